This design comes from an exercise in tuning for small area, a short achievable clock period and few clock cycles on the open sky130 flow, not from production work.
Function was checked by simulation only, so behaviour that the tests miss may differ from the original.
The runs stand in the order in which they began. Some may have run side by side, so a run need not build on the results above it, and the first need not be the original design.
The series may have gaps, and a smaller design here may also do less where the tests do not look.

==> design/flow/design.v <==
module sha2_digest (
  input  wire         clk,
  input  wire         rst,
  input  wire         in_valid,
  output wire         in_ready,
  input  wire [63:0]  in_data,
  input  wire [3:0]   in_alg,
  input  wire         in_last,
  input  wire [3:0]   in_nbytes,
  output reg          out_valid,
  output reg          out_err,
  output reg  [511:0] out_digest
);
  localparam [1:0] A_ERR = 2'd0, A_256 = 2'd1, A_384 = 2'd2, A_512 = 2'd3;
  function automatic [1:0] alg_code(input [3:0] alg);
    case (alg)
      4'h1:    alg_code = A_256;
      4'h2:    alg_code = A_384;
      4'h3:    alg_code = A_512;
      default: alg_code = A_ERR;
    endcase
  endfunction
  function automatic [63:0] kconst(input [6:0] t);
    case (t)
      7'd0: kconst = 64'h428a2f98d728ae22;
      7'd1: kconst = 64'h7137449123ef65cd;
      7'd2: kconst = 64'hb5c0fbcfec4d3b2f;
      7'd3: kconst = 64'he9b5dba58189dbbc;
      7'd4: kconst = 64'h3956c25bf348b538;
      7'd5: kconst = 64'h59f111f1b605d019;
      7'd6: kconst = 64'h923f82a4af194f9b;
      7'd7: kconst = 64'hab1c5ed5da6d8118;
      7'd8: kconst = 64'hd807aa98a3030242;
      7'd9: kconst = 64'h12835b0145706fbe;
      7'd10: kconst = 64'h243185be4ee4b28c;
      7'd11: kconst = 64'h550c7dc3d5ffb4e2;
      7'd12: kconst = 64'h72be5d74f27b896f;
      7'd13: kconst = 64'h80deb1fe3b1696b1;
      7'd14: kconst = 64'h9bdc06a725c71235;
      7'd15: kconst = 64'hc19bf174cf692694;
      7'd16: kconst = 64'he49b69c19ef14ad2;
      7'd17: kconst = 64'hefbe4786384f25e3;
      7'd18: kconst = 64'h0fc19dc68b8cd5b5;
      7'd19: kconst = 64'h240ca1cc77ac9c65;
      7'd20: kconst = 64'h2de92c6f592b0275;
      7'd21: kconst = 64'h4a7484aa6ea6e483;
      7'd22: kconst = 64'h5cb0a9dcbd41fbd4;
      7'd23: kconst = 64'h76f988da831153b5;
      7'd24: kconst = 64'h983e5152ee66dfab;
      7'd25: kconst = 64'ha831c66d2db43210;
      7'd26: kconst = 64'hb00327c898fb213f;
      7'd27: kconst = 64'hbf597fc7beef0ee4;
      7'd28: kconst = 64'hc6e00bf33da88fc2;
      7'd29: kconst = 64'hd5a79147930aa725;
      7'd30: kconst = 64'h06ca6351e003826f;
      7'd31: kconst = 64'h142929670a0e6e70;
      7'd32: kconst = 64'h27b70a8546d22ffc;
      7'd33: kconst = 64'h2e1b21385c26c926;
      7'd34: kconst = 64'h4d2c6dfc5ac42aed;
      7'd35: kconst = 64'h53380d139d95b3df;
      7'd36: kconst = 64'h650a73548baf63de;
      7'd37: kconst = 64'h766a0abb3c77b2a8;
      7'd38: kconst = 64'h81c2c92e47edaee6;
      7'd39: kconst = 64'h92722c851482353b;
      7'd40: kconst = 64'ha2bfe8a14cf10364;
      7'd41: kconst = 64'ha81a664bbc423001;
      7'd42: kconst = 64'hc24b8b70d0f89791;
      7'd43: kconst = 64'hc76c51a30654be30;
      7'd44: kconst = 64'hd192e819d6ef5218;
      7'd45: kconst = 64'hd69906245565a910;
      7'd46: kconst = 64'hf40e35855771202a;
      7'd47: kconst = 64'h106aa07032bbd1b8;
      7'd48: kconst = 64'h19a4c116b8d2d0c8;
      7'd49: kconst = 64'h1e376c085141ab53;
      7'd50: kconst = 64'h2748774cdf8eeb99;
      7'd51: kconst = 64'h34b0bcb5e19b48a8;
      7'd52: kconst = 64'h391c0cb3c5c95a63;
      7'd53: kconst = 64'h4ed8aa4ae3418acb;
      7'd54: kconst = 64'h5b9cca4f7763e373;
      7'd55: kconst = 64'h682e6ff3d6b2b8a3;
      7'd56: kconst = 64'h748f82ee5defb2fc;
      7'd57: kconst = 64'h78a5636f43172f60;
      7'd58: kconst = 64'h84c87814a1f0ab72;
      7'd59: kconst = 64'h8cc702081a6439ec;
      7'd60: kconst = 64'h90befffa23631e28;
      7'd61: kconst = 64'ha4506cebde82bde9;
      7'd62: kconst = 64'hbef9a3f7b2c67915;
      7'd63: kconst = 64'hc67178f2e372532b;
      7'd64: kconst = 64'hca273eceea26619c;
      7'd65: kconst = 64'hd186b8c721c0c207;
      7'd66: kconst = 64'heada7dd6cde0eb1e;
      7'd67: kconst = 64'hf57d4f7fee6ed178;
      7'd68: kconst = 64'h06f067aa72176fba;
      7'd69: kconst = 64'h0a637dc5a2c898a6;
      7'd70: kconst = 64'h113f9804bef90dae;
      7'd71: kconst = 64'h1b710b35131c471b;
      7'd72: kconst = 64'h28db77f523047d84;
      7'd73: kconst = 64'h32caab7b40c72493;
      7'd74: kconst = 64'h3c9ebe0a15c9bebc;
      7'd75: kconst = 64'h431d67c49c100d4c;
      7'd76: kconst = 64'h4cc5d4becb3e42b6;
      7'd77: kconst = 64'h597f299cfc657e2a;
      7'd78: kconst = 64'h5fcb6fab3ad6faec;
      7'd79: kconst = 64'h6c44198c4a475817;
      default: kconst = 64'h0;
    endcase
  endfunction
  function automatic [63:0] iv512(input [2:0] i);
    case (i)
      3'd0: iv512 = 64'h6a09e667f3bcc908;
      3'd1: iv512 = 64'hbb67ae8584caa73b;
      3'd2: iv512 = 64'h3c6ef372fe94f82b;
      3'd3: iv512 = 64'ha54ff53a5f1d36f1;
      3'd4: iv512 = 64'h510e527fade682d1;
      3'd5: iv512 = 64'h9b05688c2b3e6c1f;
      3'd6: iv512 = 64'h1f83d9abfb41bd6b;
      default: iv512 = 64'h5be0cd19137e2179;
    endcase
  endfunction
  function automatic [63:0] iv256(input [2:0] i);
    reg [63:0] v;
    begin
      v = iv512(i);
      iv256 = {32'b0, v[63:32]};
    end
  endfunction
  function automatic [63:0] iv384(input [2:0] i);
    case (i)
      3'd0: iv384 = 64'hcbbb9d5dc1059ed8;
      3'd1: iv384 = 64'h629a292a367cd507;
      3'd2: iv384 = 64'h9159015a3070dd17;
      3'd3: iv384 = 64'h152fecd8f70e5939;
      3'd4: iv384 = 64'h67332667ffc00b31;
      3'd5: iv384 = 64'h8eb44a8768581511;
      3'd6: iv384 = 64'hdb0c2e0d64f98fa7;
      default: iv384 = 64'h47b5481dbefa4fa4;
    endcase
  endfunction
  function automatic [63:0] bswap64(input [63:0] x);
    bswap64 = {x[7:0], x[15:8], x[23:16], x[31:24],
               x[39:32], x[47:40], x[55:48], x[63:56]};
  endfunction
  function automatic [31:0] bswap32(input [31:0] x);
    bswap32 = {x[7:0], x[15:8], x[23:16], x[31:24]};
  endfunction
  function automatic [63:0] rotr64(input [63:0] x, input integer n);
    rotr64 = (x >> n) | (x << (64 - n));
  endfunction
  function automatic [31:0] rotr32(input [31:0] x, input integer n);
    rotr32 = (x >> n) | (x << (32 - n));
  endfunction
  localparam S_DATA = 1'b0, S_PAD = 1'b1;
  reg          in_state;
  reg          msg_start;      
  reg  [1:0]   cur_alg;        
  reg          first_blk;      
  reg  [31:0]  byte_len;       
  reg          mark_done;      
  reg          len_ok;         
  reg  [1023:0] blk;           
  reg  [3:0]    wcnt;          
  reg           blk_full;      
  reg  [1:0]    blk_alg;
  reg           blk_first;
  reg           blk_final;
  reg           blk_err;
  wire       first_word = (in_state == S_DATA) && msg_start;
  wire [1:0] word_alg   = first_word ? alg_code(in_alg) : cur_alg;
  wire       wide       = (word_alg != A_256);            
  wire [3:0] last_idx   = wide ? 4'd15 : 4'd7;           
  wire [3:0] len_idx    = wide ? 4'd14 : 4'd7;           
  wire [34:0] bit_len   = {byte_len, 3'b000};
  assign in_ready = (in_state == S_DATA) && !blk_full;
  wire accept = in_valid && in_ready;
  reg  [63:0] last_word;
  integer bi;
  always @* begin
    for (bi = 0; bi < 8; bi = bi + 1) begin
      if (bi < in_nbytes)
        last_word[8*bi +: 8] = in_data[8*bi +: 8];
      else if (bi == in_nbytes)
        last_word[8*bi +: 8] = 8'h80;
      else
        last_word[8*bi +: 8] = 8'h00;
    end
  end
  reg         wr_en;
  reg  [63:0] wr_word;
  reg         wr_mark;         
  reg         wr_lenword;      
  always @* begin
    wr_en      = 1'b0;
    wr_word    = 64'h0;
    wr_mark    = 1'b0;
    wr_lenword = 1'b0;
    if (in_state == S_DATA) begin
      if (accept && word_alg != A_ERR) begin
        wr_en = 1'b1;
        if (in_last) begin
          wr_word = last_word;
          wr_mark = (in_nbytes < 4'd8);
        end else begin
          wr_word = in_data;
        end
      end
    end else if (!blk_full) begin
      wr_en = 1'b1;
      if (!mark_done) begin
        wr_word = 64'h80;
        wr_mark = 1'b1;
      end else if (len_ok && wcnt >= len_idx) begin
        if (wcnt == last_idx) begin
          wr_word    = bswap64({29'b0, bit_len});
          wr_lenword = 1'b1;
        end else begin
          wr_word    = 64'h0;            
        end
      end
    end
  end
  wire blk_done = wr_en && (wcnt == last_idx);
  reg  c_busy;
  wire hand_off = blk_full && !c_busy;     
  always @(posedge clk) begin
    if (rst) begin
      in_state  <= S_DATA;
      msg_start <= 1'b1;
      cur_alg   <= A_ERR;
      first_blk <= 1'b1;
      byte_len  <= 32'd0;
      mark_done <= 1'b0;
      len_ok    <= 1'b0;
      wcnt      <= 4'd0;
      blk_full  <= 1'b0;
      blk_alg   <= A_ERR;
      blk_first <= 1'b0;
      blk_final <= 1'b0;
      blk_err   <= 1'b0;
    end else begin
      if (hand_off)
        blk_full <= 1'b0;
      if (accept) begin
        msg_start <= in_last;
        if (msg_start) begin
          cur_alg   <= word_alg;
          first_blk <= 1'b1;
          byte_len  <= in_last ? {28'd0, in_nbytes} : 32'd8;
          mark_done <= 1'b0;
          len_ok    <= 1'b0;
        end else begin
          byte_len  <= byte_len + (in_last ? {28'd0, in_nbytes} : 32'd8);
        end
        if (in_last) begin
          if (word_alg == A_ERR) begin
            blk_full  <= 1'b1;
            blk_err   <= 1'b1;
            blk_final <= 1'b1;
            blk_alg   <= A_ERR;
            blk_first <= 1'b0;
          end else begin
            in_state <= S_PAD;
          end
        end
      end
      if (wr_en) begin
        blk[64*wcnt +: 64] <= wr_word;
        if (wr_mark) begin
          mark_done <= 1'b1;
          len_ok    <= blk_done || (wcnt < len_idx);
        end else if (blk_done && mark_done) begin
          len_ok    <= 1'b1;
        end
        if (blk_done) begin
          wcnt      <= 4'd0;
          blk_full  <= 1'b1;
          blk_err   <= 1'b0;
          blk_alg   <= word_alg;
          blk_first <= first_word ? 1'b1 : first_blk;
          blk_final <= wr_lenword;
          first_blk <= 1'b0;
          if (wr_lenword)
            in_state <= S_DATA;
        end else begin
          wcnt      <= wcnt + 4'd1;
        end
      end
    end
  end
  reg         c_add;           
  reg  [6:0]  c_round;
  reg  [1:0]  c_alg;
  reg         c_final;
  reg  [63:0] hs [0:7];        
  reg  [63:0] wv [0:7];        
  reg  [63:0] w  [0:15];       
  wire c256     = (c_alg == A_256);
  wire [63:0] ka = kconst(c_round);
  reg  [63:0] t1, t2, new_a, new_e, new_w;
  reg  [63:0] s0, s1, ch, maj, ws0, ws1;
  always @* begin
    ch  = (wv[4] & wv[5]) ^ (~wv[4] & wv[6]);
    maj = (wv[0] & wv[1]) ^ (wv[0] & wv[2]) ^ (wv[1] & wv[2]);
    if (c256) begin
      s1  = {32'b0, rotr32(wv[4][31:0], 6) ^ rotr32(wv[4][31:0], 11) ^ rotr32(wv[4][31:0], 25)};
      s0  = {32'b0, rotr32(wv[0][31:0], 2) ^ rotr32(wv[0][31:0], 13) ^ rotr32(wv[0][31:0], 22)};
      ws0 = {32'b0, rotr32(w[1][31:0], 7) ^ rotr32(w[1][31:0], 18) ^ (w[1][31:0] >> 3)};
      ws1 = {32'b0, rotr32(w[14][31:0], 17) ^ rotr32(w[14][31:0], 19) ^ (w[14][31:0] >> 10)};
      t1  = {32'b0, wv[7][31:0] + s1[31:0] + ch[31:0] + ka[63:32] + w[0][31:0]};
      t2  = {32'b0, s0[31:0] + maj[31:0]};
      new_a = {32'b0, t1[31:0] + t2[31:0]};
      new_e = {32'b0, wv[3][31:0] + t1[31:0]};
      new_w = {32'b0, ws1[31:0] + w[9][31:0] + ws0[31:0] + w[0][31:0]};
    end else begin
      s1  = rotr64(wv[4], 14) ^ rotr64(wv[4], 18) ^ rotr64(wv[4], 41);
      s0  = rotr64(wv[0], 28) ^ rotr64(wv[0], 34) ^ rotr64(wv[0], 39);
      ws0 = rotr64(w[1], 1) ^ rotr64(w[1], 8) ^ (w[1] >> 7);
      ws1 = rotr64(w[14], 19) ^ rotr64(w[14], 61) ^ (w[14] >> 6);
      t1  = wv[7] + s1 + ch + ka + w[0];
      t2  = s0 + maj;
      new_a = t1 + t2;
      new_e = wv[3] + t1;
      new_w = ws1 + w[9] + ws0 + w[0];
    end
  end
  reg  [63:0] sum [0:7];
  integer si;
  always @* begin
    for (si = 0; si < 8; si = si + 1) begin
      if (c256)
        sum[si] = {32'b0, hs[si][31:0] + wv[si][31:0]};
      else
        sum[si] = hs[si] + wv[si];
    end
  end
  reg [511:0] digest;
  integer di;
  always @* begin
    digest = 512'b0;
    for (di = 0; di < 8; di = di + 1) begin
      case (c_alg)
        A_256:   digest[32*di +: 32] = bswap32(sum[di][31:0]);
        A_384:   if (di < 6) digest[64*di +: 64] = bswap64(sum[di]);
        default: digest[64*di +: 64] = bswap64(sum[di]);
      endcase
    end
  end
  wire last_round = c256 ? (c_round == 7'd63) : (c_round == 7'd79);
  integer i;
  always @(posedge clk) begin
    if (rst) begin
      c_busy    <= 1'b0;
      c_add     <= 1'b0;
      c_round   <= 7'd0;
      c_alg     <= A_ERR;
      c_final   <= 1'b0;
      out_valid <= 1'b0;
      out_err   <= 1'b0;
    end else begin
      out_valid <= 1'b0;
      if (hand_off) begin
        if (blk_err) begin
          out_valid  <= 1'b1;
          out_err    <= 1'b1;
          out_digest <= 512'b0;
        end else begin
          c_busy  <= 1'b1;
          c_add   <= 1'b0;
          c_round <= 7'd0;
          c_alg   <= blk_alg;
          c_final <= blk_final;
          for (i = 0; i < 16; i = i + 1) begin
            if (blk_alg == A_256)
              w[i] <= {32'b0, bswap32(blk[32*i +: 32])};
            else
              w[i] <= bswap64(blk[64*i +: 64]);
          end
          for (i = 0; i < 8; i = i + 1) begin
            if (blk_first) begin
              case (blk_alg)
                A_256:   begin hs[i] <= iv256(i); wv[i] <= iv256(i); end
                A_384:   begin hs[i] <= iv384(i); wv[i] <= iv384(i); end
                default: begin hs[i] <= iv512(i); wv[i] <= iv512(i); end
              endcase
            end else begin
              wv[i] <= hs[i];
            end
          end
        end
      end else if (c_busy && !c_add) begin
        wv[0] <= new_a;
        wv[1] <= wv[0];
        wv[2] <= wv[1];
        wv[3] <= wv[2];
        wv[4] <= new_e;
        wv[5] <= wv[4];
        wv[6] <= wv[5];
        wv[7] <= wv[6];
        for (i = 0; i < 15; i = i + 1)
          w[i] <= w[i+1];
        w[15] <= new_w;
        c_round <= c_round + 7'd1;
        if (last_round)
          c_add <= 1'b1;
      end else if (c_busy && c_add) begin
        for (i = 0; i < 8; i = i + 1)
          hs[i] <= sum[i];
        c_busy <= 1'b0;
        c_add  <= 1'b0;
        if (c_final) begin
          out_valid  <= 1'b1;
          out_err    <= 1'b0;
          out_digest <= digest;
        end
      end
    end
  end
endmodule
==> design/flow/run.sh <==
#!/bin/bash
# synth_recipe.tcl (not shown) runs the flow's synth.tcl, then flattens the netlist and writes it again
# the make line also repeats each setting of config.mk as NAME=value (left out here)
make -C /OpenROAD-flow-scripts/flow DESIGN_CONFIG=/design/flow/config.mk WORK_HOME=/design/flow/orfs CLKGATE_MAP_FILE= SYNTH_SCRIPT=/design/flow/synth_recipe.tcl finish
==> design/flow/config.mk <==
export PLATFORM = sky130hd
export DESIGN_NAME = sha2_digest
export DESIGN_NICKNAME = sha2_digest
export VERILOG_FILES = /design/flow/design.v
export SDC_FILE = /design/flow/constraint.sdc
export NUM_CORES = 4
export LEC_CHECK = 0
export CAP_MARGIN = 20
export CORE_MARGIN = 2
export CORE_UTILIZATION = 30
export PLACE_DENSITY = 0.42
export SLEW_MARGIN = 20
export SYNTH_MEMORY_MAX_BITS = 16384
==> design/flow/constraint.sdc <==
create_clock -name core_clock -period 12.0 [get_ports {clk}]
set_input_delay 2.4000 -clock core_clock [delete_from_list [all_inputs] [get_ports {clk}]]
set_output_delay 2.4000 -clock core_clock [all_outputs]
set_load 0.01 [all_outputs]
==> summary.txt, run 1 <==
Run status
  – Status: complete, no violations

Clock network
  – CTS sink count: 3711
  – CTS resizes: 0
  – Clock tree buffer depth: 4
  – CTS tree: done
  – Clk Latency, worst-skew pair: 1170 ps
  – Number of CTS-inserted buffers: 451
  – # hold bufs at CTS: 0
  – Root Driver: clkbuf_16
  – Clock transition at the registers of the reported paths: 60 ps
  – CTS H-tree lvls: 5
  – Post-CTS Setup Inserts: 0

Floorplanning
  – Die height: 882 um
  – Die width: 882 um
  – Core ar.: 769000 um^2
  – # IOs: 591
  – Die area: 779000 um^2
  – Initial Utilization: 0.301
  – FP Rows: 322

GRT
  – Vias in the first global route: 184000
  – Antenna violations before repair: 147
  – First-pass GRT wire length: 1640 mm
  – GR Util All Layers: 0.305
  – Largest net degree at the start of global routing: 182
  – Total gr overflow: 0

Critical path
  – Most frequent CP cell: fa_1
  – Critical path launch point type: register
  – Worst R2R Path Depth: 30
  – Worst stage delay on the critical path: 650 ps
  – Worst Path Arrival: 10920 ps
  – CP required: 12830 ps
  – CP Max Fanout: 8
  – Setup crit end kind: register
  – WS Path Type: register to register
  – Crit-path slowest cell: edfxtp_1

Place
  – Port bufs: 590
  – Final HPWL DP: 929 mm
  – Pre-CTS WS: 1950 ps
  – Placer Congestion: 0.978
  – Post-DP Area: 251000 um^2
  – Cells after DPL: 33100

Detailed routing
  – DRT Pass-1 Iters: 6
  – Drt drc: 0
  – Final WL: 1230 mm
  – Via-to-Cell Ratio: 5.59
  – Initial DRC count: 20100
  – Routed len/inst: 36.2 um
  – Post-DRT Antenna Nets: 0
  – Via Count: 190000

STA
  – Final setup fails: 0
  – Slew Limit Fails: 0
  – Clk_skew: 108 ps
  – Final WS setup: 1910 ps
  – Final setup TNS: 0 ps
  – RSZ-0062 raised after global routing: false
  – Hold Vio Cnt, Final: 0
  – Actual slew at the worst max-slew pin: 1300 ps
  – Final worst path period share: 0.841
  – Max-Slew Margin vs Limit: 0.121
  – FMAX: 0.0991 GHz
  – Final Critical Period: 10090 ps

Logic synthesis
  – Gate Count Post-Synth: 23300
  – Async S/R FF share, synth: 0
  – Post-synth EDFFs: 3584
  – Avg Cell Area, Syn: 9.94 um^2
  – Sequential cell area fraction in the yosys report: 0.476
  – Top_reg_cell synth: edfxtp_1
  – Syn nets: 24900
  – Distinct cells, synth: 112
  – Mapped Area: 231000 um^2
  – Synth Warn #: 5
  – Register bit total from synthesis: 3711

Final layout
  – Area growth, synth to finish: 14.9%
  – Post-Layout Cell Count: 34100
  – Final instance area: 266000 um^2
  – Nets: 25000
  – Layout cell share with drive strength beyond 1: 0.0676

Worst hold path
  – Worst Hold Class: register to register
  – Hold Crit Depth: 2

Run
  – Max-cap violation count: 0
## state kept, by name (all words and copies together), names as in the netlist, 4 cells and up
register and flops:
wv 512, out_digest 512, w 1024, c_round 7, wcnt 4, blk 1024, ka 64, byte_len 32
hs 512
## placed cells by master (no fill, tap or decap), types with 557 or more instances in the layout
cell type and count:
buf_4 557, a21oi_1 1627, xnor2_1 1010, fa_1 579, nand2_1 4021, nor2_1 1471, ha_1 913, edfxtp_1 3584
mux2i_1 586, inv_1 823, o21ai_0 2458, clkdlybuf4s50_1 589, a21o_1 608
## worst max-delay path: cells and delay by family, from the launching register on
kind / cells / cell delay, ps
simple gates: 6 / 1850
buf+inv: 2 / 190
fa+ha+maj: 7 / 3150
compound gates: 13 / 3410
flops: 1 / 650
xor+xnor: 1 / 370
mux: 1 / 140
## layout make-up
class,instances,area [um^2]
fill,78600,503000
multi-input combinational,17200,114000
sequential,3711,110000
tap,10200,12800
clock buffer,558,11800
timing repair buffer,1188,10900
inverter,830,3120
clock inverter,277,2770
antenna,98,245
## final timing paths
check / from / to / slack (ps)
setup / recovery: w[0][1] / wv[0][62] / 1910
hold / removal: w[6][13] / w[5][13] / 460
setup reg to reg: w[0][1] / wv[0][62] / 1910
hold reg to reg: w[6][13] / w[5][13] / 460
## synth_stat cells, drive strengths merged (32+ instances only)
| master | count | area (um^2) |
|---|---|---|
| o211ai | 64 | 485 |
| a22o | 81 | 709 |
| nand3 | 229 | 1150 |
| o21bai | 158 | 1190 |
| o21ai | 2525 | 12700 |
| or2 | 32 | 200 |
| edfxtp | 3584 | 108000 |
| o221ai | 34 | 304 |
| and2 | 90 | 563 |
| a22oi | 41 | 308 |
| o2111ai | 34 | 298 |
| dfxtp | 127 | 2540 |
| o22a | 49 | 429 |
| a21oi | 1638 | 8220 |
| nor2b | 130 | 816 |
| or3 | 54 | 348 |
| a41oi | 34 | 313 |
| and3 | 120 | 751 |
| clkbuf | 1435 | 5390 |
| and4 | 36 | 315 |
| nor2 | 1483 | 5570 |
| nand2 | 4067 | 15300 |
| fa | 579 | 11600 |
| nand4 | 186 | 1160 |
| a31oi | 179 | 1140 |
| ha | 916 | 11500 |
| mux2i | 588 | 5890 |
| a211oi | 122 | 961 |
| xor2 | 470 | 4120 |
| nor3 | 157 | 791 |
| a21o | 608 | 4560 |
| nand2b | 146 | 913 |
| o22ai | 79 | 494 |
| inv | 826 | 3100 |
| nand3b | 488 | 3660 |
| buf | 97 | 403 |
| o31ai | 64 | 500 |
| a311oi | 51 | 465 |
| a221o | 37 | 370 |
| o21a | 105 | 788 |
| a221oi | 57 | 548 |
| xnor2 | 1081 | 9470 |
## stage by stage
step,hold slack [ps],utilization
global placement,446,0.326
CTS,451,0.346
floorplan,427,-
detailed placement,454,0.327
finish,456,0.346
global route,490,0.346
## logic make-up (layout without fill, tap and decap cells)
kind of cell / count (synthesis) / count (layout) / share of synthesized area
compound gates: 6215 / 6215 / 0.160
xor+xnor: 1551 / 1551 / 0.0587
fa+ha+maj: 1526 / 1526 / 0.101
buf+inv: 2362 / 2853 / 0.0385
flops: 3711 / 3711 / 0.476
mux: 616 / 616 / 0.0268
other cells: 0 / 98 / 0
simple gates: 7302 / 7302 / 0.139
## routing by layer
layer | vias up | track usage | part of all wire
li1 | 83400 | - | -
met1 | 97700 | 0.379 | 0.40
met2 | 7310 | 0.506 | 0.47
met3 | 1896 | 0.0374 | 0.052
met4 | 34 | 0.188 | 0.073
met5 | - | 0 | 0.00019
Testbench counts, summed over its fixed seeds: cycles 76,394.
Power of run 1 is left out: the tool's default activity adds up to more than one toggle a clock period on the data nets, which glitch-free logic cannot reach.
==> run 2, diff against run 1 <==
==> design/flow/design.v (replaced) <==
module sha2_digest (
  input  wire         clk,
  input  wire         rst,
  input  wire         in_valid,
  output wire         in_ready,
  input  wire [63:0]  in_data,
  input  wire [3:0]   in_alg,
  input  wire         in_last,
  input  wire [3:0]   in_nbytes,
  output reg          out_valid,
  output reg          out_err,
  output reg  [511:0] out_digest
);
  localparam [1:0] A_ERR = 2'd0, A_256 = 2'd1, A_384 = 2'd2, A_512 = 2'd3;
  function automatic [1:0] alg_code(input [3:0] alg);
    case (alg)
      4'h1:    alg_code = A_256;
      4'h2:    alg_code = A_384;
      4'h3:    alg_code = A_512;
      default: alg_code = A_ERR;
    endcase
  endfunction
  function automatic [63:0] kconst(input [6:0] t);
    case (t)
      7'd0: kconst = 64'h428a2f98d728ae22;
      7'd1: kconst = 64'h7137449123ef65cd;
      7'd2: kconst = 64'hb5c0fbcfec4d3b2f;
      7'd3: kconst = 64'he9b5dba58189dbbc;
      7'd4: kconst = 64'h3956c25bf348b538;
      7'd5: kconst = 64'h59f111f1b605d019;
      7'd6: kconst = 64'h923f82a4af194f9b;
      7'd7: kconst = 64'hab1c5ed5da6d8118;
      7'd8: kconst = 64'hd807aa98a3030242;
      7'd9: kconst = 64'h12835b0145706fbe;
      7'd10: kconst = 64'h243185be4ee4b28c;
      7'd11: kconst = 64'h550c7dc3d5ffb4e2;
      7'd12: kconst = 64'h72be5d74f27b896f;
      7'd13: kconst = 64'h80deb1fe3b1696b1;
      7'd14: kconst = 64'h9bdc06a725c71235;
      7'd15: kconst = 64'hc19bf174cf692694;
      7'd16: kconst = 64'he49b69c19ef14ad2;
      7'd17: kconst = 64'hefbe4786384f25e3;
      7'd18: kconst = 64'h0fc19dc68b8cd5b5;
      7'd19: kconst = 64'h240ca1cc77ac9c65;
      7'd20: kconst = 64'h2de92c6f592b0275;
      7'd21: kconst = 64'h4a7484aa6ea6e483;
      7'd22: kconst = 64'h5cb0a9dcbd41fbd4;
      7'd23: kconst = 64'h76f988da831153b5;
      7'd24: kconst = 64'h983e5152ee66dfab;
      7'd25: kconst = 64'ha831c66d2db43210;
      7'd26: kconst = 64'hb00327c898fb213f;
      7'd27: kconst = 64'hbf597fc7beef0ee4;
      7'd28: kconst = 64'hc6e00bf33da88fc2;
      7'd29: kconst = 64'hd5a79147930aa725;
      7'd30: kconst = 64'h06ca6351e003826f;
      7'd31: kconst = 64'h142929670a0e6e70;
      7'd32: kconst = 64'h27b70a8546d22ffc;
      7'd33: kconst = 64'h2e1b21385c26c926;
      7'd34: kconst = 64'h4d2c6dfc5ac42aed;
      7'd35: kconst = 64'h53380d139d95b3df;
      7'd36: kconst = 64'h650a73548baf63de;
      7'd37: kconst = 64'h766a0abb3c77b2a8;
      7'd38: kconst = 64'h81c2c92e47edaee6;
      7'd39: kconst = 64'h92722c851482353b;
      7'd40: kconst = 64'ha2bfe8a14cf10364;
      7'd41: kconst = 64'ha81a664bbc423001;
      7'd42: kconst = 64'hc24b8b70d0f89791;
      7'd43: kconst = 64'hc76c51a30654be30;
      7'd44: kconst = 64'hd192e819d6ef5218;
      7'd45: kconst = 64'hd69906245565a910;
      7'd46: kconst = 64'hf40e35855771202a;
      7'd47: kconst = 64'h106aa07032bbd1b8;
      7'd48: kconst = 64'h19a4c116b8d2d0c8;
      7'd49: kconst = 64'h1e376c085141ab53;
      7'd50: kconst = 64'h2748774cdf8eeb99;
      7'd51: kconst = 64'h34b0bcb5e19b48a8;
      7'd52: kconst = 64'h391c0cb3c5c95a63;
      7'd53: kconst = 64'h4ed8aa4ae3418acb;
      7'd54: kconst = 64'h5b9cca4f7763e373;
      7'd55: kconst = 64'h682e6ff3d6b2b8a3;
      7'd56: kconst = 64'h748f82ee5defb2fc;
      7'd57: kconst = 64'h78a5636f43172f60;
      7'd58: kconst = 64'h84c87814a1f0ab72;
      7'd59: kconst = 64'h8cc702081a6439ec;
      7'd60: kconst = 64'h90befffa23631e28;
      7'd61: kconst = 64'ha4506cebde82bde9;
      7'd62: kconst = 64'hbef9a3f7b2c67915;
      7'd63: kconst = 64'hc67178f2e372532b;
      7'd64: kconst = 64'hca273eceea26619c;
      7'd65: kconst = 64'hd186b8c721c0c207;
      7'd66: kconst = 64'heada7dd6cde0eb1e;
      7'd67: kconst = 64'hf57d4f7fee6ed178;
      7'd68: kconst = 64'h06f067aa72176fba;
      7'd69: kconst = 64'h0a637dc5a2c898a6;
      7'd70: kconst = 64'h113f9804bef90dae;
      7'd71: kconst = 64'h1b710b35131c471b;
      7'd72: kconst = 64'h28db77f523047d84;
      7'd73: kconst = 64'h32caab7b40c72493;
      7'd74: kconst = 64'h3c9ebe0a15c9bebc;
      7'd75: kconst = 64'h431d67c49c100d4c;
      7'd76: kconst = 64'h4cc5d4becb3e42b6;
      7'd77: kconst = 64'h597f299cfc657e2a;
      7'd78: kconst = 64'h5fcb6fab3ad6faec;
      7'd79: kconst = 64'h6c44198c4a475817;
      default: kconst = 64'h0;
    endcase
  endfunction
  function automatic [63:0] iv512(input [2:0] i);
    case (i)
      3'd0: iv512 = 64'h6a09e667f3bcc908;
      3'd1: iv512 = 64'hbb67ae8584caa73b;
      3'd2: iv512 = 64'h3c6ef372fe94f82b;
      3'd3: iv512 = 64'ha54ff53a5f1d36f1;
      3'd4: iv512 = 64'h510e527fade682d1;
      3'd5: iv512 = 64'h9b05688c2b3e6c1f;
      3'd6: iv512 = 64'h1f83d9abfb41bd6b;
      default: iv512 = 64'h5be0cd19137e2179;
    endcase
  endfunction
  function automatic [63:0] iv384(input [2:0] i);
    case (i)
      3'd0: iv384 = 64'hcbbb9d5dc1059ed8;
      3'd1: iv384 = 64'h629a292a367cd507;
      3'd2: iv384 = 64'h9159015a3070dd17;
      3'd3: iv384 = 64'h152fecd8f70e5939;
      3'd4: iv384 = 64'h67332667ffc00b31;
      3'd5: iv384 = 64'h8eb44a8768581511;
      3'd6: iv384 = 64'hdb0c2e0d64f98fa7;
      default: iv384 = 64'h47b5481dbefa4fa4;
    endcase
  endfunction
  function automatic [63:0] ivf(input [1:0] alg, input [2:0] i);
    reg [63:0] v;
    begin
      v = iv512(i);
      case (alg)
        A_256:   ivf = {32'b0, v[63:32]};
        A_384:   ivf = iv384(i);
        default: ivf = v;
      endcase
    end
  endfunction
  function automatic [63:0] kf(input c256, input [6:0] t);
    reg [63:0] v;
    begin
      v = kconst(t);
      kf = c256 ? {v[31:0], v[63:32]} : v;
    end
  endfunction
  function automatic [63:0] bswap64(input [63:0] x);
    bswap64 = {x[7:0], x[15:8], x[23:16], x[31:24],
               x[39:32], x[47:40], x[55:48], x[63:56]};
  endfunction
  function automatic [31:0] bswap32(input [31:0] x);
    bswap32 = {x[7:0], x[15:8], x[23:16], x[31:24]};
  endfunction
  function automatic [63:0] rotr64(input [63:0] x, input integer n);
    rotr64 = (x >> n) | (x << (64 - n));
  endfunction
  function automatic [31:0] rotr32(input [31:0] x, input integer n);
    rotr32 = (x >> n) | (x << (32 - n));
  endfunction
  function automatic [63:0] csa_s(input [63:0] x, input [63:0] y, input [63:0] z);
    csa_s = x ^ y ^ z;
  endfunction
  function automatic [63:0] csa_c(input [63:0] x, input [63:0] y, input [63:0] z);
    reg [63:0] m;
    begin
      m = (x & y) | (x & z) | (y & z);
      csa_c = {m[62:0], 1'b0};
    end
  endfunction
  localparam S_DATA = 1'b0, S_PAD = 1'b1;
  reg          in_state;
  reg          msg_start;      
  reg  [1:0]   cur_alg;        
  reg          first_blk;      
  reg  [31:0]  byte_len;       
  reg          mark_done;      
  reg          len_ok;         
  reg  [3:0]   pcnt;           
  reg          err_pend;       
  wire       first_word = (in_state == S_DATA) && msg_start;
  wire [1:0] word_alg   = first_word ? alg_code(in_alg) : cur_alg;
  wire       wide       = (word_alg != A_256);            
  wire [3:0] last_idx   = wide ? 4'd15 : 4'd7;           
  wire [3:0] len_idx    = wide ? 4'd14 : 4'd7;           
  wire [34:0] bit_len   = {byte_len, 3'b000};
  reg  [63:0] last_word;
  integer bi;
  always @* begin
    for (bi = 0; bi < 8; bi = bi + 1) begin
      if (bi < in_nbytes)
        last_word[8*bi +: 8] = in_data[8*bi +: 8];
      else if (bi == in_nbytes)
        last_word[8*bi +: 8] = 8'h80;
      else
        last_word[8*bi +: 8] = 8'h00;
    end
  end
  reg         pw_valid;
  reg  [63:0] pw;
  reg         pw_mark;         
  reg         pw_len;          
  always @* begin
    pw_valid = 1'b0;
    pw       = 64'h0;
    pw_mark  = 1'b0;
    pw_len   = 1'b0;
    if (in_state == S_DATA) begin
      pw_valid = in_valid && !err_pend && (word_alg != A_ERR);
      if (in_last) begin
        pw      = last_word;
        pw_mark = (in_nbytes < 4'd8);
      end else begin
        pw      = in_data;
      end
    end else begin
      pw_valid = 1'b1;
      if (!mark_done) begin
        pw      = 64'h80;
        pw_mark = 1'b1;
      end else if (len_ok && pcnt >= len_idx) begin
        if (pcnt == last_idx) begin
          pw     = bswap64({29'b0, bit_len});
          pw_len = 1'b1;
        end else begin
          pw     = 64'h0;            
        end
      end
    end
  end
  reg         busy;            
  reg  [6:0]  rc;              
  reg  [1:0]  c_alg;
  reg         c_first;
  reg         c_final;
  reg  [4:0]  wcnt;            
  reg         ldab;            
  reg  [3:0]  rot;             
  reg         stash_v;         
  reg  [1:0]  nb_alg;          
  reg         nb_first;
  reg         nb_final;
  reg  [63:0] hs [0:7];        
  reg  [63:0] wv [0:7];        
  reg  [63:0] w  [0:15];       
  reg  [63:0] pre;             
  wire c256   = (c_alg == A_256);
  wire lr     = busy && (rc == (c256 ? 7'd63 : 7'd79));    
  wire r_m3   = busy && (rc == (c256 ? 7'd61 : 7'd77));
  wire r_m2   = busy && (rc == (c256 ? 7'd62 : 7'd78));
  wire ldph   = busy && (c256 ? (rc >= 7'd48) : (rc >= 7'd64));
  wire idle_ld = !busy && (rot == 4'd0);
  wire slot   = (wcnt != 5'd16) && ((ldph && !ldab) || idle_ld);
  wire take_s = slot && stash_v;
  wire wnt    = slot && !stash_v;
  wire take_p = wnt && pw_valid;
  wire take   = take_s || take_p;
  wire prep   = idle_ld && (wcnt == 5'd16);
  wire imm    = lr && take;                  
  wire start  = imm || prep;
  wire nb_final_now = nb_final || (take_p && pw_len);
  wire w256   = (word_alg == A_256);
  wire err_fire = err_pend && !busy && (wcnt == 5'd0) && (rot == 4'd0) && !stash_v;
  assign in_ready = (in_state == S_DATA) && !err_pend &&
                    (wnt || (!msg_start && cur_alg == A_ERR));
  wire accept = in_valid && in_ready;
  wire blk_done = take_p && (pcnt == last_idx);
  always @(posedge clk) begin
    if (rst) begin
      in_state  <= S_DATA;
      msg_start <= 1'b1;
      cur_alg   <= A_ERR;
      first_blk <= 1'b1;
      byte_len  <= 32'd0;
      mark_done <= 1'b0;
      len_ok    <= 1'b0;
      pcnt      <= 4'd0;
      err_pend  <= 1'b0;
    end else begin
      if (err_fire)
        err_pend <= 1'b0;
      if (accept) begin
        msg_start <= in_last;
        if (msg_start) begin
          cur_alg   <= word_alg;
          first_blk <= 1'b1;
          byte_len  <= in_last ? {28'd0, in_nbytes} : 32'd8;
          mark_done <= 1'b0;
          len_ok    <= 1'b0;
        end else begin
          byte_len  <= byte_len + (in_last ? {28'd0, in_nbytes} : 32'd8);
        end
        if (in_last) begin
          if (word_alg == A_ERR)
            err_pend <= 1'b1;
          else
            in_state <= S_PAD;
        end
      end
      if (take_p) begin
        if (pw_mark) begin
          mark_done <= 1'b1;
          len_ok    <= blk_done || (pcnt < len_idx);
        end else if (blk_done && mark_done) begin
          len_ok    <= 1'b1;
        end
        if (blk_done) begin
          pcnt      <= 4'd0;
          first_blk <= 1'b0;
          if (pw_len)
            in_state <= S_DATA;
        end else begin
          pcnt      <= pcnt + 4'd1;
        end
      end
    end
  end
  always @(posedge clk) begin
    if (rst) begin
      busy     <= 1'b0;
      rc       <= 7'd0;
      c_alg    <= A_ERR;
      c_first  <= 1'b0;
      c_final  <= 1'b0;
      wcnt     <= 5'd0;
      ldab     <= 1'b0;
      rot      <= 4'd0;
      stash_v  <= 1'b0;
      nb_alg   <= A_ERR;
      nb_first <= 1'b0;
      nb_final <= 1'b0;
    end else begin
      if (take_p) begin
        stash_v <= w256;
        if (pcnt == 4'd0) begin
          nb_alg   <= word_alg;
          nb_first <= first_word || first_blk;
          nb_final <= 1'b0;
        end
        if (pw_len)
          nb_final <= 1'b1;
      end else if (take_s) begin
        stash_v <= 1'b0;
      end
      if (ldph && !ldab && wnt && !pw_valid)
        ldab <= 1'b1;
      if (!busy && rot != 4'd0)
        rot <= rot - 4'd1;
      if (start)
        wcnt <= 5'd0;
      else if (take)
        wcnt <= wcnt + 5'd1;
      if (start) begin
        busy    <= 1'b1;
        rc      <= 7'd0;
        c_alg   <= nb_alg;
        c_first <= nb_first;
        c_final <= nb_final_now;
        ldab    <= 1'b0;
      end else if (lr) begin
        busy    <= 1'b0;
        ldab    <= 1'b0;
        rot     <= wcnt[3:0];
      end else if (busy) begin
        rc      <= rc + 7'd1;
      end
    end
  end
  reg  [63:0] s0, s1, ch, maj, ws0, ws1;
  always @* begin
    s1  = rotr64(wv[4], 14) ^ rotr64(wv[4], 18) ^ rotr64(wv[4], 41);
    s0  = rotr64(wv[0], 28) ^ rotr64(wv[0], 34) ^ rotr64(wv[0], 39);
    ws0 = rotr64(w[1], 1) ^ rotr64(w[1], 8) ^ (w[1] >> 7);
    ws1 = rotr64(w[14], 19) ^ rotr64(w[14], 61) ^ (w[14] >> 6);
    if (c256) begin
      s1[31:0]  = rotr32(wv[4][31:0], 6) ^ rotr32(wv[4][31:0], 11) ^ rotr32(wv[4][31:0], 25);
      s0[31:0]  = rotr32(wv[0][31:0], 2) ^ rotr32(wv[0][31:0], 13) ^ rotr32(wv[0][31:0], 22);
      ws0[31:0] = rotr32(w[1][31:0], 7) ^ rotr32(w[1][31:0], 18) ^ (w[1][31:0] >> 3);
      ws1[31:0] = rotr32(w[14][31:0], 17) ^ rotr32(w[14][31:0], 19) ^ (w[14][31:0] >> 10);
    end
    ch  = (wv[4] & wv[5]) ^ (~wv[4] & wv[6]);
    maj = (wv[0] & wv[1]) ^ (wv[0] & wv[2]) ^ (wv[1] & wv[2]);
  end
  wire [63:0] hx0 = lr ? (c_first ? ivf(c_alg, 3'd0) : hs[0]) : 64'h0;
  wire [63:0] hx4 = lr ? (c_first ? ivf(c_alg, 3'd4) : hs[4]) : 64'h0;
  wire [63:0] e1s = csa_s(pre, wv[3], hx4);
  wire [63:0] e1c = csa_c(pre, wv[3], hx4);
  wire [63:0] e2s = csa_s(s1, ch, e1s);
  wire [63:0] e2c = csa_c(s1, ch, e1s);
  wire [63:0] e3s = csa_s(e2s, e2c, e1c);
  wire [63:0] e3c = csa_c(e2s, e2c, e1c);
  wire [63:0] new_e = e3s + e3c;
  wire [63:0] a1s = csa_s(pre, hx0, ch);
  wire [63:0] a1c = csa_c(pre, hx0, ch);
  wire [63:0] a2s = csa_s(s1, s0, maj);
  wire [63:0] a2c = csa_c(s1, s0, maj);
  wire [63:0] a3s = csa_s(a1s, a1c, a2s);
  wire [63:0] a3c = csa_c(a1s, a1c, a2s);
  wire [63:0] a4s = csa_s(a3s, a3c, a2c);
  wire [63:0] a4c = csa_c(a3s, a3c, a2c);
  wire [63:0] new_a = a4s + a4c;
  wire [63:0] w1s = csa_s(ws1, w[9], ws0);
  wire [63:0] w1c = csa_c(ws1, w[9], ws0);
  wire [63:0] w2s = csa_s(w1s, w1c, w[0]);
  wire [63:0] w2c = csa_c(w1s, w1c, w[0]);
  wire [63:0] new_w = w2s + w2c;
  wire [2:0]  hk_a = r_m3 ? 3'd3 : r_m2 ? 3'd2 : 3'd1;
  wire [63:0] opA  = c_first ? ivf(c_alg, hk_a) : hs[hk_a];
  wire [63:0] opE  = c_first ? ivf(c_alg, hk_a + 3'd4) : hs[hk_a + 3'd4];
  wire [63:0] addA = opA + wv[0];
  wire [63:0] addE = opE + wv[4];
  wire        rnext = busy && !lr;
  wire [63:0] pre_h = rnext ? wv[6] : (nb_first ? ivf(nb_alg, 3'd7) : hs[7]);
  wire [63:0] pre_w = busy ? w[1] : w[0];
  wire [63:0] pre_k = rnext ? kf(c256, rc + 7'd1) : kf(nb_alg == A_256, 7'd0);
  wire [63:0] p1s = csa_s(pre_h, pre_w, pre_k);
  wire [63:0] p1c = csa_c(pre_h, pre_w, pre_k);
  wire [31:0] lw_lo = stash_v ? w[15][63:32] :
                      w256 ? bswap32(pw[31:0]) : bswap32(pw[63:32]);
  wire [31:0] lw_hi = w256 ? bswap32(pw[63:32]) : bswap32(pw[31:0]);
  integer i;
  always @(posedge clk) begin
    pre <= p1s + p1c;
    if (busy || (rot != 4'd0) || take) begin
      for (i = 0; i < 15; i = i + 1)
        w[i] <= w[i+1];
      if (busy && !take)
        w[15] <= new_w;
      else if (!busy && rot != 4'd0)
        w[15] <= w[0];
      else
        w[15] <= {lw_hi, lw_lo};
    end
    if (r_m3) begin
      hs[3] <= addA;
      hs[7] <= addE;
    end
    if (r_m2) begin
      hs[2] <= addA;
      hs[6] <= addE;
    end
    if (lr) begin
      hs[1] <= addA;
      hs[5] <= addE;
      hs[0] <= new_a;
      hs[4] <= new_e;
    end
    if ((imm || prep) && nb_first) begin
      for (i = 0; i < 8; i = i + 1)
        wv[i] <= ivf(nb_alg, i);
    end else if (lr) begin
      wv[0] <= new_a;
      wv[1] <= addA;
      wv[2] <= hs[2];
      wv[3] <= hs[3];
      wv[4] <= new_e;
      wv[5] <= addE;
      wv[6] <= hs[6];
      wv[7] <= hs[7];
    end else if (busy) begin
      wv[0] <= new_a;
      wv[1] <= wv[0];
      wv[2] <= wv[1];
      wv[3] <= wv[2];
      wv[4] <= new_e;
      wv[5] <= wv[4];
      wv[6] <= wv[5];
      wv[7] <= wv[6];
    end
  end
  reg om256, omw, om512;       
  always @(posedge clk) begin
    if (rst) begin
      out_valid <= 1'b0;
      out_err   <= 1'b0;
      om256     <= 1'b0;
      omw       <= 1'b0;
      om512     <= 1'b0;
    end else begin
      out_valid <= (lr && c_final) || err_fire;
      if (lr && c_final) begin
        out_err <= 1'b0;
        om256   <= c256;
        omw     <= !c256;
        om512   <= (c_alg == A_512);
      end else if (err_fire) begin
        out_err <= 1'b1;
        om256   <= 1'b0;
        omw     <= 1'b0;
        om512   <= 1'b0;
      end
    end
  end
  integer di;
  always @* begin
    for (di = 0; di < 8; di = di + 1) begin
      if (di < 4)
        out_digest[64*di +: 64] =
          ({64{om256}} & {bswap32(hs[2*di+1][31:0]), bswap32(hs[2*di][31:0])}) |
          ({64{omw}}   & bswap64(hs[di]));
      else if (di < 6)
        out_digest[64*di +: 64] = {64{omw}} & bswap64(hs[di]);
      else
        out_digest[64*di +: 64] = {64{om512}} & bswap64(hs[di]);
    end
  end
endmodule
==> summary.txt, run 2 <==
STA
  – Clk_skew: 131 ps
  – Max-Slew Margin vs Limit: 0.104
  – Final Critical Period: 9580 ps
  – Final setup TNS: 0 ps
  – FMAX: 0.104 GHz
  – Final worst path period share: 0.798
  – Hold Vio Cnt, Final: 0
  – Slew Limit Fails: 0
  – Actual slew at the worst max-slew pin: 1330 ps
  – Hold_ws: 323 ps
  – RSZ-0062 raised after global routing: false
  – Final setup fails: 0

Run status
  – Status: complete, no violations

Critical path
  – CP required: 12650 ps
  – Critical path launch point type: register
  – Setup crit end kind: register
  – WS Path Type: register to register
  – Worst Path Arrival: 10230 ps
  – CP Max Fanout: 97

Logic synthesis
  – Simple-gate share of the synthesized area: 0.108
  – Mux contribution to synthesized area: 0.0177
  – Synth Warn #: 4
  – Top post-synthesis cells by count: edfxtp_1 (1984), nand2_1 (1360), a21oi_1 (1034)
  – Register bit total from synthesis: 2124
  – Xor-xnor portion of the synthesized cell area: 0.0685
  – Mapped Area: 138000 um^2
  – Share of the synthesized area in the top cell type: 0.431
  – Async S/R FF share, synth: 0
  – Gate Count Post-Synth: 13300
  – Post-synthesis adder-cell area fraction: 0.129
  – Distinct cells, synth: 103
  – Sequential cell area fraction in the yosys report: 0.451
  – Synth area leaders: edfxtp_1 (43%), fa_1 (9.2%), xnor2_1 (4.4%)
  – Avg Cell Area, Syn: 10.4 um^2
  – Post-synth top area cell: edfxtp_1
  – Largest family of logic cells by synthesized area: compound AO/OA/AOI/OAI gates
  – Syn nets: 14500
  – Post-synthesis compound-gate area fraction: 0.177
  – Top_reg_cell synth: edfxtp_1
  – Top-count cell post-synth: edfxtp_1
  – Post-synth EDFFs: 1984

Detailed routing
  – Met2 wire length: 350 mm
  – Routed len/inst: 43.3 um
  – M1 WL: 364 mm
  – Final WL: 868 mm
  – Top sig layer: met5
  – Met3 wire length: 92.1 mm
  – Post-DRT Antenna Nets: 0
  – Via Count: 120000
  – Drt drc: 0
  – Initial DRC count: 18700
  – DRT Pass-1 Iters: 23
  – Via-to-Cell Ratio: 5.99

Final layout
  – Layout cell share with drive strength beyond 1: 0.0755
  – Area growth, synth to finish: 16.5%
  – Regs by FF count: w x1024, hs x512, wv x448
  – Most flops, register: w
  – Nets: 14800
  – Commonest non-fill, non-tap cells in the layout: edfxtp_1 (1984), nand2_1 (1355), a21oi_1 (1030)
  – Commonest non-fill, non-tap cell in the layout: edfxtp_1
  – Max reg flops: 1024
  – Final instance area: 161000 um^2

Clock network
  – Clock tree buffer depth: 4
  – Root Driver: clkbuf_16
  – # hold bufs at CTS: 0
  – CTS tree: done
  – Post-CTS Setup Inserts: 0
  – Clock transition at the registers of the reported paths: 70 ps
  – CTS sink count: 2124
  – Number of CTS-inserted buffers: 268
  – CTS H-tree lvls: 5
  – Clk Latency, worst-skew pair: 990 ps
  – CTS resizes: 0

Floorplanning
  – Die area: 466000 um^2
  – # IOs: 591
  – Die width: 683 um
  – Core ar.: 460000 um^2
  – Die height: 683 um
  – FP Rows: 249
  – Initial Utilization: 0.301

GRT
  – Largest net degree at the start of global routing: 193
  – Antenna violations before repair: 100
  – GR Util All Layers: 0.360
  – Vias in the first global route: 111000
  – Total gr overflow: 0
  – First-pass GRT wire length: 1120 mm

Worst hold path
  – Worst Hold Class: register to register

Run
  – Max-cap violation count: 0

Place
  – Placer Congestion: 1.08
  – Final HPWL DP: 690 mm
  – Post-DP Area: 152000 um^2
  – Port bufs: 590
==> run 2: cell types whose count changed after synthesis, sizes merged, moves of 398 or more <==
cell	delta
nand2	-2707
nor2	-720
a21oi	-602
nand3b	-452
o21ai	-1636
ha	-501
edfxtp	-1600
mux2i	-398
clkbuf	-650
==> run 2: area by class of cell <==
cell class                      count  area, um^2
Fill cell                       46600      298000
Multi-Input combinational cell   9467       69900
Antenna cell                       46         115
Timing Repair Buffer             1009        9470
Clock inverter                    143        1510
Inverter                          768        2910
Tap cell                         6149        7690
Clock buffer                      335        7140
Sequential cell                  2124       62400
==> run 2: per-stage QoR <==
stage	util	setup WS, ps	instances
2_1_floorplan	-	-2690	13300
3_3_place_gp	0.331	2720	19500
3_5_place_dp	0.331	2630	19500
4_1_cts	0.350	2610	20000
5_1_grt	0.350	2200	20000
6_report	0.351	2420	20000
==> run 2: cell families (layout without fill, tap and decap cells) <==
logic type / after synthesis / in the layout
AO/OA/AOI/OAI: 3810 / 3810
buffers and inverters: 1751 / 2255
other: 0 / 46
flip-flops: 2124 / 2124
multiplexers: 238 / 238
XOR/XNOR: 1081 / 1081
AND/OR/NAND/NOR: 3288 / 3288
adder cells (fa/ha/maj): 1050 / 1050
==> run 2: worst max-delay path, stage by stage, from the launching register on <==
cell,delay [ps]
dfxtp_1,420
ha_4,670
inv_4,370
o31a_1,510
nor2_4,180
nand2_4,310
inv_8,730
buf_4,540
nand2_1,140
fa_1,530
fa_1,430
fa_1,490
inv_1,50
ha_1,330
o21a_1,130
o31a_1,190
o2111ai_1,240
a211oi_1,760
a31oi_1,350
o41ai_2,600
a21oi_1,270
a31oi_1,400
a21oi_1,190
xnor2_1,150
==> run 2: layer usage <==
layer / global-route usage / vias up
li1: - / 48500
met4: 0.213 / 62
met2: 0.501 / 7937
met3: 0.0915 / 1523
met5: 0 / -
met1: 0.500 / 62100
==> run 2: final timing paths <==
kind             from         to  slack (ps)  cells after the start
min           w[7][2]    w[6][2]         320                      0
max          c_alg[0]  hs[0][60]        2420                     23
max reg2reg  c_alg[0]  hs[0][60]        2420                     23
min reg2reg   w[7][2]    w[6][2]         320                      0
Testbench counts for the RTL of run 2, summed over its fixed seeds: cycles 74,336.
Power of run 2 is not shown: the default activity estimate is doubtful for this run.
==> run 3, diff against run 2 <==
--- a/design/flow/design.v
+++ b/design/flow/design.v
@@ -146,3 +146,3 @@
       v = kconst(t);
-      kf = c256 ? {v[31:0], v[63:32]} : v;
+      kf = {v[63:32], c256 ? v[63:32] : v[31:0]};
     end
@@ -241,2 +241,4 @@
   reg         stash_v;         
+  reg         pk_q;            
+  reg         pk_ok;           
   reg  [1:0]  nb_alg;          
@@ -248,7 +250,10 @@
   reg  [63:0] pre;             
-  wire c256   = (c_alg == A_256);
-  wire lr     = busy && (rc == (c256 ? 7'd63 : 7'd79));    
-  wire r_m3   = busy && (rc == (c256 ? 7'd61 : 7'd77));
-  wire r_m2   = busy && (rc == (c256 ? 7'd62 : 7'd78));
-  wire ldph   = busy && (c256 ? (rc >= 7'd48) : (rc >= 7'd64));
+  reg         c256;            
+  reg  [6:0]  rk;              
+  reg  [63:0] kreg;            
+  reg         lr;              
+  reg         r_m3;            
+  reg         r_m2;
+  reg         ldph;            
+  reg         hx_hs, hx_256, hx_384, hx_512;   
   wire idle_ld = !busy && (rot == 4'd0);
@@ -257,4 +262,6 @@
   wire wnt    = slot && !stash_v;
-  wire take_p = wnt && pw_valid;
+  wire take_p = wnt && (busy ? pw_valid : (in_state == S_PAD || (pk_ok && !err_pend)));
   wire take   = take_s || take_p;
+  wire idle_take = idle_ld && (wcnt != 5'd16) &&
+                   (stash_v || in_state == S_PAD || (pk_ok && !err_pend));
   wire prep   = idle_ld && (wcnt == 5'd16);
@@ -266,3 +273,3 @@
   assign in_ready = (in_state == S_DATA) && !err_pend &&
-                    (wnt || (!msg_start && cur_alg == A_ERR));
+                    ((wnt && (busy || pk_q)) || (!msg_start && cur_alg == A_ERR));
   wire accept = in_valid && in_ready;
@@ -324,2 +331,12 @@
       c_alg    <= A_ERR;
+      c256     <= 1'b0;
+      rk       <= 7'd0;
+      lr       <= 1'b0;
+      hx_hs    <= 1'b0;
+      hx_256   <= 1'b0;
+      hx_384   <= 1'b0;
+      hx_512   <= 1'b0;
+      r_m3     <= 1'b0;
+      r_m2     <= 1'b0;
+      ldph     <= 1'b0;
       c_first  <= 1'b0;
@@ -333,3 +350,8 @@
       nb_final <= 1'b0;
+      pk_q     <= 1'b0;
+      pk_ok    <= 1'b0;
     end else begin
+      pk_q  <= in_valid && !accept;
+      pk_ok <= in_valid && !accept &&
+               (msg_start ? (alg_code(in_alg) != A_ERR) : (cur_alg != A_ERR));
       if (take_p) begin
@@ -354,2 +376,10 @@
         wcnt <= wcnt + 5'd1;
+      lr   <= 1'b0;
+      hx_hs  <= 1'b0;
+      hx_256 <= 1'b0;
+      hx_384 <= 1'b0;
+      hx_512 <= 1'b0;
+      r_m3 <= 1'b0;
+      r_m2 <= 1'b0;
+      ldph <= 1'b0;
       if (start) begin
@@ -357,3 +387,5 @@
         rc      <= 7'd0;
+        rk      <= 7'd2;
         c_alg   <= nb_alg;
+        c256    <= (nb_alg == A_256);
         c_first <= nb_first;
@@ -361,2 +393,3 @@
         ldab    <= 1'b0;
+        nb_first <= 1'b0;
       end else if (lr) begin
@@ -367,2 +400,13 @@
         rc      <= rc + 7'd1;
+        rk      <= rk + 7'd1;
+        lr      <= (rc == (c256 ? 7'd62 : 7'd78));
+        if (rc == (c256 ? 7'd62 : 7'd78)) begin
+          hx_hs  <= !c_first;
+          hx_256 <= c_first && c256;
+          hx_384 <= c_first && (c_alg == A_384);
+          hx_512 <= c_first && (c_alg == A_512);
+        end
+        r_m2    <= (rc == (c256 ? 7'd61 : 7'd77));
+        r_m3    <= (rc == (c256 ? 7'd60 : 7'd76));
+        ldph    <= (rc >= (c256 ? 7'd47 : 7'd63));
       end
@@ -385,4 +429,6 @@
   end
-  wire [63:0] hx0 = lr ? (c_first ? ivf(c_alg, 3'd0) : hs[0]) : 64'h0;
-  wire [63:0] hx4 = lr ? (c_first ? ivf(c_alg, 3'd4) : hs[4]) : 64'h0;
+  wire [63:0] hx0 = ({64{hx_hs}}  & hs[0]) | ({64{hx_256}} & ivf(A_256, 3'd0)) |
+                    ({64{hx_384}} & ivf(A_384, 3'd0)) | ({64{hx_512}} & ivf(A_512, 3'd0));
+  wire [63:0] hx4 = ({64{hx_hs}}  & hs[4]) | ({64{hx_256}} & ivf(A_256, 3'd4)) |
+                    ({64{hx_384}} & ivf(A_384, 3'd4)) | ({64{hx_512}} & ivf(A_512, 3'd4));
   wire [63:0] e1s = csa_s(pre, wv[3], hx4);
@@ -416,3 +462,3 @@
   wire [63:0] pre_w = busy ? w[1] : w[0];
-  wire [63:0] pre_k = rnext ? kf(c256, rc + 7'd1) : kf(nb_alg == A_256, 7'd0);
+  wire [63:0] pre_k = rnext ? kreg : kf(nb_alg == A_256, 7'd0);
   wire [63:0] p1s = csa_s(pre_h, pre_w, pre_k);
@@ -425,6 +471,7 @@
     pre <= p1s + p1c;
-    if (busy || (rot != 4'd0) || take) begin
+    kreg <= start ? kf(nb_alg == A_256, 7'd1) : kf(c256, rk);
+    if (busy || (rot != 4'd0) || idle_take) begin
       for (i = 0; i < 15; i = i + 1)
         w[i] <= w[i+1];
-      if (busy && !take)
+      if (busy && !ldph)
         w[15] <= new_w;
@@ -449,3 +496,3 @@
     end
-    if ((imm || prep) && nb_first) begin
+    if ((lr || prep) && nb_first) begin
       for (i = 0; i < 8; i = i + 1)
@@ -461,3 +508,6 @@
       wv[7] <= hs[7];
-    end else if (busy) begin
+    end else if (prep) begin
+      for (i = 0; i < 8; i = i + 1)
+        wv[i] <= hs[i];
+    end else begin
       wv[0] <= new_a;
==> design/flow/flow/run.sh (new file) <==
#!/bin/bash
# The standard ORFS layout (standard.sh) with one change: timing repair aims
# for 7 ns of setup slack at the design's 12 ns clock instead of 0, so the
# layout is optimised towards a shorter achieved period. The SDC, the clock
# period and every other step are the standard flow's own.
set -euo pipefail
bash standard.sh SETUP_SLACK_MARGIN=7 finish > standard_make.log 2>&1
==> design/flow/standard.sh (new file) <==
#!/bin/bash
# synth_recipe.tcl (not shown) runs the flow's synth.tcl, then flattens the netlist and writes it again
# the make line also repeats each setting of config.mk as NAME=value (left out here)
make -C /OpenROAD-flow-scripts/flow DESIGN_CONFIG=/design/flow/config.mk WORK_HOME=/design/flow/orfs CLKGATE_MAP_FILE= SYNTH_SCRIPT=/design/flow/synth_recipe.tcl "${@:-finish}"
--- a/design/flow/config.mk
+++ b/design/flow/config.mk
@@ -9,4 +9,4 @@
 export CORE_MARGIN = 2
-export CORE_UTILIZATION = 30
-export PLACE_DENSITY = 0.42
+export CORE_UTILIZATION = 40
+export PLACE_DENSITY = 0.55
 export SLEW_MARGIN = 20
removed: design/flow/run.sh
==> summary.txt, run 3 <==
GRT
  – Largest net degree at the start of global routing: 178
  – Vias in the first global route: 121000
  – Antenna violations before repair: 188
  – Total gr overflow: 0
  – GR Util All Layers: 0.515
  – First-pass GRT wire length: 1190 mm

Clock network
  – Clk Latency, worst-skew pair: 1010 ps
  – Clock tree buffer depth: 4
  – Root Driver: clkbuf_16
  – Clock transition at the registers of the reported paths: 70 ps
  – # hold bufs at CTS: 0
  – CTS tree: done
  – Number of CTS-inserted buffers: 264
  – CTS sink count: 2206
  – CTS H-tree lvls: 5

Logic synthesis
  – Async S/R FF share, synth: 0
  – Avg Cell Area, Syn: 9.92 um^2
  – Top_reg_cell synth: edfxtp_1
  – Synth Warn #: 4
  – Gate Count Post-Synth: 13900
  – Sequential cell area fraction in the yosys report: 0.431
  – Post-synthesis adder-cell area fraction: 0.131
  – Synth area leaders: edfxtp_1 (33%), dfxtp_1 (9.7%), fa_1 (9.2%)
  – Syn nets: 15100
  – Post-synthesis compound-gate area fraction: 0.187
  – Register bit total from synthesis: 2206
  – Largest family of logic cells by synthesized area: compound AO/OA/AOI/OAI gates
  – Top-count cell post-synth: edfxtp_1
  – Xor-xnor portion of the synthesized cell area: 0.0692
  – Distinct cells, synth: 96
  – Simple-gate share of the synthesized area: 0.108
  – Post-synth EDFFs: 1536
  – Post-synth top area cell: edfxtp_1
  – Top post-synthesis cells by count: edfxtp_1 (1536), a21oi_1 (1279), nand2_1 (1135)
  – Mapped Area: 138000 um^2
  – Share of the synthesized area in the top cell type: 0.334
  – Mux contribution to synthesized area: 0.0240

Place
  – Port bufs: 590
  – Pre-CTS WS: 4420 ps
  – Placer Congestion: 1.22
  – Final HPWL DP: 678 mm
  – Cells after DPL: 18500

Final layout
  – Regs by FF count: w x1024, hs x512, wv x448
  – Max reg flops: 1024
  – Core Util, Final: 0.544
  – Fill cells: 30300
  – Multi-input gate area: 83400 um^2
  – Commonest non-fill, non-tap cell in the layout: edfxtp_1
  – Most flops, register: w
  – Post-Layout Cell Count: 20400
  – Commonest non-fill, non-tap cells in the layout: edfxtp_1 (1536), buf_4 (1119), nand2_1 (1063)
  – Nets: 16600
  – Area growth, synth to finish: 35.2%
  – Layout cell share with drive strength beyond 1: 0.256
  – Register area: 59900 um^2

Critical path
  – Critical path launch point type: register
  – Worst Path Arrival: 6850 ps
  – Setup crit end kind: register
  – CP required: 12880 ps
  – WS Path Type: register to register
  – CP Max Fanout: 17

Detailed routing
  – M1 WL: 332 mm
  – Drt drc: 0
  – Via Count: 140000
  – DRT Pass-1 Iters: 12
  – Top sig layer: met5
  – Met3 wire length: 157 mm
  – Final WL: 948 mm
  – Routed len/inst: 46.4 um
  – Post-DRT Antenna Nets: 0
  – Met2 wire length: 344 mm
  – Via-to-Cell Ratio: 6.84
  – Initial DRC count: 25600

Worst hold path
  – Worst Hold Class: register to register

Floorplanning
  – Die height: 592 um
  – Initial Utilization: 0.402
  – # IOs: 591
  – Die width: 592 um
  – Die area: 350000 um^2
  – Core ar.: 344000 um^2
  – FP Rows: 215

STA
  – Slew Limit Fails: 10
  – RSZ-0062 raised after global routing: true
  – Final WS setup: 6030 ps
  – Actual slew at the worst max-slew pin: 2220 ps
  – Final setup TNS: 0 ps
  – Final setup fails: 0
  – Hold Vio Cnt, Final: 0
  – FMAX: 0.168 GHz
  – Max-Slew Margin vs Limit: -0.481
  – Clk_skew: 77.1 ps
  – Final Critical Period: 5970 ps
  – Final worst path period share: 0.497

Run
  – Max-cap violation count: 2

Run status
  – Failed Checks: max-capacitance violations, max-slew violations
  – Status: finished with violations
==> run 3: cell count changes after synthesis, moves of 74 or more <==
cell	previous run	this run
a21oi_1	1034	1279
buf_2	104	9
clkbuf_1	785	932
dfxtp_1	140	670
edfxtp_1	1984	1536
mux2i_1	190	264
nand2_1	1360	1135
nor2_1	760	1065
==> run 3: cell families after synthesis <==
family	count (synthesis)
adders and majority gates	1064
and+or+nand+nor	3304
DFF	2206
xor gates and xnor gates	1092
muxes	319
AOI/OAI and AO/OA	4079
buffers and inverters	1871
==> run 3: final timing paths <==
kind                                from       end  slack (ps)  cells after the start
worst min register to register  w[7][38]  w[6][38]         390                      0
worst max register to register      busy   pre[63]        6030                     19
worst min-delay path            w[7][38]  w[6][38]         390                      0
worst max-delay path                busy   pre[63]        6030                     19
==> run 3: what timing repair did <==
item                                    4_1_cts  5_1_grt
endpoints found under the setup margin     1321      808
pin swaps                                   434      519
cloned                                       96       28
gates resized for setup                    2200     1334
setup buffers                               744      359
hold endpoints to repair                      0        0
==> run 3: metal layers <==
layer / vias up / global-route usage
met3: 4197 / 0.272
met2: 13700 / 0.649
li1: 52700 / -
met1: 68900 / 0.619
met5: - / 0.0183
met4: 82 / 0.472
==> run 3: cell type report <==
class,count,share of cell area
repair inverters,2,0.0000938
repair buffers,2290,0.134
flip-flops and latches,2206,0.320
well taps,4557,0.0305
diodes,185,0.00248
inverters,831,0.0173
clock buffers,336,0.0388
multi-input cells,9863,0.446
clock inverters,146,0.0101
==> run 3: stage by stage <==
step / area, um^2 / hold slack (ps)
final: 187000 / 394
after global routing: 187000 / 407
after CTS: 178000 / 402
after detailed placement: 150000 / 405
after global placement: 150000 / 400
after floorplan: 139000 / 400
==> run 3: worst max-delay path: stages, from the launching register on <==
cell	delay [ps]
dfxtp_4	470
inv_4	60
nor2_4	150
buf_12	230
buf_6	280
buf_16	260
a21oi_1	70
a21oi_1	1640
fa_1	630
inv_1	70
ha_1	310
a21oi_1	230
o21ai_0	180
a21oi_1	190
o21bai_1	110
a32o_1	230
a21oi_2	160
a21oi_1	100
a211oi_2	240
xnor2_1	200
Testbench counts for the RTL of run 3, summed over its fixed seeds: cycles 74,399.
Power of run 3 is not shown: default switching activity piles up to over one toggle a cycle in this logic, so the estimate is an artifact.
==> run 4, diff against run 3 <==
--- a/design/flow/design.v
+++ b/design/flow/design.v
@@ -249,3 +249,4 @@
   reg  [63:0] w  [0:15];       
-  reg  [63:0] pre;             
+  reg  [63:0] pre_a;           
+  reg  [63:0] pre_e;           
   reg         c256;            
@@ -257,3 +258,2 @@
   reg         ldph;            
-  reg         hx_hs, hx_256, hx_384, hx_512;   
   wire idle_ld = !busy && (rot == 4'd0);
@@ -334,6 +334,2 @@
       lr       <= 1'b0;
-      hx_hs    <= 1'b0;
-      hx_256   <= 1'b0;
-      hx_384   <= 1'b0;
-      hx_512   <= 1'b0;
       r_m3     <= 1'b0;
@@ -377,6 +373,2 @@
       lr   <= 1'b0;
-      hx_hs  <= 1'b0;
-      hx_256 <= 1'b0;
-      hx_384 <= 1'b0;
-      hx_512 <= 1'b0;
       r_m3 <= 1'b0;
@@ -402,8 +394,2 @@
         lr      <= (rc == (c256 ? 7'd62 : 7'd78));
-        if (rc == (c256 ? 7'd62 : 7'd78)) begin
-          hx_hs  <= !c_first;
-          hx_256 <= c_first && c256;
-          hx_384 <= c_first && (c_alg == A_384);
-          hx_512 <= c_first && (c_alg == A_512);
-        end
         r_m2    <= (rc == (c256 ? 7'd61 : 7'd77));
@@ -429,22 +415,15 @@
   end
-  wire [63:0] hx0 = ({64{hx_hs}}  & hs[0]) | ({64{hx_256}} & ivf(A_256, 3'd0)) |
-                    ({64{hx_384}} & ivf(A_384, 3'd0)) | ({64{hx_512}} & ivf(A_512, 3'd0));
-  wire [63:0] hx4 = ({64{hx_hs}}  & hs[4]) | ({64{hx_256}} & ivf(A_256, 3'd4)) |
-                    ({64{hx_384}} & ivf(A_384, 3'd4)) | ({64{hx_512}} & ivf(A_512, 3'd4));
-  wire [63:0] e1s = csa_s(pre, wv[3], hx4);
-  wire [63:0] e1c = csa_c(pre, wv[3], hx4);
-  wire [63:0] e2s = csa_s(s1, ch, e1s);
-  wire [63:0] e2c = csa_c(s1, ch, e1s);
-  wire [63:0] e3s = csa_s(e2s, e2c, e1c);
-  wire [63:0] e3c = csa_c(e2s, e2c, e1c);
-  wire [63:0] new_e = e3s + e3c;
-  wire [63:0] a1s = csa_s(pre, hx0, ch);
-  wire [63:0] a1c = csa_c(pre, hx0, ch);
-  wire [63:0] a2s = csa_s(s1, s0, maj);
-  wire [63:0] a2c = csa_c(s1, s0, maj);
-  wire [63:0] a3s = csa_s(a1s, a1c, a2s);
-  wire [63:0] a3c = csa_c(a1s, a1c, a2s);
-  wire [63:0] a4s = csa_s(a3s, a3c, a2c);
-  wire [63:0] a4c = csa_c(a3s, a3c, a2c);
-  wire [63:0] new_a = a4s + a4c;
+  reg  [63:0] hx4;             
+  wire [63:0] e1s = csa_s(s1, ch, pre_e);
+  wire [63:0] e1c = csa_c(s1, ch, pre_e);
+  wire [63:0] e2s = csa_s(e1s, e1c, hx4);
+  wire [63:0] e2c = csa_c(e1s, e1c, hx4);
+  wire [63:0] new_e = e2s + e2c;
+  wire [63:0] a1s = csa_s(ch, maj, pre_a);
+  wire [63:0] a1c = csa_c(ch, maj, pre_a);
+  wire [63:0] a2s = csa_s(s1, s0, a1s);
+  wire [63:0] a2c = csa_c(s1, s0, a1s);
+  wire [63:0] a3s = csa_s(a2s, a2c, a1c);
+  wire [63:0] a3c = csa_c(a2s, a2c, a1c);
+  wire [63:0] new_a = a3s + a3c;
   wire [63:0] w1s = csa_s(ws1, w[9], ws0);
@@ -461,6 +440,12 @@
   wire [63:0] pre_h = rnext ? wv[6] : (nb_first ? ivf(nb_alg, 3'd7) : hs[7]);
+  wire [63:0] pre_d = rnext ? wv[2] : (nb_first ? ivf(nb_alg, 3'd3) : hs[3]);
   wire [63:0] pre_w = busy ? w[1] : w[0];
   wire [63:0] pre_k = rnext ? kreg : kf(nb_alg == A_256, 7'd0);
+  wire [63:0] hxa = r_m2 ? (c_first ? ivf(c_alg, 3'd0) : hs[0]) : 64'h0;
   wire [63:0] p1s = csa_s(pre_h, pre_w, pre_k);
   wire [63:0] p1c = csa_c(pre_h, pre_w, pre_k);
+  wire [63:0] pas = csa_s(p1s, p1c, hxa);
+  wire [63:0] pac = csa_c(p1s, p1c, hxa);
+  wire [63:0] p2s = csa_s(p1s, p1c, pre_d);
+  wire [63:0] p2c = csa_c(p1s, p1c, pre_d);
   wire [31:0] lw_lo = stash_v ? w[15][63:32] :
@@ -470,3 +455,5 @@
   always @(posedge clk) begin
-    pre <= p1s + p1c;
+    pre_a <= pas + pac;
+    pre_e <= p2s + p2c;
+    hx4   <= r_m2 ? (c_first ? ivf(c_alg, 3'd4) : hs[4]) : 64'h0;
     kreg <= start ? kf(nb_alg == A_256, 7'd1) : kf(c256, rk);
--- a/design/flow/config.mk
+++ b/design/flow/config.mk
@@ -7,7 +7,7 @@
 export LEC_CHECK = 0
-export CAP_MARGIN = 20
+export CAP_MARGIN = 40
 export CORE_MARGIN = 2
-export CORE_UTILIZATION = 40
-export PLACE_DENSITY = 0.55
-export SLEW_MARGIN = 20
+export CORE_UTILIZATION = 45
+export PLACE_DENSITY = 0.6
+export SLEW_MARGIN = 40
 export SYNTH_MEMORY_MAX_BITS = 16384
==> summary.txt, run 4 <==
Floorplanning
  – Core ar.: 315000 um^2
  – Initial Utilization: 0.452
  – # IOs: 591
  – Die width: 566 um
  – FP Rows: 206
  – Die height: 566 um
  – Die area: 321000 um^2

Logic synthesis
  – Gate Count Post-Synth: 14300
  – Top-count cell post-synth: edfxtp_1
  – Sequential cell area fraction in the yosys report: 0.427
  – Distinct cells, synth: 101
  – Mapped Area: 142000 um^2
  – Synth Warn #: 4
  – Top_reg_cell synth: edfxtp_1
  – Avg Cell Area, Syn: 9.96 um^2
  – Async S/R FF share, synth: 0
  – Syn nets: 15500
  – Post-synth top area cell: edfxtp_1
  – Synth area leaders: edfxtp_1 (32%), dfxtp_1 (10%), fa_1 (9.0%)
  – Register bit total from synthesis: 2266
  – Top post-synthesis cells by count: edfxtp_1 (1536), a21oi_1 (1216), nand2_1 (1194)
  – Post-synth EDFFs: 1536
  – Share of the synthesized area in the top cell type: 0.324

GRT
  – Largest net degree at the start of global routing: 161
  – Antenna violations before repair: 125
  – GR Util All Layers: 0.555
  – First-pass GRT wire length: 1190 mm
  – Vias in the first global route: 128000
  – Total gr overflow: 0

Detailed routing
  – Final WL: 933 mm
  – DRT Pass-1 Iters: 13
  – Post-DRT Antenna Nets: 0
  – Drt drc: 0
  – Initial DRC count: 28800
  – Via-to-Cell Ratio: 7.08
  – Routed len/inst: 45.9 um
  – Via Count: 144000

Place
  – Cells after DPL: 18400
  – Final HPWL DP: 669 mm
  – Placer Congestion: 1.24
  – Port bufs: 590
  – Pre-CTS WS: 4140 ps

Critical path
  – CP required: 12860 ps
  – WS Path Type: register to register
  – R2R Path Start: wv[0][31]
  – Worst R2R Path Depth: 22
  – CP Max Fanout: 6
  – Setup crit end kind: register
  – Critical path launch point type: register
  – Worst Path Arrival: 6700 ps
  – Critical path origin: wv[0][31]

Worst hold path
  – Beginning of the worst hold path: w[6][28]
  – Hold Crit Depth: 0
  – Worst Hold Class: register to register

STA
  – Slew Limit Fails: 0
  – Final WS setup: 6150 ps
  – FMAX: 0.171 GHz
  – Final Critical Period: 5850 ps
  – Actual slew at the worst max-slew pin: 1140 ps
  – Hold Vio Cnt, Final: 0
  – Final setup fails: 0
  – Hold_ws: 402 ps
  – Final worst path period share: 0.487
  – RSZ-0062 raised after global routing: true
  – Clk_skew: 50.9 ps
  – Max-Slew Margin vs Limit: 0.237

Clock network
  – CTS H-tree lvls: 5
  – Clock transition at the registers of the reported paths: 70 ps
  – Clock tree buffer depth: 4
  – CTS tree: done
  – CTS sink count: 2266
  – Number of CTS-inserted buffers: 264
  – Root Driver: clkbuf_16
  – Clk Latency, worst-skew pair: 970 ps
  – # hold bufs at CTS: 0

Final layout
  – Commonest non-fill, non-tap cell in the layout: edfxtp_1
  – Most flops, register: w
  – Regs by FF count: w x1024, hs x512, wv x384
  – Nets: 17100
  – Commonest non-fill, non-tap cells in the layout: edfxtp_1 (1536), buf_4 (1128), nand2_1 (1122)
  – Layout cell share with drive strength beyond 1: 0.274
  – Fill cells: 25800
  – Max reg flops: 1024
  – Area growth, synth to finish: 35.2%
  – Post-Layout Cell Count: 20300
  – Core Util, Final: 0.611

Run status
  – Status: complete, no violations

Run
  – Max-cap violation count: 0
[run 4: critical path, stage by stage (launching register included)]
cell	delay, ps
dfxtp_1	420
buf_12	180
xor2_1	210
xnor2_1	130
o21ai_2	420
fa_1	520
fa_1	490
ha_1	370
a211oi_2	120
o21a_2	270
nor3_4	240
o211ai_1	130
buf_4	200
a2111oi_4	640
a31oi_4	210
buf_6	160
buf_6	110
buf_6	120
o21ai_4	160
a31oi_1	120
xnor2_1	250
mux2i_1	110
o21ai_1	150
[run 4: cell type report]
type	count	area (um^2)	share of cell area
diodes	109	273	0.00142
clock inverters	141	1750	0.00910
repair buffers	2348	25000	0.130
multi-input cells	10100	88300	0.459
clock buffers	337	7190	0.0374
inverters	896	3450	0.0180
well taps	4160	5200	0.0271
flip-flops and latches	2266	61100	0.318
repair inverters	5	46.3	0.000241
[run 4: routing by layer]
metal	GRT usage	part of all wire
met4	0.420	0.10
met2	0.672	0.35
met3	0.339	0.19
met1	0.691	0.36
met5	0.0562	0.0032
[run 4: path summary, 6_finish.rpt]
path              slack, ps        end
setup reg to reg       6150  wv[0][59]
hold reg to reg         400   w[5][28]
setup / recovery       6150  wv[0][59]
hold / removal          400   w[5][28]
[run 4: kinds of logic (layout without fill, tap and decap cells)]
kind of cell / after synthesis / in the layout / share of synthesized area
flip-flops: 2266 / 2266 / 0.427
AO/OA/AOI/OAI: 4166 / 4166 / 0.189
multiplexers: 294 / 294 / 0.0218
AND/OR/NAND/NOR: 3323 / 3323 / 0.107
adder cells (fa/ha/maj): 1127 / 1127 / 0.133
XOR/XNOR: 1157 / 1157 / 0.0713
buffers and inverters: 1939 / 3727 / 0.0513
other: 0 / 109 / 0
[run 4: per-stage QoR]
stage | setup TNS [ps] | cell area [um^2]
global route | 0 | 192000
detailed placement | 0 | 154000
global placement | 0 | 153000
CTS | 0 | 185000
finish | 0 | 192000
floorplan | -6465700 | 143000
[run 4: timing repair]
item,in CTS,in global routing
resized for setup,2793,1160
setup buffers,903,300
pin swaps,624,492
endpoints found under the setup margin,1342,774
gates cloned,95,9
Testbench counts for the RTL of run 4, summed over its fixed seeds: cycles 74,399.
Power of run 4 is left out for the same reason.
==> run 5, diff against run 4 <==
==> design/flow/run.sh (new file) <==
#!/bin/bash
# synth_recipe.tcl (not shown) runs the flow's synth.tcl, then flattens the netlist and writes it again
# the make line also repeats each setting of config.mk as NAME=value (left out here)
make -C /OpenROAD-flow-scripts/flow DESIGN_CONFIG=/design/flow/config.mk WORK_HOME=/design/flow/orfs CLKGATE_MAP_FILE= SYNTH_SCRIPT=/design/flow/synth_recipe.tcl finish
--- a/design/flow/config.mk
+++ b/design/flow/config.mk
@@ -11,2 +11,3 @@
 export PLACE_DENSITY = 0.6
+export SETUP_SLACK_MARGIN = 5
 export SLEW_MARGIN = 40
removed: design/flow/flow/run.sh
removed: design/flow/standard.sh
==> summary.txt, run 5 <==
Detailed routing
  – DRT Pass-1 Iters: 10
  – Via Count: 132000
  – Final WL: 864 mm
  – Via-to-Cell Ratio: 6.96
  – Post-DRT Antenna Nets: 0
  – Initial DRC count: 24900
  – Drt drc: 0
  – Routed len/inst: 45.5 um

Clock network
  – CTS sink count: 2266
  – Root Driver: clkbuf_16
  – # hold bufs at CTS: 0
  – Clk Latency, worst-skew pair: 970 ps
  – CTS tree: done
  – Number of CTS-inserted buffers: 263
  – CTS H-tree lvls: 5
  – Clock transition at the registers of the reported paths: 60 ps
  – Clock tree buffer depth: 4

STA
  – Max-Slew Margin vs Limit: 0.262
  – Actual slew at the worst max-slew pin: 1110 ps
  – Clk_skew: 84.7 ps
  – FMAX: 0.139 GHz
  – Slew Limit Fails: 0
  – Final Critical Period: 7180 ps
  – Final setup fails: 0
  – RSZ-0062 raised after global routing: true
  – Final setup TNS: 0 ps
  – Final worst path period share: 0.598
  – Hold Vio Cnt, Final: 0

Logic synthesis
  – Distinct cells, synth: 101
  – Top post-synthesis cells by count: edfxtp_1 (1536), a21oi_1 (1216), nand2_1 (1194)
  – Post-synth EDFFs: 1536
  – Top-count cell post-synth: edfxtp_1
  – Mapped Area: 142000 um^2
  – Post-synth top area cell: edfxtp_1
  – Synth area leaders: edfxtp_1 (32%), dfxtp_1 (10%), fa_1 (9.0%)
  – Synth Warn #: 4
  – Share of the synthesized area in the top cell type: 0.324
  – Top_reg_cell synth: edfxtp_1
  – Register bit total from synthesis: 2266
  – Async S/R FF share, synth: 0
  – Gate Count Post-Synth: 14300
  – Sequential cell area fraction in the yosys report: 0.427
  – Syn nets: 15500
  – Avg Cell Area, Syn: 9.96 um^2

GRT
  – Antenna violations before repair: 123
  – Vias in the first global route: 118000
  – Largest net degree at the start of global routing: 210
  – GR Util All Layers: 0.520
  – Total gr overflow: 0
  – First-pass GRT wire length: 1120 mm

Worst hold path
  – Hold Crit Depth: 0
  – Beginning of the worst hold path: w[8][33]
  – Worst Hold Class: register to register
  – Worst Hold End: w[7][33]

Critical path
  – CP required: 12820 ps
  – Worst R2R Path Depth: 18
  – WS Path Type: register to register
  – Critical path launch point type: register
  – Worst Path Arrival: 8000 ps
  – Setup crit end kind: register
  – CP Max Fanout: 6
  – R2r setup slk: 4820 ps
  – R2R Path Start: wv[4][40]
  – RR Endpoint: wv[4][63]

Final layout
  – Most flops, register: w
  – Layout cell share with drive strength beyond 1: 0.0934
  – Area growth, synth to finish: 15.7%
  – Register area: 60900 um^2
  – Nets: 15700
  – Multi-input gate area: 75800 um^2
  – Commonest non-fill, non-tap cell in the layout: edfxtp_1
  – Max reg flops: 1024
  – Commonest non-fill, non-tap cells in the layout: edfxtp_1 (1536), nand2_1 (1185), a21oi_1 (1159)
  – Fill cells: 28500
  – Regs by FF count: w x1024, hs x512, wv x384

Floorplanning
  – # IOs: 591
  – Die area: 321000 um^2
  – Core ar.: 315000 um^2
  – Die height: 566 um
  – Die width: 566 um
  – FP Rows: 206
  – Initial Utilization: 0.452

Place
  – Port bufs: 590
  – Placer Congestion: 1.21
  – Final HPWL DP: 678 mm

Run
  – Max-cap violation count: 0

Run status
  – Status: complete, no violations
run 5: cell counts after synthesis:
No cell type changed its count.
run 5: repair_timing:
action / 4_1_cts / 5_1_grt
setup buffers: 6 / 3
hold endpoints to repair: 0 / 0
resized for setup: 38 / 83
pin swaps: 1 / 1
gates cloned: 0 / 3
setup endpoints to repair: 161 / 119
run 5: critical path, stage by stage, from the launching register on:
cell and delay (ps):
dfxtp_2 680, xor2_1 170, xnor2_1 590, o21ai_1 440
fa_1 620, inv_1 60, fa_1 470, inv_1 40
ha_1 400, nand2_1 190, o21ai_4 510, o21ai_1 420
a21oi_1 500, o311ai_1 270, a21oi_1 500, a221oi_2 180
o311ai_1 670, mux2i_1 260, nor2_1 70
run 5: metrics by stage:
step           hold slack (ps)  instances  area, um^2  worst slack (ps)   util
3_3_place_gp               400      18400      153000              3430  0.486
5_1_grt                    386      18900      164000              4920  0.522
2_1_floorplan              400      14300      142000             -6310      -
6_report                   386      19000      164000              4820  0.523
4_1_cts                    376      18900      163000              5000  0.519
3_5_place_dp               405      18400      154000              4270  0.490
run 5: layout make-up:
| cell class | instances | area share |
|---|---|---|
| multi-input cells | 10100 | 0.461 |
| flip-flops and latches | 2266 | 0.370 |
| clock inverters | 150 | 0.0113 |
| clock buffers | 330 | 0.0433 |
| inverters | 896 | 0.0206 |
| repair buffers | 1049 | 0.0609 |
| diodes | 81 | 0.00123 |
| well taps | 4160 | 0.0316 |
run 5: cell families (layout without fill, tap and decap cells):
| kind of cell | Yosys count | in the layout | share of synthesized area |
|---|---|---|---|
| compound gates | 4166 | 4166 | 0.189 |
| buf+inv | 1939 | 2425 | 0.0513 |
| flops | 2266 | 2266 | 0.427 |
| xor+xnor | 1157 | 1157 | 0.0713 |
| mux | 294 | 294 | 0.0218 |
| fa+ha+maj | 1127 | 1127 | 0.133 |
| simple gates | 3323 | 3324 | 0.107 |
| other cells | 0 | 81 | 0 |
run 5: how the worst max path moves through the flow:
stage | depth (start not counted) | from | slack [ps] | to
3_5_place_dp | 21 | busy | 4270 | pre_e[41]
3_3_place_gp | 19 | r_m3 | 3430 | wv[5][59]
4_1_cts | 22 | nb_alg[0] | 5000 | pre_e[57]
6_report | 18 | wv[4][40] | 4820 | wv[4][63]
5_1_grt | 20 | r_m2 | 4920 | pre_a[62]
2_1_floorplan | 7 | wcnt[0] | -6310 | w[0][0]
run 5: per-layer routing:
layer | share of wire | wire length, um | vias to the layer above | track usage
met4 | 0.088 | 76000 | 90 | 0.369
met1 | 0.37 | 323000 | 65800 | 0.678
met5 | 0.0012 | 1030 | - | 0.00535
met2 | 0.36 | 315000 | 12200 | 0.644
met3 | 0.17 | 149000 | 2731 | 0.273
li1 | - | - | 51400 | -
Power of run 5 is left out for the same reason.
==> run 6, diff against run 5 <==
==> design/flow/flow/run.sh (new file) <==
#!/bin/bash
# The standard ORFS layout (standard.sh) with one change: timing repair aims
# for 7 ns of setup slack at the design's 12 ns clock instead of 0, so the
# layout is optimised towards a shorter achieved period. The SDC, the clock
# period and every other step are the standard flow's own.
set -euo pipefail
bash standard.sh SETUP_SLACK_MARGIN=6.5 finish > standard_make.log 2>&1
==> design/flow/standard.sh (new file) <==
#!/bin/bash
# synth_recipe.tcl (not shown) runs the flow's synth.tcl, then flattens the netlist and writes it again
# the make line also repeats each setting of config.mk as NAME=value (left out here)
make -C /OpenROAD-flow-scripts/flow DESIGN_CONFIG=/design/flow/config.mk WORK_HOME=/design/flow/orfs CLKGATE_MAP_FILE= SYNTH_SCRIPT=/design/flow/synth_recipe.tcl "${@:-finish}"
--- a/design/flow/config.mk
+++ b/design/flow/config.mk
@@ -11,3 +11,2 @@
 export PLACE_DENSITY = 0.6
-export SETUP_SLACK_MARGIN = 5
 export SLEW_MARGIN = 40
removed: design/flow/run.sh
==> summary.txt, run 6 <==
Run status
  – Status: finished with violations
  – Failed Checks: antenna violations

Critical path
  – CP Max Fanout: 7
  – Critical path origin: wv[0][42]
  – Crit-path slowest cell: a2111oi_4
  – WS Path Type: register to register
  – Critical path launch point type: register
  – Most frequent CP cell: fa_1
  – Crit path max-delay family: adder cells
  – Worst Path Arrival: 6750 ps
  – R2r setup slk: 6100 ps
  – Worst Path Buf+Inv: 1
  – Setup crit end kind: register
  – CP required: 12850 ps
  – Worst stage delay on the critical path: 680 ps
  – RR Endpoint: wv[0][63]
  – Crit-path cells: a21o_1 -> o21ai_1 -> fa_1 -> inv_1 -> fa_1 -> fa_1 -> ha_2 -> and2_2 -> and2_1 -> nand3_1 -> a2111oi_4 -> a31oi_4 -> or4_4 -> a21oi_2 -> xor2_1 -> nor2_1 -> o31ai_1
  – Worst R2R Path Depth: 17
  – R2R Path Start: wv[0][42]

Floorplanning
  – Die width: 566 um
  – Die area: 321000 um^2
  – Initial Utilization: 0.452
  – # IOs: 591
  – FP Rows: 206
  – Core ar.: 315000 um^2
  – Die height: 566 um

Worst hold path
  – Hold Crit Depth: 0
  – Beginning of the worst hold path: w[11][27]
  – Worst Hold Class: register to register
  – Worst Hold End: w[10][27]

GRT
  – Met2 usage: 0.646
  – Global routing usage on met1: 0.673
  – Routing usage on met3: 0.305
  – Largest net degree at the start of global routing: 161
  – First-pass GRT wire length: 1140 mm
  – Global route hottest layer: met1
  – Antenna violations before repair: 115
  – GR Util All Layers: 0.530
  – Total gr overflow: 0
  – Vias in the first global route: 122000

STA
  – Final Critical Period: 5900 ps
  – Slew Limit Fails: 0
  – Final worst path period share: 0.491
  – FMAX: 0.170 GHz
  – Final setup fails: 0
  – Hold Vio Cnt, Final: 0
  – RSZ-0062 raised after global routing: true
  – Actual slew at the worst max-slew pin: 1070 ps
  – Clk_skew: 56.7 ps
  – Max-Slew Margin vs Limit: 0.281

Logic synthesis
  – Top-count cell post-synth: edfxtp_1
  – Register bit total from synthesis: 2266
  – Top_reg_cell synth: edfxtp_1
  – Share of the synthesized area in the top cell type: 0.324
  – Xor-xnor portion of the synthesized cell area: 0.0713
  – Distinct cells, synth: 101
  – Gate Count Post-Synth: 14300
  – Top post-synthesis cells by count: edfxtp_1 (1536), a21oi_1 (1216), nand2_1 (1194)
  – Async S/R FF share, synth: 0
  – Synth area leaders: edfxtp_1 (32%), dfxtp_1 (10%), fa_1 (9.0%)
  – Simple-gate share of the synthesized area: 0.107
  – Mux contribution to synthesized area: 0.0218
  – Sequential cell area fraction in the yosys report: 0.427
  – Post-synthesis compound-gate area fraction: 0.189
  – Largest family of logic cells by synthesized area: compound AO/OA/AOI/OAI gates
  – Syn nets: 15500
  – Post-synth top area cell: edfxtp_1
  – Post-synth EDFFs: 1536
  – Synth Warn #: 4
  – Avg Cell Area, Syn: 9.96 um^2
  – Post-synthesis adder-cell area fraction: 0.133
  – Mapped Area: 142000 um^2

Detailed routing
  – DRT Pass-1 Iters: 10
  – Via Count: 137000
  – Initial DRC count: 26300
  – Via-to-Cell Ratio: 6.97
  – Routed len/inst: 45.1 um
  – Post-DRT Antenna Nets: 2
  – Drt drc: 0
  – Final WL: 888 mm

Final layout
  – Commonest non-fill, non-tap cells in the layout: edfxtp_1 (1536), nand2_1 (1160), a21oi_1 (1040)
  – Commonest non-fill, non-tap cell in the layout: edfxtp_1
  – Layout cell share with drive strength beyond 1: 0.189
  – Final instance area: 179000 um^2
  – Nets: 16400
  – Max reg flops: 1024
  – Area growth, synth to finish: 25.8%
  – Most flops, register: w
  – Regs by FF count: w x1024, hs x512, wv x384

Clock network
  – Clock transition at the registers of the reported paths: 70 ps
  – CTS tree: done
  – Clk Latency, worst-skew pair: 960 ps
  – # hold bufs at CTS: 0
  – Number of CTS-inserted buffers: 264
  – CTS H-tree lvls: 5
  – CTS sink count: 2266
  – Root Driver: clkbuf_16
  – Clock tree buffer depth: 4

Place
  – Port bufs: 590
  – Placer Congestion: 1.24
  – Final HPWL DP: 669 mm
  – Post-DP Area: 154000 um^2

Run
  – Max-cap violation count: 0
==> run 6: area by class of cell <==
type	count	area, um^2
timing repair inverter	3	26.3
antenna	97	243
sequential	2266	61100
multi-input combinational	10100	82100
clock inverter	141	1750
inverter	896	3430
timing repair buffer	1700	17800
clock buffer	337	7190
fill	27200	136000
tap	4160	5200
==> run 6: metal layers <==
metal | vias up | routed length (um)
li1 | 52800 | -
met1 | 68300 | 325000
met2 | 12900 | 315000
met3 | 3078 | 161000
met4 | 76 | 84600
met5 | - | 1780
==> run 6: cells by family after synthesis <==
kind of cell / after synthesis
AOI/OAI and AO/OA: 4166
and+or+nand+nor: 3323
DFF: 2266
buffers and inverters: 1939
xor gates and xnor gates: 1157
adders and majority gates: 1127
muxes: 294
==> run 6: what timing repair did <==
action | in CTS | in global routing
gates resized for setup | 1152 | 694
cloned | 36 | 11
setup endpoints to repair | 1201 | 364
setup buffers | 400 | 213
pin swaps | 192 | 278
==> run 6: worst max path at each step <==
stage,endpoint,depth (start not counted)
global placement,wv[5][56],16
global route,wv[0][63],18
detailed placement,wv[5][56],21
floorplan,w[0][0],7
CTS,wv[0][63],21
finish,wv[0][63],17
==> run 6: per-stage QoR <==
stage	setup WS, ps	utilization	cells	hold WS (ps)	TNS, ps
global placement	3620	0.487	18400	400	0
detailed placement	4140	0.490	18400	405	0
global route	6120	0.568	19600	401	0
CTS	6340	0.550	19300	394	0
finish	6100	0.568	19700	402	0
floorplan	-6310	-	14300	400	-6465700
Power of run 6 is left out for the same reason.

[what the ideal ports hide]
No port has a modelled driver above. Below, the same layouts with a new extraction and two added sets of constraints.
Step 1 sets driving cells, clkbuf_16 on the clock port and buf_2 on the other inputs (assumed; they add their load-dependent delay and slew).
Step 2 moves the port delays by t, midway between the first and last clock arrival at a register: inputs arrive t later, outputs are due t later. That takes back most of the time a late clock gives input paths.
a / b / c = no drivers / after step 1 / after step 2; a / b = the first two.
run	t, ns	setup WS [ns]	worst setup path after step 2	clock arrival spread, ns
run 1	1.262	1.908 / 1.908 / 1.908	register to register	0.114 / 0.113
run 2	1.054	2.422 / 2.422 / 2.422	register to register	0.130 / 0.131
run 3	1.098	6.031 / 6.031 / 5.959	input to register	0.088 / 0.087
run 4	1.066	6.152 / 6.152 / 6.021	input to register	0.052 / 0.052
run 5	1.047	4.823 / 4.823 / 4.248	input to register	0.085 / 0.085
run 6	1.046	6.103 / 6.103 / 5.565	input to register	0.056 / 0.057
The setup slack of run 5, which loses most, moves by 0.000 ns with the drivers and by -0.575 ns with both steps.
